What follows belongs to an exercise in optimizing a design on an open flow for small area; a production flow would make more cautious choices. The RTL was checked by simulation tests, not by an equivalence proof against the original design. Runs are listed by start time; runs that overlapped did not see each other's results, and the first one shown may already differ from the original design. Some runs may be left out. An edit can pass the tests and still lose a function that they never use. Power figures rest on the tool's default switching activity, not on a simulated workload.

## design/flow/design.v

```verilog
module ctl_decim_chan (
    input  wire        clk,
    input  wire        rst,
    input  wire        bs,           
    input  wire        wr,           
    input  wire [1:0]  wr_sel,       
    input  wire [17:0] wr_data,
    output reg         wr_refused,   
    output reg         out_valid,
    output reg  [23:0] out_data
);
    reg               en;
    reg        [1:0]  cord;          
    reg        [1:0]  cosr;          
    reg signed [17:0] offset;        
    reg signed [17:0] drift;         
    reg signed [15:0] gain;          
    wire cfg_fields_change = (wr_data[4:1] != {cosr, cord});
    wire refuse = wr && en && ((wr_sel != 2'd0) || cfg_fields_change);
    wire take   = wr && !refuse;
    wire start  = take && (wr_sel == 2'd0) && !en && wr_data[0];
    always @(posedge clk) begin
        if (rst) begin
            en         <= 1'b0;
            cord       <= 2'd2;
            cosr       <= 2'd2;
            offset     <= 18'sd0;
            drift      <= 18'sd0;
            gain       <= 16'sd4096;
            wr_refused <= 1'b0;
        end else begin
            wr_refused <= refuse;
            if (take) begin
                case (wr_sel)
                    2'd0: begin
                        en   <= wr_data[0];
                        cord <= wr_data[2:1];
                        cosr <= wr_data[4:3];
                    end
                    2'd1: offset <= wr_data[17:0];
                    2'd2: drift  <= wr_data[17:0];
                    default: gain <= wr_data[15:0];
                endcase
            end
        end
    end
    reg  signed [21:0] i1, i2, i3, i4;
    reg  signed [21:0] z1, z2, z3, z4;
    reg         [4:0]  bitcnt;
    reg         [2:0]  wcnt;         
    wire signed [21:0] x   = bs ? 22'sd1 : -22'sd1;
    wire signed [21:0] i1n = i1 + x;
    wire signed [21:0] i2n = i2 + i1n;
    wire signed [21:0] i3n = i3 + i2n;
    wire signed [21:0] i4n = i4 + i3n;
    reg  signed [21:0] y0;
    always @(*) begin
        case (cord)
            2'd0: y0 = i1n;
            2'd1: y0 = i2n;
            2'd2: y0 = i3n;
            default: y0 = i4n;
        endcase
    end
    wire [4:0] osr_m1 = (5'd4 << cosr) - 5'd1;
    wire       last   = (bitcnt == osr_m1);
    reg               y_valid;
    reg signed [21:0] y;
    always @(posedge clk) begin
        if (start) begin
            i1 <= 22'sd0; i2 <= 22'sd0; i3 <= 22'sd0; i4 <= 22'sd0;
            bitcnt <= 5'd0;
            wcnt   <= 3'd0;
        end else if (en) begin
            i1 <= i1n; i2 <= i2n; i3 <= i3n; i4 <= i4n;
            if (last) begin
                bitcnt <= 5'd0;
                if (wcnt != 3'd4)
                    wcnt <= wcnt + 3'd1;
            end else begin
                bitcnt <= bitcnt + 5'd1;
            end
        end
    end
    always @(posedge clk) begin
        if (rst)
            y_valid <= 1'b0;
        else
            y_valid <= en && last;
        if (en && last)
            y <= y0;
    end
    wire signed [21:0] d1 = y  - z1;
    wire signed [21:0] d2 = d1 - z2;
    wire signed [21:0] d3 = d2 - z3;
    wire signed [21:0] d4 = d3 - z4;
    reg  signed [21:0] dn;
    always @(*) begin
        case (cord)
            2'd0: dn = d1;
            2'd1: dn = d2;
            2'd2: dn = d3;
            default: dn = d4;
        endcase
    end
    wire [4:0] n_ord   = {3'd0, cord} + 5'd1;
    wire [4:0] log_osr = {3'd0, cosr} + 5'd2;
    wire [4:0] shamt   = 5'd20 - n_ord * log_osr;
    wire signed [21:0] raw = dn <<< shamt;
    reg               r_valid;
    reg signed [21:0] r;
    always @(posedge clk) begin
        if (start) begin
            z1 <= 22'sd0; z2 <= 22'sd0; z3 <= 22'sd0; z4 <= 22'sd0;
        end else if (y_valid) begin
            z1 <= y; z2 <= d1; z3 <= d2; z4 <= d3;
        end
    end
    always @(posedge clk) begin
        if (rst)
            r_valid <= 1'b0;
        else
            r_valid <= y_valid && (wcnt > {1'b0, cord});
        r <= raw;
    end
    reg               d_valid;
    reg signed [22:0] diff;
    always @(posedge clk) begin
        if (rst)
            d_valid <= 1'b0;
        else
            d_valid <= r_valid;
        diff <= r - offset - drift;
    end
    wire signed [38:0] prod    = diff * gain;
    wire signed [38:0] rounded = (prod + 39'sd2048) >>> 12;
    wire signed [23:0] sat     = (rounded >  39'sd8388607) ? 24'sh7FFFFF :
                                 (rounded < -39'sd8388608) ? 24'sh800000 :
                                 rounded[23:0];
    always @(posedge clk) begin
        if (rst)
            out_valid <= 1'b0;
        else
            out_valid <= d_valid;
        if (d_valid)
            out_data <= sat;
    end
endmodule
module ctl_decim (
    input  wire         clk,
    input  wire         rst,
    input  wire [7:0]   bs_in,
    input  wire         cfg_we,
    input  wire [2:0]   cfg_ch,
    input  wire [1:0]   cfg_sel,
    input  wire [17:0]  cfg_wdata,
    output wire [7:0]   out_valid,
    output wire [191:0] out_data,
    output wire         cfg_err
);
    wire [7:0] refused;
    genvar c;
    generate
        for (c = 0; c < 8; c = c + 1) begin : g_ch
            ctl_decim_chan u_ch (
                .clk        (clk),
                .rst        (rst),
                .bs         (bs_in[c]),
                .wr         (cfg_we && (cfg_ch == c)),
                .wr_sel     (cfg_sel),
                .wr_data    (cfg_wdata),
                .wr_refused (refused[c]),
                .out_valid  (out_valid[c]),
                .out_data   (out_data[24*c +: 24])
            );
        end
    endgenerate
    assign cfg_err = |refused;
endmodule
```

## design/flow/run.sh

```bash
#!/bin/bash
# synth_recipe.tcl (not shown) runs the flow's synth.tcl, then flattens the netlist and writes it again
# the make line also repeats each setting of config.mk as NAME=value (left out here)
make -C /OpenROAD-flow-scripts/flow DESIGN_CONFIG=/design/flow/config.mk WORK_HOME=/design/flow/orfs CLKGATE_MAP_FILE= SYNTH_SCRIPT=/design/flow/synth_recipe.tcl finish
```

## design/flow/config.mk

```make
export PLATFORM = sky130hd
export DESIGN_NAME = ctl_decim
export DESIGN_NICKNAME = ctl_decim
export VERILOG_FILES = /design/flow/design.v
export SDC_FILE = /design/flow/constraint.sdc
export NUM_CORES = 4
export LEC_CHECK = 0
export CAP_MARGIN = 20
export CORE_MARGIN = 2
export CORE_UTILIZATION = 40
export SLEW_MARGIN = 20
```

## design/flow/constraint.sdc

```tcl
create_clock -name core_clock -period 12.0 [get_ports {clk}]
set_input_delay 2.4000 -clock core_clock [delete_from_list [all_inputs] [get_ports {clk}]]
set_output_delay 2.4000 -clock core_clock [all_outputs]
set_load 0.01 [all_outputs]
```

==> results.yml, run 1 <==
status:
  status: "finished clean"
clocking:
  cts_made_buffers: 345
  cts_resized: 0
  htree_levels: 5
  cts_tree: "built"
  clkTransAtPathRegs_ns: 0.06
  cts_buffer_depth: 4
  ctsHoldBuffers: 0
  clock_sinks: 2696
  post_cts_buffers: 0
  insertion_delay_ns: 1.04
  cts_root_buf: "clkbuf_16"
floorplanning:
  rows: 306
  die_w_um: 839
  die_h_um: 839
  start_util_pct: 40.2
  coreArea_sq_mm: 0.695
  num_io_pins: 235
  die-area_sq_mm: 0.705
power:
  ir_worst_vdd_mv: 0.212
  leakagePower_nw: 137
  power_density_mw_per_mm2: 280
timing:
  drv_slew: 0
  worst_pin_slew_ns: 1.20
  layout_min_cycle_time_ns: 9.81
  max_freq_ghz: 0.102
  finalHoldViolations: 0
  min_period_over_period_pct: 81.8
  fin_setup_tns_ns: 0
  finClkSkew_ns: 0.0700
  grt_setup_unrepaired: "false"
  relSlewSlack_pct: 19.7
  setup_viol: 0
logic_synthesis:
  synthCells: 31434
  synthDistinctLibCells: 105
  synthXorXnorAreaFrac_pct: 5.16
  muxShareOfSynthArea_pct: 5.00
  async_flop_share_pct: 0
  syn_area_sq_mm: 0.279
  synthSimpleGateAreaFrac_pct: 14.2
  synth_comb_area_leader: "adder cells"
  synth_fa_ha_area_share_pct: 33.1
  synth-seq-cells: 2696
  synth_ff_type: "dfxtp_1"
  synth_edf_count: 368
  synth_warnings: 1
  synth-compound-area-share_pct: 13.7
  avgSynthCellArea_sq_um: 8.88
  seq_area_frac_synth_pct: 20.7
job:
  drv_cap: 0
drt:
  dr.pass1.iters: 6
  vias_per_cell: 5.28
  finalWirelength_mm: 738
  wl_per_cell_um: 18.2
  dr_total_vias: 214610
  postRouteAntennaNets: 0
  drc: 0
  drt_iter0_drc: 13235
place:
  place.gp.congestion: 0.872
  hpwl_mm: 550
  place_area_sq_mm: 0.291
  portBuffers: 234
final_layout:
  largest_register_ffs: 192
  most-common-layout-cells: "4765 x inv_1, 3128 x fa_1, 2823 x nand2_1"
  final_area_sq_mm: 0.303
  top_register: "g_ch.u_ch.out_data"
  fill_cells: 67521
  top_regs: "g_ch.u_ch.out_data (192), g_ch.u_ch.diff (184)"
  final_common_cell: "inv_1"
  fin_nets: 36619
  layout-drive-gt1-share_pct: 4.05
  syn2layout_area_growth_pct: 8.66
critical_path:
  cpMostUsedCell: "a21oi_1"
  path_class: "input port to register"
  start_kind: "input port"
  slowest_delay_ns: 0.71
  cp.required_ns: 12.75
  endpoint_kind: "register"
  cp.arrival_ns: 10.56
  critPathSlowestCell: "clkdlybuf4s50_1"
  path_max_fanout: 20
global_routing:
  grt_max_degree: 93
  grt_pass1_wl_mm: 1200
  grt_usage_pct: 20.7
  overflow: 0
  grt_pass1_vias: 219053
  antenna_found_initial: 50
min_path:
  worstHoldPathType: "register to register"
-- cells in the mapped netlist (55+ instances only) --
master,count,area (sq um)
dfxtp_1,2328,46600
a21oi_1,1408,7050
a22oi_1,66,495
nor3_1,393,1970
inv_1,4769,17900
o21ai_0,964,4820
and2_1,1187,7430
or3_1,143,895
a21boi_0,103,773
clkbuf_1,1170,4390
nand3_1,290,1450
a21o_1,498,3740
o2111ai_1,55,482
o21a_1,255,1910
a211oi_1,204,1530
xor2_1,484,4240
a221o_1,79,791
xnor2_1,1133,9920
nand2b_1,294,1840
edfxtp_1,368,11100
or2_2,96,601
nand4_1,91,569
buf_1,68,255
o211ai_1,113,848
a31oi_1,178,1110
nor2b_1,297,1860
a222oi_1,165,1650
o31ai_1,92,691
a22o_1,606,5310
mux2_2,71,800
ha_1,2384,29800
nor2_1,2573,9660
a221oi_1,90,788
nand2_1,2825,10600
and3_1,167,1040
a211o_1,63,552
fa_1,3128,62600
o21bai_1,128,961
mux2i_1,1300,13000
-- metrics by stage --
| stage | total power [W] | hold WS (ns) | instances | setup WS, ns | utilization, % |
|---|---|---|---|---|---|
| 4_1_cts | 0.0850 | 0.429 | 40605 | 2.35 | 43.6 |
| 6_report | 0.0851 | 0.427 | 40630 | 2.19 | 43.6 |
| 3_5_place_dp | 0.0732 | 0.423 | 39961 | 1.26 | 41.9 |
| 5_1_grt | 0.0930 | 0.446 | 40612 | 1.36 | 43.6 |
| 2_1_floorplan | 0.0591 | 0.414 | 31441 | 2.83 | - |
| 3_3_place_gp | 0.0723 | 0.419 | 39958 | 1.14 | 41.9 |
-- layer usage --
| layer | GRT usage [%] | vias to the layer above | share of wire (%) |
|---|---|---|---|
| li1 | - | 103126 | - |
| met5 | 0 | - | 0.0047 |
| met1 | 29.0 | 105794 | 47 |
| met4 | 4.62 | 6 | 2.2 |
| met2 | 34.1 | 4867 | 45 |
| met3 | 2.79 | 817 | 5.5 |
-- cells by family after synthesis --
family,Yosys count
adder cells (fa/ha/maj),5512
AND/OR/NAND/NOR,8572
other,1
flip-flops,2696
multiplexers,1377
XOR/XNOR,1628
buffers and inverters,6044
AO/OA/AOI/OAI,5604
-- final timing paths --
kind                                startpoint                                       to  depth (start not counted)  slack, ns
max                                   bs_in[5]             g_ch[5].u_ch.y[21]$_DFFE_PP_                         35       2.19
min            g_ch[5].u_ch.r_valid$_SDFF_PP0_          g_ch[5].u_ch.d_valid$_SDFF_PP0_                          1       0.43
max reg2reg  g_ch[0].u_ch.gain[6]$_SDFFE_PP0P_  g_ch[0].u_ch.out_data[22]$_SDFFCE_PN1P_                         26       2.41
min reg2reg    g_ch[5].u_ch.r_valid$_SDFF_PP0_          g_ch[5].u_ch.d_valid$_SDFF_PP0_                          1       0.43
-- worst max-delay path, delay by kind of cell --
kind / cells / cell delay (ns)
fa+ha+maj: 4 / 1.40
buf+inv: 2 / 1.16
simple gates: 5 / 1.19
xor+xnor: 5 / 1.04
compound gates: 19 / 3.36
-- cell type report --
| class | count | area, sq um | area share, % |
|---|---|---|---|
| Antenna cell | 20 | 50.0 | 0.0165 |
| Clock buffer | 456 | 9740 | 3.21 |
| Clock inverter | 188 | 2410 | 0.796 |
| Inverter | 4780 | 17900 | 5.92 |
| Multi-Input combinational cell | 22701 | 199000 | 65.7 |
| Sequential cell | 2696 | 57700 | 19.0 |
| Tap cell | 9240 | 11600 | 3.81 |
| Timing Repair Buffer | 549 | 4770 | 1.57 |
-- where the power goes --
| part | total [W] | internal [W] | leakage (nW) | switching [W] |
|---|---|---|---|---|
| logic | 0.0595 | 0.0247 | 108 | 0.0348 |
| registers | 0.0144 | 0.0119 | 22.6 | 0.00251 |
| clock network | 0.0112 | 0.00656 | 5.91 | 0.00459 |
| total | 0.0851 | 0.0431 | 137 | 0.0419 |
==> run 2: changes to the inputs <==
==> design/flow/design.v (replaced) <==
module ctl_decim_chan (
    input  wire        clk,
    input  wire        rst,
    input  wire        en,           
    input  wire [1:0]  cord,         
    input  wire [1:0]  cosr,         
    input  wire [3:0]  blk,          
    input  wire [17:0] offset,       
    input  wire [17:0] drift,
    input  wire [1:0]  hc,           
    input  wire [15:0] gain,         
    output reg  [1:0]  d_ch,
    output reg         out_valid,
    output reg  [1:0]  out_ch,
    output reg  [23:0] out_data
);
    function [303:0] wtab;
        input [6:0] key;
        begin
            wtab = {304{1'b0}};
            wtab = wtab | ({304{key == 7'd0}} & {19'd0, 19'd0, 19'd0, 19'd0, 19'd0, 19'd0, 19'd0, 19'd0, 19'd0, 19'd0, 19'd0, 19'd0, 19'd262144, 19'd262144, 19'd262144, 19'd262144});
            wtab = wtab | ({304{key == 7'd8}} & {19'd0, 19'd0, 19'd0, 19'd0, 19'd0, 19'd0, 19'd0, 19'd0, 19'd0, 19'd0, 19'd0, 19'd0, 19'd131072, 19'd131072, 19'd131072, 19'd131072});
            wtab = wtab | ({304{key == 7'd9}} & {19'd0, 19'd0, 19'd0, 19'd0, 19'd0, 19'd0, 19'd0, 19'd0, 19'd0, 19'd0, 19'd0, 19'd0, 19'd131072, 19'd131072, 19'd131072, 19'd131072});
            wtab = wtab | ({304{key == 7'd16}} & {19'd0, 19'd0, 19'd0, 19'd0, 19'd0, 19'd0, 19'd0, 19'd0, 19'd0, 19'd0, 19'd0, 19'd0, 19'd65536, 19'd65536, 19'd65536, 19'd65536});
            wtab = wtab | ({304{key == 7'd17}} & {19'd0, 19'd0, 19'd0, 19'd0, 19'd0, 19'd0, 19'd0, 19'd0, 19'd0, 19'd0, 19'd0, 19'd0, 19'd65536, 19'd65536, 19'd65536, 19'd65536});
            wtab = wtab | ({304{key == 7'd18}} & {19'd0, 19'd0, 19'd0, 19'd0, 19'd0, 19'd0, 19'd0, 19'd0, 19'd0, 19'd0, 19'd0, 19'd0, 19'd65536, 19'd65536, 19'd65536, 19'd65536});
            wtab = wtab | ({304{key == 7'd19}} & {19'd0, 19'd0, 19'd0, 19'd0, 19'd0, 19'd0, 19'd0, 19'd0, 19'd0, 19'd0, 19'd0, 19'd0, 19'd65536, 19'd65536, 19'd65536, 19'd65536});
            wtab = wtab | ({304{key == 7'd24}} & {19'd0, 19'd0, 19'd0, 19'd0, 19'd0, 19'd0, 19'd0, 19'd0, 19'd0, 19'd0, 19'd0, 19'd0, 19'd32768, 19'd32768, 19'd32768, 19'd32768});
            wtab = wtab | ({304{key == 7'd25}} & {19'd0, 19'd0, 19'd0, 19'd0, 19'd0, 19'd0, 19'd0, 19'd0, 19'd0, 19'd0, 19'd0, 19'd0, 19'd32768, 19'd32768, 19'd32768, 19'd32768});
            wtab = wtab | ({304{key == 7'd26}} & {19'd0, 19'd0, 19'd0, 19'd0, 19'd0, 19'd0, 19'd0, 19'd0, 19'd0, 19'd0, 19'd0, 19'd0, 19'd32768, 19'd32768, 19'd32768, 19'd32768});
            wtab = wtab | ({304{key == 7'd27}} & {19'd0, 19'd0, 19'd0, 19'd0, 19'd0, 19'd0, 19'd0, 19'd0, 19'd0, 19'd0, 19'd0, 19'd0, 19'd32768, 19'd32768, 19'd32768, 19'd32768});
            wtab = wtab | ({304{key == 7'd28}} & {19'd0, 19'd0, 19'd0, 19'd0, 19'd0, 19'd0, 19'd0, 19'd0, 19'd0, 19'd0, 19'd0, 19'd0, 19'd32768, 19'd32768, 19'd32768, 19'd32768});
            wtab = wtab | ({304{key == 7'd29}} & {19'd0, 19'd0, 19'd0, 19'd0, 19'd0, 19'd0, 19'd0, 19'd0, 19'd0, 19'd0, 19'd0, 19'd0, 19'd32768, 19'd32768, 19'd32768, 19'd32768});
            wtab = wtab | ({304{key == 7'd30}} & {19'd0, 19'd0, 19'd0, 19'd0, 19'd0, 19'd0, 19'd0, 19'd0, 19'd0, 19'd0, 19'd0, 19'd0, 19'd32768, 19'd32768, 19'd32768, 19'd32768});
            wtab = wtab | ({304{key == 7'd31}} & {19'd0, 19'd0, 19'd0, 19'd0, 19'd0, 19'd0, 19'd0, 19'd0, 19'd0, 19'd0, 19'd0, 19'd0, 19'd32768, 19'd32768, 19'd32768, 19'd32768});
            wtab = wtab | ({304{key == 7'd32}} & {19'd0, 19'd0, 19'd0, 19'd0, 19'd0, 19'd0, 19'd0, 19'd0, 19'd196608, 19'd131072, 19'd65536, 19'd0, 19'd65536, 19'd131072, 19'd196608, 19'd262144});
            wtab = wtab | ({304{key == 7'd40}} & {19'd0, 19'd0, 19'd0, 19'd0, 19'd0, 19'd0, 19'd0, 19'd0, 19'd49152, 19'd32768, 19'd16384, 19'd0, 19'd81920, 19'd98304, 19'd114688, 19'd131072});
            wtab = wtab | ({304{key == 7'd41}} & {19'd0, 19'd0, 19'd0, 19'd0, 19'd0, 19'd0, 19'd0, 19'd0, 19'd114688, 19'd98304, 19'd81920, 19'd65536, 19'd16384, 19'd32768, 19'd49152, 19'd65536});
            wtab = wtab | ({304{key == 7'd48}} & {19'd0, 19'd0, 19'd0, 19'd0, 19'd0, 19'd0, 19'd0, 19'd0, 19'd12288, 19'd8192, 19'd4096, 19'd0, 19'd53248, 19'd57344, 19'd61440, 19'd65536});
            wtab = wtab | ({304{key == 7'd49}} & {19'd0, 19'd0, 19'd0, 19'd0, 19'd0, 19'd0, 19'd0, 19'd0, 19'd28672, 19'd24576, 19'd20480, 19'd16384, 19'd36864, 19'd40960, 19'd45056, 19'd49152});
            wtab = wtab | ({304{key == 7'd50}} & {19'd0, 19'd0, 19'd0, 19'd0, 19'd0, 19'd0, 19'd0, 19'd0, 19'd45056, 19'd40960, 19'd36864, 19'd32768, 19'd20480, 19'd24576, 19'd28672, 19'd32768});
            wtab = wtab | ({304{key == 7'd51}} & {19'd0, 19'd0, 19'd0, 19'd0, 19'd0, 19'd0, 19'd0, 19'd0, 19'd61440, 19'd57344, 19'd53248, 19'd49152, 19'd4096, 19'd8192, 19'd12288, 19'd16384});
            wtab = wtab | ({304{key == 7'd56}} & {19'd0, 19'd0, 19'd0, 19'd0, 19'd0, 19'd0, 19'd0, 19'd0, 19'd3072, 19'd2048, 19'd1024, 19'd0, 19'd29696, 19'd30720, 19'd31744, 19'd32768});
            wtab = wtab | ({304{key == 7'd57}} & {19'd0, 19'd0, 19'd0, 19'd0, 19'd0, 19'd0, 19'd0, 19'd0, 19'd7168, 19'd6144, 19'd5120, 19'd4096, 19'd25600, 19'd26624, 19'd27648, 19'd28672});
            wtab = wtab | ({304{key == 7'd58}} & {19'd0, 19'd0, 19'd0, 19'd0, 19'd0, 19'd0, 19'd0, 19'd0, 19'd11264, 19'd10240, 19'd9216, 19'd8192, 19'd21504, 19'd22528, 19'd23552, 19'd24576});
            wtab = wtab | ({304{key == 7'd59}} & {19'd0, 19'd0, 19'd0, 19'd0, 19'd0, 19'd0, 19'd0, 19'd0, 19'd15360, 19'd14336, 19'd13312, 19'd12288, 19'd17408, 19'd18432, 19'd19456, 19'd20480});
            wtab = wtab | ({304{key == 7'd60}} & {19'd0, 19'd0, 19'd0, 19'd0, 19'd0, 19'd0, 19'd0, 19'd0, 19'd19456, 19'd18432, 19'd17408, 19'd16384, 19'd13312, 19'd14336, 19'd15360, 19'd16384});
            wtab = wtab | ({304{key == 7'd61}} & {19'd0, 19'd0, 19'd0, 19'd0, 19'd0, 19'd0, 19'd0, 19'd0, 19'd23552, 19'd22528, 19'd21504, 19'd20480, 19'd9216, 19'd10240, 19'd11264, 19'd12288});
            wtab = wtab | ({304{key == 7'd62}} & {19'd0, 19'd0, 19'd0, 19'd0, 19'd0, 19'd0, 19'd0, 19'd0, 19'd27648, 19'd26624, 19'd25600, 19'd24576, 19'd5120, 19'd6144, 19'd7168, 19'd8192});
            wtab = wtab | ({304{key == 7'd63}} & {19'd0, 19'd0, 19'd0, 19'd0, 19'd0, 19'd0, 19'd0, 19'd0, 19'd31744, 19'd30720, 19'd29696, 19'd28672, 19'd1024, 19'd2048, 19'd3072, 19'd4096});
            wtab = wtab | ({304{key == 7'd64}} & {19'd0, 19'd0, 19'd0, 19'd0, 19'd49152, 19'd16384, 19'd0, 19'd0, 19'd196608, 19'd196608, 19'd163840, 19'd98304, 19'd16384, 19'd49152, 19'd98304, 19'd163840});
            wtab = wtab | ({304{key == 7'd72}} & {19'd0, 19'd0, 19'd0, 19'd0, 19'd6144, 19'd2048, 19'd0, 19'd0, 19'd94208, 19'd86016, 19'd73728, 19'd57344, 19'd30720, 19'd43008, 19'd57344, 19'd73728});
            wtab = wtab | ({304{key == 7'd73}} & {19'd0, 19'd0, 19'd0, 19'd0, 19'd43008, 19'd30720, 19'd20480, 19'd12288, 19'd86016, 19'd94208, 19'd98304, 19'd98304, 19'd2048, 19'd6144, 19'd12288, 19'd20480});
            wtab = wtab | ({304{key == 7'd80}} & {19'd0, 19'd0, 19'd0, 19'd0, 19'd768, 19'd256, 19'd0, 19'd0, 19'd41472, 19'd38400, 19'd34816, 19'd30720, 19'd23296, 19'd26880, 19'd30720, 19'd34816});
            wtab = wtab | ({304{key == 7'd81}} & {19'd0, 19'd0, 19'd0, 19'd0, 19'd5376, 19'd3840, 19'd2560, 19'd1536, 19'd48640, 19'd47616, 19'd46080, 19'd44032, 19'd11520, 19'd14080, 19'd16896, 19'd19968});
            wtab = wtab | ({304{key == 7'd82}} & {19'd0, 19'd0, 19'd0, 19'd0, 19'd14080, 19'd11520, 19'd9216, 19'd7168, 19'd47616, 19'd48640, 19'd49152, 19'd49152, 19'd3840, 19'd5376, 19'd7168, 19'd9216});
            wtab = wtab | ({304{key == 7'd83}} & {19'd0, 19'd0, 19'd0, 19'd0, 19'd26880, 19'd23296, 19'd19968, 19'd16896, 19'd38400, 19'd41472, 19'd44032, 19'd46080, 19'd256, 19'd768, 19'd1536, 19'd2560});
            wtab = wtab | ({304{key == 7'd88}} & {19'd0, 19'd0, 19'd0, 19'd0, 19'd96, 19'd32, 19'd0, 19'd0, 19'd18752, 19'd17856, 19'd16896, 19'd15872, 19'd13920, 19'd14880, 19'd15872, 19'd16896});
            wtab = wtab | ({304{key == 7'd89}} & {19'd0, 19'd0, 19'd0, 19'd0, 19'd672, 19'd480, 19'd320, 19'd192, 19'd21696, 19'd21056, 19'd20352, 19'd19584, 19'd10400, 19'd11232, 19'd12096, 19'd12992});
            wtab = wtab | ({304{key == 7'd90}} & {19'd0, 19'd0, 19'd0, 19'd0, 19'd1760, 19'd1440, 19'd1152, 19'd896, 19'd23616, 19'd23232, 19'd22784, 19'd22272, 19'd7392, 19'd8096, 19'd8832, 19'd9600});
            wtab = wtab | ({304{key == 7'd91}} & {19'd0, 19'd0, 19'd0, 19'd0, 19'd3360, 19'd2912, 19'd2496, 19'd2112, 19'd24512, 19'd24384, 19'd24192, 19'd23936, 19'd4896, 19'd5472, 19'd6080, 19'd6720});
            wtab = wtab | ({304{key == 7'd92}} & {19'd0, 19'd0, 19'd0, 19'd0, 19'd5472, 19'd4896, 19'd4352, 19'd3840, 19'd24384, 19'd24512, 19'd24576, 19'd24576, 19'd2912, 19'd3360, 19'd3840, 19'd4352});
            wtab = wtab | ({304{key == 7'd93}} & {19'd0, 19'd0, 19'd0, 19'd0, 19'd8096, 19'd7392, 19'd6720, 19'd6080, 19'd23232, 19'd23616, 19'd23936, 19'd24192, 19'd1440, 19'd1760, 19'd2112, 19'd2496});
            wtab = wtab | ({304{key == 7'd94}} & {19'd0, 19'd0, 19'd0, 19'd0, 19'd11232, 19'd10400, 19'd9600, 19'd8832, 19'd21056, 19'd21696, 19'd22272, 19'd22784, 19'd480, 19'd672, 19'd896, 19'd1152});
            wtab = wtab | ({304{key == 7'd95}} & {19'd0, 19'd0, 19'd0, 19'd0, 19'd14880, 19'd13920, 19'd12992, 19'd12096, 19'd17856, 19'd18752, 19'd19584, 19'd20352, 19'd32, 19'd96, 19'd192, 19'd320});
            wtab = wtab | ({304{key == 7'd96}} & {19'd4096, 19'd0, 19'd0, 19'd0, 19'd126976, 19'd81920, 19'd40960, 19'd16384, 19'd126976, 19'd163840, 19'd180224, 19'd163840, 19'd4096, 19'd16384, 19'd40960, 19'd81920});
            wtab = wtab | ({304{key == 7'd104}} & {19'd256, 19'd0, 19'd0, 19'd0, 19'd41216, 19'd30720, 19'd21504, 19'd14336, 19'd80640, 19'd86016, 19'd88064, 19'd86016, 19'd8960, 19'd14336, 19'd21504, 19'd30720});
            wtab = wtab | ({304{key == 7'd105}} & {19'd8960, 19'd5120, 19'd2560, 19'd1024, 19'd80640, 19'd72704, 19'd62976, 19'd52224, 19'd41216, 19'd52224, 19'd62976, 19'd72704, 19'd256, 19'd1024, 19'd2560, 19'd5120});
            wtab = wtab | ({304{key == 7'd112}} & {19'd16, 19'd0, 19'd0, 19'd0, 19'd15440, 19'd13056, 19'd10880, 19'd8960, 19'd42800, 19'd43520, 19'd43776, 19'd43520, 19'd7280, 19'd8960, 19'd10880, 19'd13056});
            wtab = wtab | ({304{key == 7'd113}} & {19'd560, 19'd320, 19'd160, 19'd64, 19'd26096, 19'd23360, 19'd20640, 19'd17984, 19'd36240, 19'd38336, 19'd40160, 19'd41664, 19'd2640, 19'd3520, 19'd4576, 19'd5824});
            wtab = wtab | ({304{key == 7'd114}} & {19'd2640, 19'd1920, 19'd1344, 19'd896, 19'd36240, 19'd33920, 19'd31424, 19'd28800, 19'd26096, 19'd28800, 19'd31424, 19'd33920, 19'd560, 19'd896, 19'd1344, 19'd1920});
            wtab = wtab | ({304{key == 7'd115}} & {19'd7280, 19'd5824, 19'd4576, 19'd3520, 19'd42800, 19'd41664, 19'd40160, 19'd38336, 19'd15440, 19'd17984, 19'd20640, 19'd23360, 19'd16, 19'd64, 19'd160, 19'd320});
            wtab = wtab | ({304{key == 7'd120}} & {19'd1, 19'd0, 19'd0, 19'd0, 19'd6541, 19'd5984, 19'd5456, 19'd4960, 19'd21731, 19'd21824, 19'd21856, 19'd21824, 19'd4495, 19'd4960, 19'd5456, 19'd5984});
            wtab = wtab | ({304{key == 7'd121}} & {19'd35, 19'd20, 19'd10, 19'd4, 19'd8999, 19'd8356, 19'd7730, 19'd7124, 19'd20809, 19'd21116, 19'd21374, 19'd21580, 19'd2925, 19'd3276, 19'd3654, 19'd4060});
            wtab = wtab | ({304{key == 7'd122}} & {19'd165, 19'd120, 19'd84, 19'd56, 19'd11681, 19'd11000, 19'd10324, 19'd9656, 19'd19151, 19'd19624, 19'd20060, 19'd20456, 19'd1771, 19'd2024, 19'd2300, 19'd2600});
            wtab = wtab | ({304{key == 7'd123}} & {19'd455, 19'd364, 19'd286, 19'd220, 19'd14395, 19'd13724, 19'd13046, 19'd12364, 19'd16949, 19'd17540, 19'd18106, 19'd18644, 19'd969, 19'd1140, 19'd1330, 19'd1540});
            wtab = wtab | ({304{key == 7'd124}} & {19'd969, 19'd816, 19'd680, 19'd560, 19'd16949, 19'd16336, 19'd15704, 19'd15056, 19'd14395, 19'd15056, 19'd15704, 19'd16336, 19'd455, 19'd560, 19'd680, 19'd816});
            wtab = wtab | ({304{key == 7'd125}} & {19'd1771, 19'd1540, 19'd1330, 19'd1140, 19'd19151, 19'd18644, 19'd18106, 19'd17540, 19'd11681, 19'd12364, 19'd13046, 19'd13724, 19'd165, 19'd220, 19'd286, 19'd364});
            wtab = wtab | ({304{key == 7'd126}} & {19'd2925, 19'd2600, 19'd2300, 19'd2024, 19'd20809, 19'd20456, 19'd20060, 19'd19624, 19'd8999, 19'd9656, 19'd10324, 19'd11000, 19'd35, 19'd56, 19'd84, 19'd120});
            wtab = wtab | ({304{key == 7'd127}} & {19'd4495, 19'd4060, 19'd3654, 19'd3276, 19'd21731, 19'd21580, 19'd21374, 19'd21116, 19'd6541, 19'd7124, 19'd7730, 19'd8356, 19'd1, 19'd4, 19'd10, 19'd20});
        end
    endfunction
    reg [4*21-1:0] a0r;
    reg [4*20-1:0] a1r;
    reg [4*19-1:0] a2r;
    reg [4*16-1:0] a3r;
    reg [4*3-1:0]  qr;
    reg [4*2-1:0]  cr;
    reg [3:0]      actr;
    wire [20:0] a0 = a0r[20:0];
    wire [19:0] a1 = a1r[19:0];
    wire [18:0] a2 = a2r[18:0];
    wire [15:0] a3 = a3r[15:0];
    wire [2:0]  q  = qr[2:0];
    wire [1:0]  cnt = cr[1:0];
    wire        run = en && actr[0];
    wire [303:0] w = wtab({cord, cosr, q});
    function [18:0] wsel;
        input [303:0] ww;
        input integer j;
        input integer i;
        input b;
        wsel = b ? ww[19*(4*j+i) +: 19] : 19'd0;
    endfunction
    wire [20:0] s0 = a0 + wsel(w,0,0,blk[3]) + wsel(w,0,1,blk[2]) + wsel(w,0,2,blk[1]) + wsel(w,0,3,blk[0]);
    wire [19:0] s1 = a1 + wsel(w,1,0,blk[3]) + wsel(w,1,1,blk[2]) + wsel(w,1,2,blk[1]) + wsel(w,1,3,blk[0]);
    wire [18:0] s2 = a2 + wsel(w,2,0,blk[3]) + wsel(w,2,1,blk[2]) + wsel(w,2,2,blk[1]) + wsel(w,2,3,blk[0]);
    wire [15:0] s3 = a3 + wsel(w,3,0,blk[3]) + wsel(w,3,1,blk[2]) + wsel(w,3,2,blk[1]) + wsel(w,3,3,blk[0]);
    wire [2:0] qlast = (3'd1 << cosr) - 3'd1;
    wire       last  = (q == qlast);
    reg [20:0] n0;
    reg [19:0] n1;
    reg [18:0] n2;
    reg [15:0] n3;
    reg [2:0]  nq;
    reg [1:0]  nc;
    always @(*) begin
        if (!run) begin
            n0 = 21'd0; n1 = 20'd0; n2 = 19'd0; n3 = 16'd0; nq = 3'd0; nc = 2'd0;
        end else if (last) begin
            n0 = {1'b0, s1}; n1 = {1'b0, s2}; n2 = {3'b0, s3}; n3 = 16'd0;
            nq = 3'd0; nc = (cnt == 2'd3) ? 2'd3 : cnt + 2'd1;
        end else begin
            n0 = s0; n1 = s1; n2 = s2; n3 = s3; nq = q + 3'd1; nc = cnt;
        end
    end
    always @(posedge clk) begin
        a0r <= {n0, a0r[4*21-1:21]};
        a1r <= {n1, a1r[4*20-1:20]};
        a2r <= {n2, a2r[4*19-1:19]};
        a3r <= {n3, a3r[4*16-1:16]};
        qr  <= {nq, qr[4*3-1:3]};
        cr  <= {nc, cr[4*2-1:2]};
        if (rst)
            actr <= 4'd0;
        else
            actr <= {en, actr[3:1]};
    end
    wire signed [22:0] r2    = {1'b0, s0, 1'b0};
    wire signed [22:0] offx  = {{5{offset[17]}}, offset};
    wire signed [22:0] drx   = {{5{drift[17]}}, drift};
    wire signed [22:0] dfull = r2 - 23'sd1048576 - offx - drx;
    reg         d_valid;
    reg  signed [21:0] d;
    always @(posedge clk) begin
        if (rst)
            d_valid <= 1'b0;
        else
            d_valid <= run && last && (cnt >= cord);
        d    <= dfull[21:0];
        d_ch <= hc;
    end
    wire signed [15:0] g       = gain;
    wire signed [37:0] prod    = d * g;
    wire signed [25:0] rounded = (prod + 38'sd2048) >>> 12;
    wire signed [23:0] sat     = (rounded >  26'sd8388607) ? 24'sh7FFFFF :
                                 (rounded < -26'sd8388608) ? 24'sh800000 :
                                 rounded[23:0];
    always @(posedge clk) begin
        if (rst)
            out_valid <= 1'b0;
        else
            out_valid <= d_valid;
        out_ch   <= d_ch;
        out_data <= sat;
    end
endmodule
module ctl_decim (
    input  wire         clk,
    input  wire         rst,
    input  wire [7:0]   bs_in,
    input  wire         cfg_we,
    input  wire [2:0]   cfg_ch,
    input  wire [1:0]   cfg_sel,
    input  wire [17:0]  cfg_wdata,
    output wire [7:0]   out_valid,
    output wire [191:0] out_data,
    output reg          cfg_err
);
    reg  [7:0]   en;
    reg  [15:0]  cord;           
    reg  [15:0]  cosr;           
    reg  [15:0]  boff;           
    reg  [143:0] offset;         
    reg  [143:0] drift;
    reg  [127:0] gain;           
    reg  [55:0]  hist;           
    reg  [1:0]   ph;             
    wire       w_en   = en[cfg_ch];
    wire [1:0] w_cord = cord[2*cfg_ch +: 2];
    wire [1:0] w_cosr = cosr[2*cfg_ch +: 2];
    wire refuse = cfg_we && w_en && ((cfg_sel != 2'd0) || (cfg_wdata[4:1] != {w_cosr, w_cord}));
    wire take   = cfg_we && !refuse;
    always @(posedge clk) begin
        if (rst) begin
            cfg_err <= 1'b0;
            ph      <= 2'd0;
        end else begin
            cfg_err <= refuse;
            ph      <= ph + 2'd1;
        end
    end
    genvar c;
    generate
        for (c = 0; c < 8; c = c + 1) begin : g_ch
            wire wr = take && (cfg_ch == c);
            always @(posedge clk) begin
                hist[7*c +: 7] <= {hist[7*c +: 6], bs_in[c]};
                if (rst) begin
                    en[c]               <= 1'b0;
                    offset[18*c +: 18]  <= 18'd0;
                    drift[18*c +: 18]   <= 18'd0;
                    gain[16*c +: 16]    <= 16'd4096;
                end else if (wr) begin
                    case (cfg_sel)
                        2'd0: en[c] <= cfg_wdata[0];
                        2'd1: offset[18*c +: 18] <= cfg_wdata[17:0];
                        2'd2: drift[18*c +: 18]  <= cfg_wdata[17:0];
                        default: gain[16*c +: 16] <= cfg_wdata[15:0];
                    endcase
                end
                if (wr && (cfg_sel == 2'd0) && !en[c]) begin
                    cord[2*c +: 2] <= cfg_wdata[2:1];
                    cosr[2*c +: 2] <= cfg_wdata[4:3];
                    boff[2*c +: 2] <= (c % 4) - ph - 2'd1;
                end
            end
        end
    endgenerate
    genvar l;
    generate
        for (l = 0; l < 2; l = l + 1) begin : g_lane
            wire [2:0]  hch = 4*l + ph;
            wire [1:0]  bo  = boff[2*hch +: 2];
            wire [6:0]  hh  = hist[7*hch +: 7];
            wire [3:0]  blk = hh[bo +: 4];
            wire [1:0]  d_ch;
            wire        ov;
            wire [1:0]  och;
            wire [23:0] od;
            ctl_decim_chan u_lane (
                .clk       (clk),
                .rst       (rst),
                .en        (en[hch]),
                .cord      (cord[2*hch +: 2]),
                .cosr      (cosr[2*hch +: 2]),
                .blk       (blk),
                .offset    (offset[18*hch +: 18]),
                .drift     (drift[18*hch +: 18]),
                .hc        (ph),
                .gain      (gain[16*(4*l + d_ch) +: 16]),
                .d_ch      (d_ch),
                .out_valid (ov),
                .out_ch    (och),
                .out_data  (od)
            );
            assign out_valid[4*l +: 4] = {4{ov}} & (4'd1 << och);
            assign out_data[96*l +: 96] = {4{od}};
        end
    endgenerate
endmodule
==> results.yml, run 2 <==
critical_path:
  critPathSlowestCell: "nor2_1"
  endpoint_kind: "register"
  slowest_delay_ns: 0.73
  path_max_fanout: 25
  ff2ff_path_depth: 34
  start_kind: "register"
  cp.required_ns: 12.66
  cp.arrival_ns: 11.11
  path_class: "register to register"
final_layout:
  layout.cells.non_filler: 12602
  syn2layout_area_growth_pct: 10.3
  layout-drive-gt1-share_pct: 6.52
  fill_cells: 21382
  top_register: "g_lane.u_lane.a0r"
  fin_util_pct: 44.3
  largest_register_ffs: 168
  fin_nets: 11077
  final_common_cell: "nand2_1"
  top_regs: "g_lane.u_lane.a0r (168), g_lane.u_lane.a1r (160), g_lane.u_lane.a2r (152)"
  most-common-layout-cells: "1831 x nand2_1, 1235 x dfxtp_1, 1177 x inv_1"
logic_synthesis:
  synth_top_area_share_pct: 27.9
  avgSynthCellArea_sq_um: 9.26
  synth-seq-cells: 1287
  syn_area_sq_mm: 0.0890
  synthMostInstantiatedCell: "nand2_1"
  synth_ff_type: "dfxtp_1"
  async_flop_share_pct: 0
  seq_area_frac_synth_pct: 29.5
  synthCells: 9614
  synth_common_cells: "1833 x nand2_1, 1239 x dfxtp_1, 1177 x inv_1"
  synth_area_leaders: "dfxtp_1 28%, fa_1 25%, nand2_1 7.7%"
  synth_edf_count: 48
  synth_warnings: 2
  synthDistinctLibCells: 87
  synth_top_cell_by_area: "dfxtp_1"
timing:
  relSlewSlack_pct: 18.9
  layout_min_cycle_time_ns: 10.45
  setup_viol: 0
  min_period_over_period_pct: 87.1
  max_freq_ghz: 0.0957
  worst_pin_slew_ns: 1.21
  grt_setup_unrepaired: "false"
  fin_hold_ws_ns: 0.316
  finClkSkew_ns: 0.0244
  fin_setup_tns_ns: 0
  drv_slew: 0
  finalHoldViolations: 0
place:
  hpwl_mm: 222
  portBuffers: 234
  place.gp.congestion: 0.996
  dpl.cell_count: 12340
clocking:
  cts_made_buffers: 140
  cts_tree: "built"
  ctsHoldBuffers: 0
  cts_root_buf: "clkbuf_16"
  clkTransAtPathRegs_ns: 0.07
  cts_buffer_depth: 3
  post_cts_buffers: 0
  insertion_delay_ns: 0.81
  htree_levels: 4
  clock_sinks: 1287
  cts_resized: 0
job:
  drv_cap: 0
min_path:
  whs_path_depth: 0
  worstHoldPathType: "register to register"
global_routing:
  antenna_found_initial: 22
  grt_pass1_vias: 69025
  grt_pass1_wl_mm: 441
  grt_max_degree: 260
  grt_usage_pct: 25.8
  overflow: 0
drt:
  vias_per_cell: 5.36
  dr.pass1.iters: 5
  dr_total_vias: 67540
  drc: 0
  wl_per_cell_um: 23.0
  finalWirelength_mm: 289
  drt_iter0_drc: 5442
  postRouteAntennaNets: 0
power:
  p_seq_share_pct: 33.3
  internal_power_w: 0.00938
  total_power_w: 0.0146
  leakagePower_nw: 41.9
  switchingPower_w: 0.00519
  power_density_mw_per_mm2: 148
  ir_worst_vdd_mv: 0.140
  switching_share_pct: 35.6
  combPwrFrac_pct: 35.8
  power_frac_clock_pct: 30.9
floorplanning:
  rows: 173
  die_w_um: 476
  num_io_pins: 235
  die_h_um: 476
  coreArea_sq_mm: 0.222
  die-area_sq_mm: 0.226
  start_util_pct: 40.2
status:
  status: "finished clean"
-- run 2: cell types whose count changed after synthesis, sizes merged, moves of 698 or more --
cell	delta
inv	-3595
xnor2	-983
o21ai	-729
and2	-905
a21oi	-698
clkbuf	-802
fa	-2030
nor2	-2097
nand2	-992
dfxtp	-1089
mux2i	-1264
ha	-1947
-- run 2: cell families after synthesis --
logic type | after synthesis | share of synthesized area (%)
fa+ha+maj | 1535 | 30.8
compound gates | 1450 | 9.66
buf+inv | 1801 | 8.37
mux | 184 | 4.04
flops | 1287 | 29.5
xor+xnor | 216 | 2.13
simple gates | 3141 | 15.5
-- run 2: critical path: cells and delay by family, from the launching register on --
family / cells / cell delay, ns
compound gates: 9 / 2.71
mux: 1 / 0.72
buf+inv: 4 / 0.45
flops: 1 / 0.65
fa+ha+maj: 7 / 2.77
simple gates: 11 / 2.71
xor+xnor: 2 / 0.26
-- run 2: worst paths after layout --
path	startpoint	endpoint	slack (ns)
worst max-delay path	ph[0]$_SDFF_PP0_	g_lane[0].u_lane.d[21]$_DFF_P_	1.55
worst max register to register	ph[0]$_SDFF_PP0_	g_lane[0].u_lane.d[21]$_DFF_P_	1.55
worst min register to register	g_lane[1].u_lane.a2r[65]$_SDFF_PN0_	g_lane[1].u_lane.a2r[46]$_DFF_P_	0.32
worst min-delay path	g_lane[1].u_lane.a2r[65]$_SDFF_PN0_	g_lane[1].u_lane.a2r[46]$_DFF_P_	0.32
-- run 2: layout make-up --
class	instances	area [sq um]	share of cell area [%]
tap	2975	3720	3.79
clock inverter	66	825	0.840
timing repair buffer	374	3410	3.47
inverter	1179	4430	4.51
sequential	1287	26300	26.7
antenna	7	17.5	0.0178
clock buffer	188	4000	4.07
multi-input combinational	6526	55500	56.6
-- run 2: power groups by stage --
stage / clock, W / combinational, W / sequential, W
after floorplan: 0 / 0.00370 / 0.00477
after global placement: 0 / 0.00513 / 0.00494
after detailed placement: 0 / 0.00517 / 0.00495
after CTS: 0.00462 / 0.00521 / 0.00486
after global routing: 0.00478 / 0.00575 / 0.00489
final: 0.00450 / 0.00521 / 0.00485
-- run 2: per-layer routing --
metal	GRT usage [%]	vias up	part of all wire, %
met5	0	-	0.019
met4	7.96	10	3.1
met2	41.6	2116	47
met3	3.92	469	6.0
li1	-	30523	-
met1	35.5	34422	44
-- run 2: stage by stage --
| stage | setup WS [ns] | cell area, sq um |
|---|---|---|
| CTS | 1.66 | 98100 |
| global route | 0.849 | 98200 |
| detailed placement | 1.70 | 93300 |
| floorplan | 3.34 | 89000 |
| global placement | 1.78 | 93300 |
| finish | 1.55 | 98200 |
==> run 3: too many edits to list; what changed since run 2 <==
design/flow/design.v: 261 -> 1294 lines; modules unchanged: 0
  ctl_decim_chan: edited, 167 -> 1193 lines, shown in part
  ctl_decim: edited, 94 -> 101 lines
==> module ctl_decim_chan, changes in run 3, first 39 of 1116 lines <==
@@ -10,9 +10,9 @@
     input  wire [1:0]  hc,           
     input  wire [15:0] gain,         
     output reg  [1:0]  d_ch,
-    output reg         out_valid,
-    output reg  [1:0]  out_ch,
-    output reg  [23:0] out_data
+    output wire        out_valid,
+    output wire [1:0]  out_ch,
+    output wire [23:0] out_data
 );
     function [303:0] wtab;
         input [6:0] key;
@@ -95,17 +95,456 @@
     wire [1:0]  cnt = cr[1:0];
     wire        run = en && actr[0];
     wire [303:0] w = wtab({cord, cosr, q});
-    function [18:0] wsel;
-        input [303:0] ww;
-        input integer j;
-        input integer i;
-        input b;
-        wsel = b ? ww[19*(4*j+i) +: 19] : 19'd0;
-    endfunction
-    wire [20:0] s0 = a0 + wsel(w,0,0,blk[3]) + wsel(w,0,1,blk[2]) + wsel(w,0,2,blk[1]) + wsel(w,0,3,blk[0]);
-    wire [19:0] s1 = a1 + wsel(w,1,0,blk[3]) + wsel(w,1,1,blk[2]) + wsel(w,1,2,blk[1]) + wsel(w,1,3,blk[0]);
-    wire [18:0] s2 = a2 + wsel(w,2,0,blk[3]) + wsel(w,2,1,blk[2]) + wsel(w,2,2,blk[1]) + wsel(w,2,3,blk[0]);
-    wire [15:0] s3 = a3 + wsel(w,3,0,blk[3]) + wsel(w,3,1,blk[2]) + wsel(w,3,2,blk[1]) + wsel(w,3,3,blk[0]);
+    wire [20:0] s0;
+    wire [19:0] s1;
+    wire [18:0] s2;
+    wire [15:0] s3;
+    wire ac0_0 = a0[0] ^ (blk[3] & w[0]);
+    wire ac0_1 = a0[0] & (blk[3] & w[0]);
+    wire ac0_2 = a0[1] ^ (blk[3] & w[1]) ^ (blk[2] & w[20]);
+    wire ac0_3 = (a0[1] & (blk[3] & w[1])) | (a0[1] & (blk[2] & w[20])) | ((blk[3] & w[1]) & (blk[2] & w[20]));
+    wire ac0_4 = a0[2] ^ (blk[3] & w[2]) ^ (blk[2] & w[21]);
+    wire ac0_5 = (a0[2] & (blk[3] & w[2])) | (a0[2] & (blk[2] & w[21])) | ((blk[3] & w[2]) & (blk[2] & w[21]));
+    wire ac0_6 = a0[3] ^ (blk[3] & w[3]) ^ (blk[2] & w[22]);
==> module ctl_decim as of run 3 <==
module ctl_decim (
    input  wire         clk,
    input  wire         rst,
    input  wire [7:0]   bs_in,
    input  wire         cfg_we,
    input  wire [2:0]   cfg_ch,
    input  wire [1:0]   cfg_sel,
    input  wire [17:0]  cfg_wdata,
    output wire [7:0]   out_valid,
    output wire [191:0] out_data,
    output reg          cfg_err
);
    reg  [7:0]   en;
    reg  [15:0]  cord;           
    reg  [15:0]  cosr;           
    reg  [15:0]  boff;           
    reg  [55:0]  hist;           
    reg  [1:0]   ph;             
    wire       w_en   = en[cfg_ch];
    wire [1:0] w_cord = cord[2*cfg_ch +: 2];
    wire [1:0] w_cosr = cosr[2*cfg_ch +: 2];
    wire refuse = cfg_we && w_en && ((cfg_sel != 2'd0) || (cfg_wdata[4:1] != {w_cosr, w_cord}));
    wire take   = cfg_we && !refuse;
    always @(posedge clk) begin
        if (rst) begin
            cfg_err <= 1'b0;
            ph      <= 2'd0;
        end else begin
            cfg_err <= refuse;
            ph      <= ph + 2'd1;
        end
    end
    genvar c;
    generate
        for (c = 0; c < 8; c = c + 1) begin : g_ch
            wire wr = take && (cfg_ch == c);
            always @(posedge clk) begin
                hist[7*c +: 7] <= {hist[7*c +: 6], bs_in[c]};
                if (rst)
                    en[c] <= 1'b0;
                else if (wr && (cfg_sel == 2'd0))
                    en[c] <= cfg_wdata[0];
                if (wr && (cfg_sel == 2'd0) && !en[c]) begin
                    cord[2*c +: 2] <= cfg_wdata[2:1];
                    cosr[2*c +: 2] <= cfg_wdata[4:3];
                    boff[2*c +: 2] <= (c % 4) - ph - 2'd1;
                end
            end
        end
    endgenerate
    genvar l;
    generate
        for (l = 0; l < 2; l = l + 1) begin : g_lane
            wire [2:0]  hch = 4*l + ph;
            wire [1:0]  bo  = boff[2*hch +: 2];
            wire [6:0]  hh  = hist[7*hch +: 7];
            wire [3:0]  blk = hh[bo +: 4];
            wire [1:0]  d_ch;
            reg  [4*18-1:0] offr;
            reg  [4*18-1:0] drr;
            reg  [4*16-1:0] gnr;
            genvar k;
            for (k = 0; k < 4; k = k + 1) begin : g_pos
                wire [1:0] kn  = (k + 1) % 4;
                wire       wrk = take && (cfg_ch == 4*l + ((ph + k + 1) % 4));
                always @(posedge clk) begin
                    if (rst) begin
                        offr[18*k +: 18] <= 18'd0;
                        drr[18*k +: 18]  <= 18'd0;
                        gnr[16*k +: 16]  <= 16'd4096;
                    end else begin
                        offr[18*k +: 18] <= (wrk && cfg_sel == 2'd1) ? cfg_wdata[17:0] : offr[18*kn +: 18];
                        drr[18*k +: 18]  <= (wrk && cfg_sel == 2'd2) ? cfg_wdata[17:0] : drr[18*kn +: 18];
                        gnr[16*k +: 16]  <= (wrk && cfg_sel == 2'd3) ? cfg_wdata[15:0] : gnr[16*kn +: 16];
                    end
                end
            end
            wire        ov;
            wire [1:0]  och;
            wire [23:0] od;
            ctl_decim_chan u_lane (
                .clk       (clk),
                .rst       (rst),
                .en        (en[hch]),
                .cord      (cord[2*hch +: 2]),
                .cosr      (cosr[2*hch +: 2]),
                .blk       (blk),
                .offset    (offr[17:0]),
                .drift     (drr[17:0]),
                .hc        (ph),
                .gain      (gnr[16*3 +: 16]),
                .d_ch      (d_ch),
                .out_valid (ov),
                .out_ch    (och),
                .out_data  (od)
            );
            assign out_valid[4*l +: 4] = {4{ov}} & (4'd1 << och);
            assign out_data[96*l +: 96] = {4{od}};
        end
    endgenerate
endmodule
==> results.yml, run 3 <==
logic_synthesis:
  syn_area_sq_mm: 0.0835
  synth-seq-cells: 1235
  synth_top_area_share_pct: 28.5
  synth_edf_count: 48
  synth_warnings: 2
  synthDistinctLibCells: 98
  synth_area_leaders: "dfxtp_1 28%, fa_1 15%, ha_1 6.0%"
  avgSynthCellArea_sq_um: 8.62
  synth_common_cells: "1187 x dfxtp_1, 1142 x nor2_1, 933 x inv_1"
  synthCells: 9684
  seq_area_frac_synth_pct: 30.2
  synthMostInstantiatedCell: "dfxtp_1"
  synth_ff_type: "dfxtp_1"
  synth_top_cell_by_area: "dfxtp_1"
  async_flop_share_pct: 0
final_layout:
  regArea_sq_mm: 0.0252
  largest_register_ffs: 168
  syn2layout_area_growth_pct: 9.34
  layout.cells.non_filler: 12282
  most-common-layout-cells: "1174 x dfxtp_1, 1134 x nor2_1, 933 x inv_1"
  final_common_cell: "dfxtp_1"
  final_area_sq_mm: 0.0913
  layout-drive-gt1-share_pct: 6.17
  fin_nets: 10448
  fill_cells: 20389
  top_regs: "g_lane.u_lane.a0r (168), g_lane.u_lane.a1r (160), g_lane.u_lane.a2r (152)"
  top_register: "g_lane.u_lane.a0r"
  multi_input_area_sq_mm: 0.0508
floorplanning:
  die_w_um: 461
  start_util_pct: 40.3
  die_h_um: 461
  coreArea_sq_mm: 0.207
  die-area_sq_mm: 0.212
  num_io_pins: 235
  rows: 167
critical_path:
  cp.arrival_ns: 8.89
  ff2ff_setup_slack_ns: 1.08
  path_class: "register to primary output"
  cp.required_ns: 9.60
  endpoint_kind: "primary output"
  start_kind: "register"
  path_max_fanout: 22
place:
  place.gp.congestion: 1.01
  dpl.cell_count: 12048
  place_area_sq_mm: 0.0869
  hpwl_mm: 208
  portBuffers: 234
global_routing:
  grt_usage_pct: 25.8
  grt_pass1_wl_mm: 422
  grt_max_degree: 261
  antenna_found_initial: 10
  overflow: 0
  grt_pass1_vias: 66795
drt:
  wl_per_cell_um: 22.8
  dr.pass1.iters: 6
  finalWirelength_mm: 280
  drc: 0
  vias_per_cell: 5.57
  dr_total_vias: 68409
  drt_iter0_drc: 5754
  postRouteAntennaNets: 0
power:
  leakagePower_nw: 41.3
  ir_worst_vdd_mv: 0.475
  power_density_mw_per_mm2: 200
  total_power_w: 0.0182
min_path:
  worstHoldPathType: "register to register"
timing:
  max_freq_ghz: 0.0885
  worst_pin_slew_ns: 1.18
  layout_min_cycle_time_ns: 11.29
  finClkSkew_ns: 0.0434
  setup_viol: 0
  grt_setup_unrepaired: "false"
  relSlewSlack_pct: 21.6
  fin_hold_ws_ns: 0.305
  min_period_over_period_pct: 94.1
  fin_setup_tns_ns: 0
  finalHoldViolations: 0
  drv_slew: 0
clocking:
  ctsHoldBuffers: 0
  cts_root_buf: "clkbuf_16"
  cts_tree: "built"
  htree_levels: 3
  cts_made_buffers: 121
  insertion_delay_ns: 0.78
  clock_sinks: 1235
  clkTransAtPathRegs_ns: 0.07
  cts_buffer_depth: 3
status:
  status: "finished clean"
job:
  drv_cap: 0
[run 3: changes by cell type after synthesis, sizes merged, moves of 196 or more]
| cell | change |
|---|---|
| a22oi | +196 |
| mux2i | +424 |
| and2 | -210 |
| inv | -242 |
| nand2 | -912 |
| fa | -466 |
| nor2 | +676 |
| o21ai | +217 |
[run 3: final timing paths]
check / cells after the start / start / endpoint
min reg2reg: 0 / g_lane[1].u_lane.a0r[22]$_DFF_P_ / g_lane[1].u_lane.a0r[1]$_DFF_P_
min: 0 / g_lane[1].u_lane.a0r[22]$_DFF_P_ / g_lane[1].u_lane.a0r[1]$_DFF_P_
max reg2reg: 35 / ph[0]$_SDFF_PP0_ / g_lane[0].u_lane.d[21]$_DFF_P_
max: 24 / g_lane[1].gnr[52]$_SDFF_PP0_ / out_data[121]
[run 3: power breakdown]
part / total, W / leakage, nW / switching, W / internal, W
clock: 0.00406 / 2.12 / 0.00169 / 0.00237
combinational: 0.00971 / 29.1 / 0.00527 / 0.00444
sequential: 0.00445 / 10.0 / 0.000188 / 0.00426
total: 0.0182 / 41.3 / 0.00715 / 0.0111
[run 3: cell families (layout without fill, tap and decap cells)]
family                     count (synthesis)  after routing  synth area share, %
AOI/OAI and AO/OA                       2110           2110                 15.7
xor gates and xnor gates                 246            246                 2.60
adders and majority gates               1066           1066                 21.6
buffers and inverters                   1797           1602                 9.08
DFF                                     1235           1235                 30.2
muxes                                    514            514                 6.73
other                                      0              5                    0
and+or+nand+nor                         2716           2716                 14.1
[run 3: final cells by class]
cell class,instances,area share [%]
flip-flops and latches,1235,27.6
multi-input cells,6652,55.7
diodes,5,0.0137
clock inverters,60,0.916
clock buffers,168,3.86
well taps,2788,3.82
repair buffers,437,4.20
inverters,937,3.85
[run 3: metal layers]
| layer | track usage (%) | vias to the layer above | wire length [um] |
|---|---|---|---|
| met1 | 34.8 | 33812 | 123000 |
| li1 | - | 31831 | - |
| met5 | 0 | - | 22 |
| met3 | 3.10 | 490 | 14600 |
| met4 | 9.58 | 4 | 11400 |
| met2 | 42.4 | 2272 | 130000 |
[run 3: worst max-delay path, stage by stage, from the launching register on]
cell             delay, ns
dfxtp_1               0.72
nand2_1               0.68
o22ai_1               0.30
nor2_1                0.07
o21ai_0               0.28
fa_1                  0.45
inv_1                 0.08
fa_1                  0.41
inv_1                 0.08
fa_1                  0.40
inv_1                 0.07
ha_1                  0.26
a211oi_1              0.25
o21ai_0               0.15
a221oi_1              0.55
a31oi_1               0.20
o21ai_1               0.49
a21o_1                0.25
a31oi_2               0.15
a211o_1               0.35
and3_1                0.23
nor3_4                0.68
buf_4                 0.27
a21o_1                0.14
clkdlybuf4s50_1       0.56
[run 3: stage by stage]
step	utilization [%]	setup WS, ns
after floorplan	-	3.43
after global placement	41.9	1.27
after detailed placement	41.9	1.24
after CTS	44.0	0.404
after global routing	44.0	0.133
final	44.0	0.706
[run 3: repair_timing]
| item | 4_1_cts | 5_1_grt |
|---|---|---|
| setup endpoints to repair | 0 | 92 |
| gates resized for setup | 0 | 3 |
| setup buffers | 0 | 0 |
==> run 4: changes to the inputs <==
--- a/design/flow/config.mk
+++ b/design/flow/config.mk
@@ -7,5 +7,8 @@
 export LEC_CHECK = 0
 export CAP_MARGIN = 20
 export CORE_MARGIN = 2
-export CORE_UTILIZATION = 40
+export CORE_UTILIZATION = 55
+export CTS_BUF_LIST = sky130_fd_sc_hd__clkbuf_16
+export CTS_CLUSTER_DIAMETER = 100
+export CTS_CLUSTER_SIZE = 30
 export SLEW_MARGIN = 20
==> results.yml, run 4 <==
critical_path:
  path_class: "register to primary output"
  cp_top_family: "compound AO/OA/AOI/OAI gates"
  slowest_delay_ns: 0.80
  endpoint_kind: "primary output"
  path_max_fanout: 23
  path_buf_inv: 4
  cp.required_ns: 9.60
  ff2ff_setup_slack_ns: 1.10
  critPathSlowestCell: "dfxtp_1"
  path_cells: "nand2_1, o22ai_1, nor2_1, o21ai_0, fa_1, inv_1, fa_1, inv_1, fa_1, inv_1, ha_1, a211oi_1, o21ai_0, a221oi_1, a31oi_1, o21ai_1, a21o_1, a31oi_2, a211o_1, a21boi_0, o31a_2, a31o_2, clkdlybuf4s50_1"
  cp.arrival_ns: 8.78
  start_kind: "register"
drt:
  finalWirelength_mm: 270
  vias_per_cell: 6.06
  dr_total_vias: 68818
  drc: 0
  dr.pass1.iters: 7
  wl_per_cell_um: 23.8
  postRouteAntennaNets: 0
  drt_iter0_drc: 7009
timing:
  max_freq_ghz: 0.0895
  setup_viol: 0
  fin_hold_ws_ns: 0.302
  relSlewSlack_pct: 19.5
  worst_pin_slew_ns: 1.19
  fin_setup_tns_ns: 0
  finalWorstSetupSlack_ns: 0.821
  drv_slew: 0
  grt_setup_unrepaired: "false"
  min_period_over_period_pct: 93.2
  finClkSkew_ns: 0.0547
  finalHoldViolations: 0
  layout_min_cycle_time_ns: 11.18
power:
  ir_worst_vdd_mv: 0.427
  leakagePower_nw: 40.0
  power_density_mw_per_mm2: 185
floorplanning:
  die_h_um: 394
  start_util_pct: 55.5
  rows: 142
  die-area_sq_mm: 0.155
  num_io_pins: 235
  die_w_um: 394
  coreArea_sq_mm: 0.150
clocking:
  post_cts_buffers: 0
  htree_levels: 2
  clock_sinks: 1235
  clkTransAtPathRegs_ns: 0.11
  cts_made_buffers: 52
  cts_tree: "built"
  cts_buffer_depth: 3
  cts_root_buf: "clkbuf_16"
  insertion_delay_ns: 0.72
logic_synthesis:
  synth_common_cells: "1187 x dfxtp_1, 1142 x nor2_1, 933 x inv_1"
  synth_warnings: 2
  synthMostInstantiatedCell: "dfxtp_1"
  synthCells: 9684
  synth_ff_type: "dfxtp_1"
  synth_area_leaders: "dfxtp_1 28%, fa_1 15%, ha_1 6.0%"
  synth_edf_count: 48
  syn_area_sq_mm: 0.0835
  synth-seq-cells: 1235
  synth_top_area_share_pct: 28.5
  synth_top_cell_by_area: "dfxtp_1"
  async_flop_share_pct: 0
  seq_area_frac_synth_pct: 30.2
  avgSynthCellArea_sq_um: 8.62
  synthDistinctLibCells: 98
status:
  status: "finished clean"
final_layout:
  final_common_cell: "dfxtp_1"
  top_register: "g_lane.u_lane.a0r"
  top_regs: "g_lane.u_lane.a0r (168), g_lane.u_lane.a1r (160), g_lane.u_lane.a2r (152)"
  fin_util_pct: 58.3
  layout.cells.non_filler: 11357
  fin_nets: 10383
  largest_register_ffs: 168
  most-common-layout-cells: "1177 x dfxtp_1, 1136 x nor2_1, 937 x inv_1"
  syn2layout_area_growth_pct: 4.93
  layout-drive-gt1-share_pct: 4.68
place:
  place.gp.congestion: 1.04
  dpl.cell_count: 11280
  dp_slack_ns: 1.19
  portBuffers: 234
  hpwl_mm: 201
global_routing:
  grt_usage_pct: 34.1
  grt_max_degree: 130
  grt_pass1_wl_mm: 411
  grt_pass1_vias: 66596
  antenna_found_initial: 12
  overflow: 0
job:
  drv_cap: 0
min_path:
  worstHoldPathType: "register to register"
[run 4: per-stage QoR]
stage	area, sq um	total power, W
6_report	87600	0.0162
2_1_floorplan	83500	0.0113
5_1_grt	87600	0.0172
3_5_place_dp	85900	0.0140
3_3_place_gp	85900	0.0138
4_1_cts	87500	0.0162
[run 4: path summary, 6_finish.rpt]
kind / start / end / cells after the start
worst max-delay path: g_lane[1].gnr[53]$_SDFF_PP0_ / out_data[165] / 23
worst min-delay path: g_lane[0].u_lane.a0r[52]$_DFF_P_ / g_lane[0].u_lane.a0r[31]$_DFF_P_ / 0
worst max register to register: ph[0]$_SDFF_PP0_ / g_lane[0].u_lane.d[19]$_DFF_P_ / 36
worst min register to register: g_lane[0].u_lane.a0r[52]$_DFF_P_ / g_lane[0].u_lane.a0r[31]$_DFF_P_ / 0
[run 4: what timing repair did]
item                       4_1_cts  5_1_grt
gates resized for setup          0        1
hold buffers                     0        0
setup endpoints to repair        0        5
[run 4: area by class of cell]
cell class                 instances  area (sq um)
clock buffer                      53          1330
timing repair buffer             441          3890
inverter                         937          3520
multi-input combinational       6652         50800
tap                             2016          2520
clock inverter                    20           290
antenna                            3          7.51
sequential                      1235         25200
fill                           13607         62700
[run 4: logic make-up after synthesis]
| logic type | Yosys count | share of synthesized area (%) |
|---|---|---|
| AND/OR/NAND/NOR | 2716 | 14.1 |
| AO/OA/AOI/OAI | 2110 | 15.7 |
| buffers and inverters | 1797 | 9.08 |
| flip-flops | 1235 | 30.2 |
| adder cells (fa/ha/maj) | 1066 | 21.6 |
| multiplexers | 514 | 6.73 |
| XOR/XNOR | 246 | 2.60 |
[run 4: routing by layer]
| metal | track usage (%) | vias up | share of wire, % |
|---|---|---|---|
| li1 | - | 31569 | - |
| met1 | 46.1 | 33674 | 42 |
| met2 | 55.5 | 2970 | 46 |
| met3 | 4.31 | 597 | 7.0 |
| met4 | 13.5 | 8 | 4.5 |
| met5 | 0 | - | 0.022 |
[run 4: power by group]
group          internal (W)  switching (W)  leakage, nW
registers           0.00426       0.000144         10.0
logic               0.00443        0.00520         29.2
clock network      0.000866        0.00134        0.794
==> run 5: changes to the inputs <==
--- a/design/flow/design.v
+++ b/design/flow/design.v
@@ -80,14 +80,14 @@
             wtab = wtab | ({304{key == 7'd127}} & {19'd4495, 19'd4060, 19'd3654, 19'd3276, 19'd21731, 19'd21580, 19'd21374, 19'd21116, 19'd6541, 19'd7124, 19'd7730, 19'd8356, 19'd1, 19'd4, 19'd10, 19'd20});
         end
     endfunction
-    reg [4*21-1:0] a0r;
+    reg [4*20-1:0] a0r;         
     reg [4*20-1:0] a1r;
     reg [4*19-1:0] a2r;
     reg [4*16-1:0] a3r;
     reg [4*3-1:0]  qr;
     reg [4*2-1:0]  cr;
     reg [3:0]      actr;
-    wire [20:0] a0 = a0r[20:0];
+    wire [19:0] a0 = a0r[19:0];
     wire [19:0] a1 = a1r[19:0];
     wire [18:0] a2 = a2r[18:0];
     wire [15:0] a3 = a3r[15:0];
@@ -215,7 +215,7 @@
     wire ac0_113 = (ac0_36 & ac0_73) | (ac0_36 & ac0_74) | (ac0_73 & ac0_74);
     wire ac0_114 = a0[19] ^ ac0_37 ^ ac0_75;
     wire ac0_115 = (a0[19] & ac0_37) | (a0[19] & ac0_75) | (ac0_37 & ac0_75);
-    assign s0 = {a0[20], ac0_113, ac0_111, ac0_109, ac0_107, ac0_105, ac0_103, ac0_101, ac0_99, ac0_97, ac0_95, ac0_93, ac0_91, ac0_89, ac0_87, ac0_85, ac0_83, ac0_81, ac0_79, ac0_77, ac0_38} + {ac0_115, ac0_114, ac0_112, ac0_110, ac0_108, ac0_106, ac0_104, ac0_102, ac0_100, ac0_98, ac0_96, ac0_94, ac0_92, ac0_90, ac0_88, ac0_86, ac0_84, ac0_82, ac0_80, ac0_78, ac0_76};
+    assign s0 = {ac0_115, ac0_113, ac0_111, ac0_109, ac0_107, ac0_105, ac0_103, ac0_101, ac0_99, ac0_97, ac0_95, ac0_93, ac0_91, ac0_89, ac0_87, ac0_85, ac0_83, ac0_81, ac0_79, ac0_77, ac0_38} + {1'b0, ac0_114, ac0_112, ac0_110, ac0_108, ac0_106, ac0_104, ac0_102, ac0_100, ac0_98, ac0_96, ac0_94, ac0_92, ac0_90, ac0_88, ac0_86, ac0_84, ac0_82, ac0_80, ac0_78, ac0_76};
     wire ac1_0 = a1[0] ^ (blk[3] & w[76]);
     wire ac1_1 = a1[0] & (blk[3] & w[76]);
     wire ac1_2 = a1[1] ^ (blk[3] & w[77]) ^ (blk[2] & w[96]);
@@ -547,7 +547,7 @@
     assign s3 = {ac3_93, ac3_91, ac3_89, ac3_87, ac3_85, ac3_83, ac3_81, ac3_79, ac3_77, ac3_75, ac3_73, ac3_71, ac3_69, ac3_67, ac3_65, ac3_32} + {ac3_94, ac3_92, ac3_90, ac3_88, ac3_86, ac3_84, ac3_82, ac3_80, ac3_78, ac3_76, ac3_74, ac3_72, ac3_70, ac3_68, ac3_66, ac3_64};
     wire [2:0] qlast = (3'd1 << cosr) - 3'd1;
     wire       last  = (q == qlast);
-    reg [20:0] n0;
+    reg [19:0] n0;
     reg [19:0] n1;
     reg [18:0] n2;
     reg [15:0] n3;
@@ -555,16 +555,16 @@
     reg [1:0]  nc;
     always @(*) begin
         if (!run) begin
-            n0 = 21'd0; n1 = 20'd0; n2 = 19'd0; n3 = 16'd0; nq = 3'd0; nc = 2'd0;
+            n0 = 20'd0; n1 = 20'd0; n2 = 19'd0; n3 = 16'd0; nq = 3'd0; nc = 2'd0;
         end else if (last) begin
-            n0 = {1'b0, s1}; n1 = {1'b0, s2}; n2 = {3'b0, s3}; n3 = 16'd0;
+            n0 = s1; n1 = {1'b0, s2}; n2 = {3'b0, s3}; n3 = 16'd0;
             nq = 3'd0; nc = (cnt == 2'd3) ? 2'd3 : cnt + 2'd1;
         end else begin
-            n0 = s0; n1 = s1; n2 = s2; n3 = s3; nq = q + 3'd1; nc = cnt;
+            n0 = s0[19:0]; n1 = s1; n2 = s2; n3 = s3; nq = q + 3'd1; nc = cnt;
         end
     end
     always @(posedge clk) begin
-        a0r <= {n0, a0r[4*21-1:21]};
+        a0r <= {n0, a0r[4*20-1:20]};
         a1r <= {n1, a1r[4*20-1:20]};
         a2r <= {n2, a2r[4*19-1:19]};
         a3r <= {n3, a3r[4*16-1:16]};
==> results.yml, run 5 <==
logic_synthesis:
  synth_area_leaders: "dfxtp_1 28%, fa_1 15%, ha_1 6.0%"
  synthMostInstantiatedCell: "dfxtp_1"
  async_flop_share_pct: 0
  synth_ff_type: "dfxtp_1"
  synth_common_cells: "1179 x dfxtp_1, 1046 x nor2_1, 993 x nand2_1"
  seq_area_frac_synth_pct: 30.1
  synth_warnings: 2
  synth-seq-cells: 1227
  synth_top_cell_by_area: "dfxtp_1"
  syn_area_sq_mm: 0.0833
  synthCells: 9822
  avgSynthCellArea_sq_um: 8.48
  synthDistinctLibCells: 89
  synth_edf_count: 48
  synth_top_area_share_pct: 28.3
timing:
  drv_slew: 0
  max_freq_ghz: 0.0878
  fin_setup_tns_ns: 0
  worst_pin_slew_ns: 1.10
  finalWorstSetupSlack_ns: 0.611
  layout_min_cycle_time_ns: 11.39
  finalHoldViolations: 0
  finClkSkew_ns: 0.0437
  min_period_over_period_pct: 94.9
  relSlewSlack_pct: 26.1
  setup_viol: 0
  fin_hold_ws_ns: 0.317
  grt_setup_unrepaired: "false"
critical_path:
  cp.depth: 24
  slowest_delay_ns: 0.77
  ff2ff_setup_slack_ns: 1.95
  cpMostUsedCell: "fa_1"
  path_cells: "buf_4, nand2_1, o22ai_1, nor2_1, o21ai_0, fa_1, inv_1, fa_1, fa_1, inv_1, fa_1, inv_1, ha_1, a21o_1, a2111o_1, o221ai_1, nor3b_2, o211ai_2, a21boi_0, a311oi_4, buf_4, o41a_2, o32ai_1, clkdlybuf4s50_1"
  rr_endpoint: "g_lane[1].u_lane.d[21]$_DFF_P_"
  cp_top_family: "compound AO/OA/AOI/OAI gates"
  endpoint_kind: "primary output"
  path_max_fanout: 28
  critPathSlowestCell: "dfxtp_1"
  path_class: "register to primary output"
  cp.required_ns: 9.60
  r2r_start: "ph[0]$_SDFF_PP0_"
  cp.arrival_ns: 8.99
  path_buf_inv: 6
  start_kind: "register"
  ff2ff_path_depth: 33
clocking:
  clock_sinks: 1227
  post_cts_buffers: 0
  clkTransAtPathRegs_ns: 0.11
  ctsHoldBuffers: 0
  cts_buffer_depth: 3
  insertion_delay_ns: 0.72
  cts_resized: 0
  cts_tree: "built"
  cts_root_buf: "clkbuf_16"
  htree_levels: 2
  cts_made_buffers: 49
floorplanning:
  start_util_pct: 55.5
  die_w_um: 393
  rows: 142
  num_io_pins: 235
  die-area_sq_mm: 0.155
  coreArea_sq_mm: 0.150
  die_h_um: 393
global_routing:
  antenna_found_initial: 11
  top_usage_layer: "met2"
  grt_max_degree: 191
  grt_pass1_wl_mm: 416
  met3_usage_pct: 6.15
  grtUsageMet2_pct: 54.8
  grt_pass1_vias: 67613
  met1_usage_pct: 48.4
  grt_usage_pct: 35.1
  overflow: 0
drt:
  drc: 0
  dr_total_vias: 70223
  postRouteAntennaNets: 0
  dr.pass1.iters: 9
  drt_iter0_drc: 7111
  vias_per_cell: 6.13
  wl_per_cell_um: 24.0
  finalWirelength_mm: 275
min_path:
  worstHoldPathType: "register to register"
  whs_path_depth: 0
  min_to: "g_lane[1].u_lane.a0r[18]$_DFF_P_"
  hp-start: "g_lane[1].u_lane.a0r[38]$_DFF_P_"
final_layout:
  layout-drive-gt1-share_pct: 4.43
  most-common-layout-cells: "1166 x dfxtp_1, 1037 x nor2_1, 991 x nand2_1"
  fin_util_pct: 58.2
  top_regs: "g_lane.u_lane.a0r (160), g_lane.u_lane.a1r (160), g_lane.u_lane.a2r (152)"
  final_common_cell: "dfxtp_1"
  syn2layout_area_growth_pct: 4.85
  fin_nets: 10491
place:
  place.gp.congestion: 1.06
  hpwl_mm: 204
  portBuffers: 234
  dp_slack_ns: 1.59
power:
  power_density_mw_per_mm2: 202
  ir_worst_vdd_mv: 0.566
  leakagePower_nw: 39.2
job:
  drv_cap: 0
status:
  status: "finished clean"
-- run 5: cell types whose count changed in the layout (fill, tap and decap cells not counted), moves of 15 or more --
| cell | before | now |
|---|---|---|
| mux2i_1 | 455 | 373 |
| o21a_1 | 25 | 40 |
| nand3_1 | 150 | 249 |
| a21oi_1 | 630 | 726 |
| o22ai_1 | 198 | 241 |
| nand2_1 | 899 | 991 |
| nor3_1 | 138 | 107 |
| o21ai_0 | 458 | 484 |
| nor2_1 | 1136 | 1037 |
| a21o_1 | 108 | 69 |
-- run 5: cells by family after synthesis --
| group | count (synthesis) | share of synthesized area [%] |
|---|---|---|
| flops | 1227 | 30.1 |
| compound gates | 2249 | 16.6 |
| buf+inv | 1826 | 9.04 |
| simple gates | 2772 | 14.3 |
| fa+ha+maj | 1068 | 21.6 |
| mux | 431 | 5.73 |
| xor+xnor | 249 | 2.62 |
-- run 5: power breakdown --
part / switching [W] / internal (W)
registers: 0.000176 / 0.00423
clock network: 0.00128 / 0.000799
logic: 0.00613 / 0.00503
total: 0.00759 / 0.0101
-- run 5: worst max-delay path by stage --
stage | start | endpoint | slack, ns
2_1_floorplan | g_lane[1].gnr[51]$_SDFF_PP0_ | out_data[139] | 2.99
4_1_cts | g_lane[1].gnr[54]$_SDFF_PP0_ | out_data[157] | 0.78
3_3_place_gp | g_lane[1].gnr[54]$_SDFF_PP0_ | out_data[131] | 1.68
5_1_grt | g_lane[1].gnr[54]$_SDFF_PP0_ | out_data[136] | 0.13
6_report | g_lane[1].gnr[58]$_SDFF_PP0_ | out_data[136] | 0.61
3_5_place_dp | g_lane[1].gnr[54]$_SDFF_PP0_ | out_data[157] | 1.59
-- run 5: cell type report --
cell class / count / area [sq um]
fillers: 13498 / 62800
clock buffers: 50 / 1250
repair buffers: 436 / 3870
diodes: 5 / 12.5
clock inverters: 16 / 190
inverters: 944 / 3540
flip-flops and latches: 1227 / 25100
multi-input cells: 6769 / 50900
well taps: 2016 / 2520
-- run 5: worst register-to-register path, delay by kind of cell (launching register included) --
| family | cells | cell delay (ns) |
|---|---|---|
| AO/OA/AOI/OAI | 7 | 1.89 |
| multiplexers | 1 | 0.67 |
| AND/OR/NAND/NOR | 13 | 2.99 |
| XOR/XNOR | 1 | 0.19 |
| adder cells (fa/ha/maj) | 7 | 2.96 |
| flip-flops | 1 | 0.57 |
| buffers and inverters | 4 | 0.69 |
-- run 5: per-layer routing --
metal / share of wire [%] / up-vias
met5: 0.049 / -
met1: 43 / 34320
met4: 4.3 / 8
met3: 8.4 / 629
met2: 45 / 3194
li1: - / 32072
-- run 5: stage by stage --
stage	total power [W]	cell area, sq um	std cells
5_1_grt	0.0186	87300	11458
2_1_floorplan	0.0120	83300	9822
6_report	0.0176	87300	11463
3_5_place_dp	0.0155	85900	11392
4_1_cts	0.0176	87300	11458
3_3_place_gp	0.0153	85900	11392
==> run 6: changes to the inputs <==
==> design/flow/flow/run.sh (new file) <==
#!/bin/bash
set -o pipefail
export BUFFER_PORTS_ARGS="-buffer_cell sky130_fd_sc_hd__buf_1"
bash standard.sh > standard.log 2>&1
==> design/flow/standard.sh (new file) <==
#!/bin/bash
# synth_recipe.tcl (not shown) runs the flow's synth.tcl, then flattens the netlist and writes it again
# the make line also repeats each setting of config.mk as NAME=value (left out here)
make -C /OpenROAD-flow-scripts/flow DESIGN_CONFIG=/design/flow/config.mk WORK_HOME=/design/flow/orfs CLKGATE_MAP_FILE= SYNTH_SCRIPT=/design/flow/synth_recipe.tcl "${@:-finish}"
removed: design/flow/run.sh
==> results.yml, run 6 <==
status:
  status: "finished clean"
drt:
  finalWirelength_mm: 277
  vias_per_cell: 6.12
  drc: 0
  wl_per_cell_um: 24.2
  postRouteAntennaNets: 0
  dr.pass1.iters: 8
  dr_total_vias: 70033
  drt_iter0_drc: 7620
global_routing:
  grt_max_degree: 251
  grt_pass1_vias: 67017
  overflow: 0
  antenna_found_initial: 13
  grt_pass1_wl_mm: 415
  grt_usage_pct: 35.2
power:
  combPwrFrac_pct: 58.8
  leakagePower_nw: 38.5
  switching_share_pct: 47.8
  switchingPower_w: 0.00750
  power_frac_clock_pct: 13.2
  total_power_w: 0.0157
  p_seq_share_pct: 28.0
  internal_power_w: 0.00817
  ir_worst_vdd_mv: 0.577
  power_density_mw_per_mm2: 183
floorplanning:
  die_w_um: 393
  coreArea_sq_mm: 0.150
  start_util_pct: 55.5
  die_h_um: 393
  die-area_sq_mm: 0.155
  num_io_pins: 235
  rows: 142
timing:
  min_period_over_period_pct: 91.7
  worst_pin_slew_ns: 1.20
  setup_viol: 0
  fin_hold_ws_ns: 0.310
  grt_setup_unrepaired: "false"
  fin_setup_tns_ns: 0
  drv_slew: 0
  finalHoldViolations: 0
  relSlewSlack_pct: 20.0
  max_freq_ghz: 0.0908
  finClkSkew_ns: 0.0497
  layout_min_cycle_time_ns: 11.01
place:
  hpwl_mm: 206
  place_area_sq_mm: 0.0843
  place.gp.congestion: 1.06
  dpl.cell_count: 11381
  portBuffers: 234
logic_synthesis:
  synth_top_area_share_pct: 28.3
  synth_edf_count: 48
  synth-seq-cells: 1227
  synthCells: 9822
  synth_top_cell_by_area: "dfxtp_1"
  muxShareOfSynthArea_pct: 5.73
  seq_area_frac_synth_pct: 30.1
  synth_common_cells: "1179 x dfxtp_1, 1046 x nor2_1, 993 x nand2_1"
  synth_fa_ha_area_share_pct: 21.6
  synthXorXnorAreaFrac_pct: 2.62
  synth_warnings: 2
  async_flop_share_pct: 0
  synthDistinctLibCells: 89
  syn_area_sq_mm: 0.0833
  synth_area_leaders: "dfxtp_1 28%, fa_1 15%, ha_1 6.0%"
  synth-compound-area-share_pct: 16.6
  avgSynthCellArea_sq_um: 8.48
  synthSimpleGateAreaFrac_pct: 14.3
  synth_ff_type: "dfxtp_1"
  synthMostInstantiatedCell: "dfxtp_1"
  synth_comb_area_leader: "adder cells"
clocking:
  cts_tree: "built"
  htree_levels: 2
  cts_resized: 0
  cts_buffer_depth: 3
  clkTransAtPathRegs_ns: 0.11
  cts_root_buf: "clkbuf_16"
  insertion_delay_ns: 0.71
  cts_made_buffers: 49
  post_cts_buffers: 0
  clock_sinks: 1227
  ctsHoldBuffers: 0
critical_path:
  cp.arrival_ns: 8.61
  path_class: "register to primary output"
  start_kind: "register"
  endpoint_kind: "primary output"
  cp.required_ns: 9.60
  path_max_fanout: 31
final_layout:
  final_common_cell: "dfxtp_1"
  fill_cells: 13827
  fin_nets: 10481
  most-common-layout-cells: "1166 x dfxtp_1, 1038 x nor2_1, 991 x nand2_1"
  top_regs: "g_lane.u_lane.a0r (160), g_lane.u_lane.a1r (160), g_lane.u_lane.a2r (152)"
  syn2layout_area_growth_pct: 3.01
  layout.cells.non_filler: 11449
  layout-drive-gt1-share_pct: 4.39
  final_area_sq_mm: 0.0858
min_path:
  worstHoldPathType: "register to register"
job:
  drv_cap: 0
-- run 6: cell counts after synthesis --
Identical to the previous run, type by type.
-- run 6: cells by family (layout without fill, tap and decap cells) --
kind of cell	count (synthesis)	in the layout
compound gates	2249	2249
xor+xnor	249	249
fa+ha+maj	1068	1068
buf+inv	1826	1435
flops	1227	1227
mux	431	431
other cells	0	2
simple gates	2772	2772
-- run 6: metrics by stage --
step	setup WS, ns	utilization [%]
6_report	0.992	57.2
3_5_place_dp	1.81	56.2
2_1_floorplan	2.99	-
5_1_grt	0.562	57.2
3_3_place_gp	1.92	56.2
4_1_cts	1.07	57.1
-- run 6: worst paths after layout --
check                                   startpoint                              end  slack (ns)  cells after the start
setup / recovery      g_lane[1].gnr[54]$_SDFF_PP0_                    out_data[131]        0.99                     24
hold / removal    g_lane[0].u_lane.a2r[26]$_DFF_P_  g_lane[0].u_lane.a2r[7]$_DFF_P_        0.31                      0
setup reg to reg                  ph[0]$_SDFF_PP0_   g_lane[1].u_lane.d[21]$_DFF_P_        1.58                     31
hold reg to reg   g_lane[0].u_lane.a2r[26]$_DFF_P_  g_lane[0].u_lane.a2r[7]$_DFF_P_        0.31                      0
-- run 6: layer usage --
layer  global-route usage (%)  up-vias  share of wire (%)
li1                         -    32059                  -
met4                     15.2       16                5.0
met2                     54.4     3225                 44
met3                     6.20      702                8.6
met5                        0        -              0.038
met1                     48.5    34031                 42
-- run 6: area by class of cell --
type	count	area, sq um	area share (%)
Clock inverter	14	159	0.185
Inverter	944	3540	4.13
Multi-Input combinational cell	6769	50900	59.3
Tap cell	2016	2520	2.94
Sequential cell	1227	25100	29.2
Antenna cell	2	5.00	0.00583
Clock buffer	51	1280	1.49
Timing Repair Buffer	426	2360	2.75
-- run 6: critical path, stage by stage, from the launching register on --
cell and delay (ns):
dfxtp_1 1.02, nand2_1 0.74, o22ai_1 0.30, nor2_1 0.08, nor2_1 0.09, a221oi_1 0.06
ha_1 0.42, fa_1 0.42, fa_1 0.51, inv_1 0.06, fa_1 0.47, inv_1 0.04
ha_1 0.34, a21o_1 0.17, a21o_1 0.18, a2111o_1 0.44, o221ai_1 0.27, nor3b_2 0.11
o211ai_2 0.23, a21boi_0 0.25, a311oi_4 0.31, buf_4 0.31, o41a_2 0.47, o22ai_1 0.37
buf_1 0.23
-- run 6: power groups by stage --
stage          logic [W]  registers, W  clock network (W)
6_report         0.00922       0.00438            0.00207
5_1_grt          0.00995       0.00439            0.00225
4_1_cts          0.00908       0.00438            0.00212
3_5_place_dp     0.00903       0.00447                  0
3_3_place_gp     0.00892       0.00447                  0
2_1_floorplan    0.00769       0.00435                  0
==> run 7: changes to the inputs <==
--- a/design/flow/design.v
+++ b/design/flow/design.v
@@ -1241,6 +1241,8 @@
             end
         end
     endgenerate
+    wire [17:0] ld_c18 = rst ? 18'd0 : cfg_wdata[17:0];
+    wire [15:0] ld_g16 = rst ? 16'd4096 : cfg_wdata[15:0];
     genvar l;
     generate
         for (l = 0; l < 2; l = l + 1) begin : g_lane
@@ -1256,16 +1258,13 @@
             for (k = 0; k < 4; k = k + 1) begin : g_pos
                 wire [1:0] kn  = (k + 1) % 4;
                 wire       wrk = take && (cfg_ch == 4*l + ((ph + k + 1) % 4));
+                wire       ld_off = rst || (wrk && cfg_sel == 2'd1);
+                wire       ld_dr  = rst || (wrk && cfg_sel == 2'd2);
+                wire       ld_gn  = rst || (wrk && cfg_sel == 2'd3);
                 always @(posedge clk) begin
-                    if (rst) begin
-                        offr[18*k +: 18] <= 18'd0;
-                        drr[18*k +: 18]  <= 18'd0;
-                        gnr[16*k +: 16]  <= 16'd4096;
-                    end else begin
-                        offr[18*k +: 18] <= (wrk && cfg_sel == 2'd1) ? cfg_wdata[17:0] : offr[18*kn +: 18];
-                        drr[18*k +: 18]  <= (wrk && cfg_sel == 2'd2) ? cfg_wdata[17:0] : drr[18*kn +: 18];
-                        gnr[16*k +: 16]  <= (wrk && cfg_sel == 2'd3) ? cfg_wdata[15:0] : gnr[16*kn +: 16];
-                    end
+                    offr[18*k +: 18] <= ld_off ? ld_c18 : offr[18*kn +: 18];
+                    drr[18*k +: 18]  <= ld_dr  ? ld_c18 : drr[18*kn +: 18];
+                    gnr[16*k +: 16]  <= ld_gn  ? ld_g16 : gnr[16*kn +: 16];
                 end
             end
             wire        ov;
==> results.yml, run 7 <==
global_routing:
  grt_usage_pct: 35.8
  grt_pass1_wl_mm: 422
  grt_max_degree: 103
  antenna_found_initial: 12
  overflow: 0
  grt_pass1_vias: 67199
critical_path:
  cpMostUsedCell: "fa_1"
  cp_top_family: "compound AO/OA/AOI/OAI gates"
  critPathSlowestCell: "dfxtp_1"
  cp.required_ns: 9.60
  path_class: "register to primary output"
  slowest_delay_ns: 0.99
  ff2ff_path_depth: 35
  r2r_start: "ph[0]$_SDFF_PP0_"
  endpoint_kind: "primary output"
  path_max_fanout: 31
  path_buf_inv: 4
  path_cells: "xor2_1, and2_1, a22oi_1, o21ai_0, fa_1, inv_1, fa_1, fa_1, inv_1, fa_1, inv_1, ha_1, nand4_1, nor3_1, or4_1, o2111ai_1, a31oi_1, o21ai_0, a21oi_1, o21bai_2, a41o_1, buf_1"
  start_kind: "register"
  rr_endpoint: "g_lane[0].u_lane.d[21]$_DFF_P_"
  ff2ff_setup_slack_ns: 1.85
  cp.arrival_ns: 8.49
logic_synthesis:
  synth_ff_type: "dfxtp_1"
  synth_top_area_share_pct: 28.4
  synth_area_leaders: "dfxtp_1 28%, fa_1 15%, ha_1 6.0%"
  syn_area_sq_mm: 0.0830
  synth_fa_ha_area_share_pct: 21.7
  synth_edf_count: 48
  avgSynthCellArea_sq_um: 8.53
  synthMostInstantiatedCell: "dfxtp_1"
  seq_area_frac_synth_pct: 30.2
  synth_warnings: 2
  synthDistinctLibCells: 79
  muxShareOfSynthArea_pct: 6.89
  synth-seq-cells: 1227
  synthSimpleGateAreaFrac_pct: 13.8
  synth_top_cell_by_area: "dfxtp_1"
  synth_comb_area_leader: "adder cells"
  synthXorXnorAreaFrac_pct: 2.63
  synth-compound-area-share_pct: 16.1
  async_flop_share_pct: 0
  synth_common_cells: "1179 x dfxtp_1, 1171 x nor2_1, 935 x inv_1"
  synthCells: 9738
place:
  place.gp.congestion: 1.05
  place_area_sq_mm: 0.0845
  portBuffers: 234
  hpwl_mm: 210
timing:
  finClkSkew_ns: 0.0636
  worst_pin_slew_ns: 1.26
  finalHoldViolations: 0
  relSlewSlack_pct: 15.9
  min_period_over_period_pct: 90.8
  grt_setup_unrepaired: "false"
  layout_min_cycle_time_ns: 10.89
  drv_slew: 0
  fin_setup_tns_ns: 0
  max_freq_ghz: 0.0918
  setup_viol: 0
final_layout:
  top_regs: "g_lane.u_lane.a0r (160), g_lane.u_lane.a1r (160), g_lane.u_lane.a2r (152)"
  multi_input_area_sq_mm: 0.0508
  syn2layout_area_growth_pct: 3.52
  regArea_sq_mm: 0.0251
  most-common-layout-cells: "1166 x dfxtp_1, 1163 x nor2_1, 938 x inv_1"
  layout-drive-gt1-share_pct: 4.38
  fill_cells: 13644
  final_area_sq_mm: 0.0860
  final_common_cell: "dfxtp_1"
  fin_nets: 10456
drt:
  wl_met1_mm: 116
  dr_total_vias: 69711
  dr.pass1.iters: 9
  postRouteAntennaNets: 0
  wl_per_cell_um: 24.5
  drc: 0
  dr_wl_met3_mm: 20.0
  wl_met2_mm: 130
  topRoutingLayerUsed: "met5"
  finalWirelength_mm: 281
  vias_per_cell: 6.10
  drt_iter0_drc: 6767
clocking:
  post_cts_buffers: 0
  cts_resized: 0
  insertion_delay_ns: 0.73
  clock_sinks: 1227
  cts_buffer_depth: 3
  cts_tree: "built"
  clkTransAtPathRegs_ns: 0.11
  cts_root_buf: "clkbuf_16"
  cts_made_buffers: 49
  htree_levels: 2
  ctsHoldBuffers: 0
power:
  ir_worst_vdd_mv: 0.632
  leakagePower_nw: 39.5
  power_density_mw_per_mm2: 170
floorplanning:
  start_util_pct: 55.4
  num_io_pins: 235
  die-area_sq_mm: 0.154
  rows: 142
  die_h_um: 393
  die_w_um: 393
  coreArea_sq_mm: 0.150
min_path:
  min_to: "g_lane[1].u_lane.cr[0]$_DFF_P_"
  hp-start: "g_lane[1].u_lane.cr[2]$_DFF_P_"
  worstHoldPathType: "register to register"
  whs_path_depth: 0
job:
  drv_cap: 0
status:
  status: "finished clean"
-- run 7: changes by cell type after synthesis, sizes merged, moves of 42 or more --
cell,before,now
a21oi,729,657
mux2i,379,477
nand2,1014,938
nand3,249,138
nor2,1048,1171
o22ai,241,199
-- run 7: per-stage QoR --
stage | hold slack (ns) | utilization, % | setup slack (ns) | total power [W] | std cells
finish | 0.299 | 57.3 | 1.11 | 0.0146 | 11429
global route | 0.312 | 57.3 | 0.527 | 0.0156 | 11422
CTS | 0.303 | 57.3 | 1.05 | 0.0146 | 11419
detailed placement | 0.312 | 56.3 | 1.85 | 0.0125 | 11354
global placement | 0.310 | 56.3 | 1.96 | 0.0123 | 11351
floorplan | 0.310 | - | 3.35 | 0.0111 | 9738
-- run 7: cells by family after synthesis --
kind of cell | after synthesis
AOI/OAI and AO/OA | 2172
xor gates and xnor gates | 249
adders and majority gates | 1069
buffers and inverters | 1786
DFF | 1227
muxes | 528
and+or+nand+nor | 2707
-- run 7: cell type report --
cell class	instances	area share (%)
Multi-Input combinational cell	6725	59.2
Sequential cell	1227	29.2
Inverter	937	4.09
Timing Repair Buffer	452	2.99
Tap cell	2016	2.93
Clock buffer	50	1.46
Clock inverter	15	0.201
Antenna cell	7	0.0204
-- run 7: worst max-delay path by stage --
stage | start | to | cells past startpoint
5_1_grt | g_lane[1].gnr[54]$_DFF_P_ | out_data[168] | 22
3_3_place_gp | g_lane[1].gnr[51]$_DFF_P_ | out_data[120] | 22
2_1_floorplan | g_lane[1].gnr[51]$_DFF_P_ | out_data[123] | 24
4_1_cts | g_lane[1].gnr[51]$_DFF_P_ | out_data[120] | 22
3_5_place_dp | g_lane[1].gnr[51]$_DFF_P_ | out_data[120] | 22
6_report | g_lane[1].gnr[54]$_DFF_P_ | out_data[120] | 22
-- run 7: power breakdown --
group / switching [W] / internal (W)
Sequential: 0.000130 / 0.00423
Clock: 0.00128 / 0.000795
Combinational: 0.00521 / 0.00294
-- run 7: routing by layer --
layer	GRT usage (%)	vias to the layer above
li1	-	31831
met1	47.0	34115
met2	59.1	3104
met3	4.98	647
met4	15.6	14
met5	0	-
==> run 8: changes to the inputs <==
--- a/design/flow/config.mk
+++ b/design/flow/config.mk
@@ -7,7 +7,7 @@
 export LEC_CHECK = 0
 export CAP_MARGIN = 20
 export CORE_MARGIN = 2
-export CORE_UTILIZATION = 55
+export CORE_UTILIZATION = 65
 export CTS_BUF_LIST = sky130_fd_sc_hd__clkbuf_16
 export CTS_CLUSTER_DIAMETER = 100
 export CTS_CLUSTER_SIZE = 30
==> results.yml, run 8 <==
min_path:
  worstHoldPathType: "register to register"
  whs_path_depth: 0
  hp-start: "g_lane[0].u_lane.a0r[56]$_DFF_P_"
  min_to: "g_lane[0].u_lane.a0r[36]$_DFF_P_"
logic_synthesis:
  synth-seq-cells: 1227
  synth_top_area_share_pct: 28.4
  syn_area_sq_mm: 0.0830
  synth_edf_count: 48
  synth_common_cells: "1179 x dfxtp_1, 1171 x nor2_1, 935 x inv_1"
  seq_area_frac_synth_pct: 30.2
  synthMostInstantiatedCell: "dfxtp_1"
  async_flop_share_pct: 0
  avgSynthCellArea_sq_um: 8.53
  synthDistinctLibCells: 79
  synth_top_cell_by_area: "dfxtp_1"
  synth_area_leaders: "dfxtp_1 28%, fa_1 15%, ha_1 6.0%"
  synthCells: 9738
  synth_ff_type: "dfxtp_1"
  synth_warnings: 2
drt:
  drt_iter0_drc: 8307
  dr.pass1.iters: 9
  wl_per_cell_um: 24.6
  finalWirelength_mm: 272
  dr_total_vias: 70932
  postRouteAntennaNets: 0
  vias_per_cell: 6.42
  drc: 0
clocking:
  cts_tree: "built"
  cts_root_buf: "clkbuf_16"
  cts_buffer_depth: 3
  htree_levels: 2
  cts_made_buffers: 48
  post_cts_buffers: 0
  ctsHoldBuffers: 0
  clkTransAtPathRegs_ns: 0.11
  cts_resized: 0
  insertion_delay_ns: 0.72
  clock_sinks: 1227
power:
  power_density_mw_per_mm2: 170
  leakagePower_nw: 39.4
  ir_worst_vdd_mv: 0.520
global_routing:
  met1_usage_pct: 51.4
  overflow: 0
  grt_max_degree: 108
  grtUsageMet2_pct: 65.5
  grt_pass1_vias: 68815
  top_usage_layer: "met2"
  grt_pass1_wl_mm: 411
  met3_usage_pct: 7.48
  antenna_found_initial: 8
  grt_usage_pct: 40.6
timing:
  grt_setup_unrepaired: "false"
  max_freq_ghz: 0.0912
  fin_setup_tns_ns: 0
  relSlewSlack_pct: 18.6
  setup_viol: 0
  finalHoldViolations: 0
  drv_slew: 0
  finalWorstSetupSlack_ns: 1.03
  min_period_over_period_pct: 91.4
  worst_pin_slew_ns: 1.21
  finClkSkew_ns: 0.0486
  layout_min_cycle_time_ns: 10.97
critical_path:
  cp_top_family: "compound AO/OA/AOI/OAI gates"
  rr_endpoint: "g_lane[1].u_lane.d[19]$_DFF_P_"
  cp.arrival_ns: 8.57
  cpMostUsedCell: "fa_1"
  path_class: "register to primary output"
  cp.required_ns: 9.60
  ff2ff_path_depth: 32
  critPathSlowestCell: "dfxtp_1"
  path_buf_inv: 4
  cp.depth: 22
  path_cells: "xor2_1, and2_1, a22oi_1, o21ai_0, fa_1, inv_1, fa_1, fa_1, inv_1, fa_1, inv_1, ha_1, nand4_1, nor3_1, or4_1, o2111ai_1, a31oi_1, o21ai_0, a21oi_1, o21bai_2, a41o_1, buf_1"
  endpoint_kind: "primary output"
  start_kind: "register"
  path_max_fanout: 31
  slowest_delay_ns: 0.98
  r2r_start: "ph[1]$_SDFF_PP0_"
  ff2ff_setup_slack_ns: 1.54
final_layout:
  layout-drive-gt1-share_pct: 4.15
  multi_input_area_sq_mm: 0.0508
  fill_cells: 10233
  fin_nets: 10436
  regArea_sq_mm: 0.0251
  final_area_sq_mm: 0.0852
  syn2layout_area_growth_pct: 2.67
  top_regs: "g_lane.u_lane.a0r (160), g_lane.u_lane.a1r (160), g_lane.u_lane.a2r (152)"
  most-common-layout-cells: "1167 x dfxtp_1, 1162 x nor2_1, 941 x inv_1"
  fin_util_pct: 67.0
  final_common_cell: "dfxtp_1"
floorplanning:
  die-area_sq_mm: 0.131
  start_util_pct: 65.3
  num_io_pins: 235
  rows: 131
  coreArea_sq_mm: 0.127
  die_h_um: 361
  die_w_um: 361
place:
  place_area_sq_mm: 0.0838
  place.gp.congestion: 1.13
  hpwl_mm: 200
  dp_slack_ns: 1.88
  portBuffers: 234
job:
  drv_cap: 0
status:
  status: "finished clean"
-- run 8: cell counts after synthesis --
Identical to the previous run, type by type.
-- run 8: how the worst max path moves through the flow --
stage                         startpoint                             end
4_1_cts        g_lane[1].gnr[54]$_DFF_P_                   out_data[144]
6_report       g_lane[1].gnr[54]$_DFF_P_                   out_data[144]
2_1_floorplan  g_lane[1].gnr[51]$_DFF_P_                   out_data[123]
3_5_place_dp            ph[1]$_SDFF_PP0_  g_lane[1].u_lane.d[21]$_DFF_P_
5_1_grt        g_lane[1].gnr[54]$_DFF_P_                   out_data[144]
3_3_place_gp   g_lane[1].gnr[49]$_DFF_P_                   out_data[168]
-- run 8: layout make-up --
class	instances	area share [%]
clock inverters	14	0.159
repair buffers	433	2.82
inverters	937	4.13
clock buffers	48	1.41
multi-input cells	6725	59.6
flip-flops and latches	1227	29.4
diodes	4	0.0117
well taps	1662	2.44
-- run 8: worst register-to-register path, delay by kind of cell (launching register included) --
| kind | cells | cell delay (ns) |
|---|---|---|
| AND/OR/NAND/NOR | 10 | 3.40 |
| adder cells (fa/ha/maj) | 7 | 3.09 |
| AO/OA/AOI/OAI | 9 | 1.89 |
| buffers and inverters | 3 | 0.65 |
| multiplexers | 1 | 0.49 |
| flip-flops | 1 | 0.42 |
| XOR/XNOR | 2 | 0.38 |
-- run 8: metal layers --
layer,share of wire [%],vias up
met5,0.020,-
li1,-,31760
met4,6.9,8
met1,38,34160
met3,9.8,975
met2,46,4029
-- run 8: cell families after synthesis --
logic type                 synth area share [%]
and+or+nand+nor                            13.8
xor gates and xnor gates                   2.63
DFF                                        30.2
muxes                                      6.89
AOI/OAI and AO/OA                          16.1
buffers and inverters                      8.79
adders and majority gates                  21.7
-- run 8: stage by stage --
stage          total power (W)  hold WS (ns)  cells
2_1_floorplan           0.0111         0.310   9738
3_3_place_gp            0.0121         0.310  10980
3_5_place_dp            0.0124         0.312  10980
4_1_cts                 0.0144         0.298  11042
5_1_grt                 0.0154         0.309  11046
6_report                0.0145         0.291  11050
-- run 8: power breakdown --
group / internal (W) / switching (W) / total, W
Clock: 0.000747 / 0.00126 / 0.00201
Combinational: 0.00294 / 0.00529 / 0.00824
Sequential: 0.00423 / 0.0000425 / 0.00427

## port drivers added, routing unchanged
No port has a modelled driver above. Below, the same layouts with a new extraction and two added sets of constraints.
Step 1, drivers: a clkbuf_16 drives clk and a buf_2 each remaining input, both assumed.
Step 2 moves the port delays by t, midway between the first and last clock arrival at a register: inputs arrive t later, outputs are due t later. That takes back most of the time a late clock gives input paths.
Slacks: ideal ports / drivers / drivers and shift; pairs: ideal ports / drivers.
run	t, ns	setup WS [ns]	worst setup path after step 2
run 1	1.123	2.190 / 1.986 / 0.862	input to register
run 2	0.873	1.551 / 1.551 / 1.551	register to register
run 3	0.844	0.706 / 0.622 / 1.075	register to register
run 4	0.775	0.821 / 0.736 / 1.105	register to register
run 5	0.772	0.611 / 0.535 / 1.306	register to output
run 6	0.774	0.992 / 0.905 / 1.576	register to register
run 7	0.787	1.110 / 1.019 / 1.806	register to output
run 8	0.783	1.032 / 0.946 / 1.537	register to register
After both steps every run listed still meets setup and hold. The setup slack of run 1, which loses most, moves by -0.204 ns with the drivers and by -1.328 ns with both steps.
